From an optimization exercise on the open Yosys and OpenROAD flow, aimed at small area; shortcuts taken in it are not production practice. Only simulation tests tie the RTL to the original design; equivalence was not proved. Runs are listed by start time; runs that overlapped did not see each other's results, and the first one shown may already differ from the original design. The series may have gaps, and a smaller design here may also do less where the tests do not look. Power is estimated from default activity; no workload was simulated.

==> flow/design.v <==
module fcvt_lane (
  input  wire [31:0] x,
  input  wire [15:0] r,
  input  wire [2:0]  fmt,     
  input  wire        sr,
  output reg  [15:0] y,
  output reg  [5:0]  flags
);
  localparam F_FP16 = 3'd0;
  localparam F_BF16 = 3'd1;
  localparam F_E4M3 = 3'd2;
  localparam F_E5M2 = 3'd3;
  localparam F_INT8 = 3'd4;
  localparam NV = 0, OF = 2, UF = 3, IX = 4, SAT = 5;
  wire        s       = x[31];
  wire [7:0]  ex      = x[30:23];
  wire [22:0] mx      = x[22:0];
  wire        is_nan  = (ex == 8'hFF) && (mx != 23'd0);
  wire        is_inf  = (ex == 8'hFF) && (mx == 23'd0);
  wire        is_zero = (ex == 8'h00) && (mx == 23'd0);
  wire        is_snan = is_nan && !mx[22];
  wire [23:0] sig     = {ex != 8'h00, mx};
  wire signed [10:0] e = (ex == 8'h00) ? -11'sd126 : $signed({3'b000, ex}) - 11'sd127;
  reg [3:0]          mbits;      
  reg signed [10:0]  bias;
  reg signed [10:0]  emin;       
  reg signed [10:0]  emax;       
  reg [22:0]         thr_m;      
  reg [11:0]         largest_q;  
  reg                ieee;       
  always @(*) begin
    case (fmt)
      F_FP16: begin mbits = 4'd10; bias = 11'sd15;  emin = -11'sd14;  emax = 11'sd15;
                    thr_m = 23'h7FF000; largest_q = 12'h7FF; ieee = 1'b1; end
      F_BF16: begin mbits = 4'd7;  bias = 11'sd127; emin = -11'sd126; emax = 11'sd127;
                    thr_m = 23'h7F8000; largest_q = 12'h0FF; ieee = 1'b1; end
      F_E4M3: begin mbits = 4'd3;  bias = 11'sd7;   emin = -11'sd6;   emax = 11'sd8;
                    thr_m = 23'h680000; largest_q = 12'h00E; ieee = 1'b0; end
      default: begin mbits = 4'd2; bias = 11'sd15;  emin = -11'sd14;  emax = 11'sd15;
                    thr_m = 23'h700000; largest_q = 12'h007; ieee = 1'b1; end
    endcase
  end
  wire is_int8 = (fmt == F_INT8);
  wire use_sr  = sr && (fmt == F_BF16 || fmt == F_E4M3 || fmt == F_E5M2);
  wire signed [10:0] e_eff = (e < emin) ? emin : e;
  wire signed [10:0] shift_f = 11'sd23 - $signed({7'd0, mbits}) + (e_eff - e);
  wire signed [10:0] shift_i = 11'sd23 - e;
  wire signed [10:0] shift_s = is_int8 ? shift_i : shift_f;
  wire [5:0]  shamt = (shift_s > 11'sd63) ? 6'd63 : shift_s[5:0];
  wire [87:0] wide   = {sig, 64'd0} >> shamt;
  wire [23:0] q_t    = wide[87:64];        
  wire [63:0] disc   = wide[63:0];         
  wire        guard  = disc[63];
  wire        sticky = |disc[62:0];
  wire        inexact = |disc;
  wire [15:0] frac16 = disc[63:48];        
  wire        at_largest = (e == emax) && (q_t[11:0] == largest_q);
  wire [16:0] sr_sum     = {1'b0, frac16} + {1'b0, r};
  wire        up_rne     = guard && (sticky || q_t[0]);
  wire        up_sr      = sr_sum[16] && !at_largest;
  wire        up         = use_sr ? up_sr : up_rne;
  wire [24:0] q_r        = {1'b0, q_t} + {24'd0, up};
  wire        carry  = q_r[mbits + 4'd1];
  wire        normal = q_r[mbits] || carry;
  wire signed [10:0] ef = e_eff + bias + {10'd0, carry};
  wire [7:0]  exp_f  = normal ? ef[7:0] : 8'd0;
  wire [9:0]  man_f  = carry ? 10'd0 : q_r[9:0];
  wire        ovf    = (e > emax) || ((e == emax) && (mx >= thr_m));
  wire [8:0]  qi     = q_r[8:0];
  wire        i_big  = (e > 11'sd7) || (s ? (qi > 9'd128) : (qi > 9'd127));
  wire [7:0]  i_val  = s ? (8'd0 - qi[7:0]) : qi[7:0];
  always @(*) begin
    y = 16'd0;
    flags = 6'd0;
    if (is_int8) begin
      if (is_nan) begin
        y = 16'd0;
        flags[NV] = 1'b1;
      end else if (is_inf || (!is_zero && i_big)) begin
        y = s ? 16'h0080 : 16'h007F;
        flags[IX] = 1'b1;
        flags[SAT] = 1'b1;
      end else if (is_zero) begin
        y = 16'd0;
      end else begin
        y = {8'd0, i_val};
        flags[IX] = inexact;
      end
    end else if (is_nan) begin
      case (fmt)
        F_FP16:  y = 16'h7E00;
        F_BF16:  y = 16'h7FC0;
        F_E4M3:  y = 16'h007F;
        default: y = 16'h007E;
      endcase
      flags[NV] = is_snan;
    end else if (is_inf || (!is_zero && ovf)) begin
      case (fmt)
        F_FP16:  y = {s, 15'h7C00};
        F_BF16:  y = {s, 15'h7F80};
        F_E4M3:  y = {8'd0, s, 7'h7E};
        default: y = {8'd0, s, 7'h7C};
      endcase
      if (ieee) begin
        flags[OF] = !is_inf;
        flags[IX] = !is_inf;
      end else begin
        flags[OF] = 1'b1;
        flags[IX] = 1'b1;
        flags[SAT] = 1'b1;
      end
    end else if (is_zero) begin
      y = (fmt == F_FP16 || fmt == F_BF16) ? {s, 15'd0} : {8'd0, s, 7'd0};
    end else begin
      case (fmt)
        F_FP16:  y = {s, exp_f[4:0], man_f[9:0]};
        F_BF16:  y = {s, exp_f[7:0], man_f[6:0]};
        F_E4M3:  y = {8'd0, s, exp_f[3:0], man_f[2:0]};
        default: y = {8'd0, s, exp_f[4:0], man_f[1:0]};
      endcase
      flags[IX] = inexact;
      flags[UF] = inexact && !normal;
    end
  end
endmodule
module fcvt_unit (
  input  wire         clk,
  input  wire         rst,
  input  wire         in_valid,
  input  wire [2:0]   in_fmt,      
  input  wire         in_sr,       
  input  wire [127:0] in_x,        
  input  wire [63:0]  in_r,        
  output reg          out_valid,
  output reg  [63:0]  out_y,       
  output reg  [23:0]  out_flags    
);
  wire [63:0] y;
  wire [23:0] flags;
  genvar i;
  generate
    for (i = 0; i < 4; i = i + 1) begin : g_lane
      fcvt_lane u_lane (
        .x     (in_x[32*i +: 32]),
        .r     (in_r[16*i +: 16]),
        .fmt   (in_fmt),
        .sr    (in_sr),
        .y     (y[16*i +: 16]),
        .flags (flags[6*i +: 6])
      );
    end
  endgenerate
  always @(posedge clk) begin
    if (rst)
      out_valid <= 1'b0;
    else
      out_valid <= in_valid;
    if (in_valid) begin
      out_y     <= y;
      out_flags <= flags;
    end
  end
endmodule
==> flow/run.sh <==
#!/bin/bash
# synth_recipe.tcl (not shown) runs the flow's synth.tcl, then flattens the netlist and writes it again
# the make line also repeats each setting of config.mk as NAME=value (left out here)
make -C /OpenROAD-flow-scripts/flow DESIGN_CONFIG=/design/flow/config.mk WORK_HOME=/design/flow/orfs CLKGATE_MAP_FILE= SYNTH_SCRIPT=/design/flow/synth_recipe.tcl finish
==> flow/config.mk <==
export PLATFORM = sky130hd
export DESIGN_NAME = fcvt_unit
export DESIGN_NICKNAME = fcvt_unit
export VERILOG_FILES = /design/flow/design.v
export SDC_FILE = /design/flow/constraint.sdc
export NUM_CORES = 4
export LEC_CHECK = 0
export CAP_MARGIN = 20
export CORE_MARGIN = 2
export CORE_UTILIZATION = 40
export PLACE_DENSITY = 0.6
export SLEW_MARGIN = 20
==> flow/constraint.sdc <==
create_clock -name core_clock -period 20.0 [get_ports {clk}]
set_input_delay 4.0000 -clock core_clock [delete_from_list [all_inputs] [get_ports {clk}]]
set_output_delay 4.0000 -clock core_clock [all_outputs]
set_load 0.01 [all_outputs]
==> results of run 1 <==
-- power breakdown --
part | switching [mW] | internal, mW
clock network | 0.0901 | 0.0985
logic | 1.93 | 1.01
registers | 0.0118 | 0.225
-- critical path: cells and delay by family --
kind / cells / cell delay [ps]
fa+ha+maj: 9 / 3280
compound gates: 25 / 5450
mux: 1 / 330
xor+xnor: 3 / 760
buf+inv: 7 / 1920
simple gates: 20 / 2390
-- state kept, by name (all words and copies together) (netlist names) --
register and count:
out_y 64, out_valid 1, out_flags 20
-- worst max-delay path by stage --
stage | to | slack (ps) | depth (start not counted)
after global routing | out_y[5]$_DFFE_PP_ | 1100 | 65
final | out_y[5]$_DFFE_PP_ | 1970 | 65
after floorplan | out_y[5]$_DFFE_PP_ | 4320 | 67
after global placement | out_y[5]$_DFFE_PP_ | 1830 | 64
after CTS | out_y[5]$_DFFE_PP_ | 2270 | 65
after detailed placement | out_y[5]$_DFFE_PP_ | 1870 | 65
-- layer usage --
layer  vias up  wire length (um)  global-route usage, %
li1      16100                 -                      -
met1     16500             53800                   44.8
met2      2135             56400                   52.6
met3       391             11300                   4.85
met4         6              5820                   14.0
met5         -                44                      0
-- placed cells by master (no fill, tap or decap), types with 79 or more instances in the layout --
master,instances
edfxtp_1,84
a21oi_1,309
nor3_1,139
inv_1,163
nor2_1,349
mux2i_1,94
ha_1,246
nand4_1,82
a31oi_1,92
buf_4,83
nand2_1,403
nand3_1,191
a211oi_1,79
clkdlybuf4s50_1,282
o21ai_0,260
-- cells by family (layout without fill, tap and decap cells) --
kind of cell | Yosys count | count (layout) | share of synthesized area (%)
AOI/OAI and AO/OA | 1512 | 1512 | 37.1
xor gates and xnor gates | 108 | 108 | 3.34
adders and majority gates | 263 | 263 | 12.0
buffers and inverters | 422 | 548 | 6.14
DFF | 85 | 85 | 8.97
muxes | 122 | 122 | 4.48
other | 1 | 5 | 0.0132
and+or+nand+nor | 1587 | 1587 | 27.9
-- through the flow --
step | setup slack, ps | std cells
2_1_floorplan | 4320 | 4103
3_3_place_gp | 1830 | 5153
3_5_place_dp | 1870 | 5153
4_1_cts | 2270 | 5169
5_1_grt | 1100 | 5170
6_report | 1970 | 5170
-- area by class of cell --
cell class / count / share of cell area [%]
inverters: 167 / 1.94
multi-input cells: 3596 / 74.9
clock buffers: 9 / 0.698
flip-flops and latches: 85 / 7.88
diodes: 1 / 0.00776
repair buffers: 365 / 10.7
clock inverters: 7 / 0.244
well taps: 940 / 3.65
==> summary.md, run 1 <==
| Metric | Value |
|---|---|
| Clock root buffer | `clkbuf_16` |
| Async SR Flop Fraction | `0%` |
| Area contributors post-synth | `ha_1, edfxtp_1, a21oi_1, nand2_1, nor2_1` |
| Synth unique cells | `121` |
| RSZ-0062 raised after global routing | `no` |
| Sequential Area | `2540 sq um` |
| Initial antenna violation count | `4` |
| Syn Inst Count | `4100` |
| Routed Antenna Nets | `0` |
| CTS resizes | `0` |
| Per-cell routed wire length | `24.6 um` |
| Remaining Overflow, GRT | `0` |
| Die extent in x | `270 um` |
| CP Class | `in -> reg` |
| Fin Setup TNS | `0 ps` |
| Vias in the first global route | `32.8k` |
| CP max-delay cell | `a2111oi_4` |
| Post-CTS setup buffer count | `0` |
| Worst setup EP type | `flop` |
| Die H | `270 um` |
| First-pass GRT wire length | `196 mm` |
| Clk sinks | `85` |
| Pwr Density | `104 nW/um^2` |
| Post-DP HPWL | `97.7 mm` |
| Synth Register Bits | `85` |
| Layout Area Growth over Synthesis | `13.8%` |
| Most used cell, CP | `ha_1` |
| Clock buffer count from CTS | `9` |
| Max-Cap Viols | `0` |
| Pre-antenna DRT Iters | `8` |
| Routed vias | `35.2k` |
| Placed Instance Area | `31900 sq um` |
| Post-route cell area | `32300 sq um` |
| Slew HR | `26.8%` |
| Multi-input logic area | `24200 sq um` |
| Core Util, Final | `46.1%` |
| Share of cells above drive strength 1 | `6.10%` |
| Max Buffers Root-to-Sink | `2` |
| Syn Area/Cell | `6.91 sq um` |
| Hold_ws | `4160 ps` |
| Synth cell count leaders | `nand2_1, nor2_1, a21oi_1` |
| IO buf count | `283` |
| Period Utilization, post-route | `90.2%` |
| CTS tree | `done` |
| Final hold vios | `0` |
| Most common flop cell mapped by yosys | `edfxtp_1` |
| Gpl congestion | `1.01` |
| Initial DRC count | `4663` |
| GRT Util Overall | `33.2%` |
| CTS hold repair buffers | `0` |
| Number of enable flip-flop cells after synthesis | `84` |
| HP Start | `in_valid` |
| Status | `timing/DRC/antenna clean` |
| Final Critical Period | `18030 ps` |
| Core Area | `70000 sq um` |
| Via density | `6.80` |
| Top-count cell post-synth | `nand2_1` |
| H-tree Lvls | `3` |
| Largest stage delay, worst path | `750 ps` |
| Share of the synthesized area in the top cell type | `10.9%` |
| FP Rows | `97` |
| I/O pin count | `288` |
| Worst Path Required | `20140 ps` |
| Hold-critical path endpoint | `out_flags[6]$_DFFE_PP_` |
| Cell Area, Synth | `28300 sq um` |
| Routed WL | `127 mm` |
| Die ar. | `73000 sq um` |
| Register area share after synthesis | `8.97%` |
| Clk slew on worst S/H paths | `90 ps` |
| Drt drc | `0` |
| Power Total | `3.36 mW` |
| Largest net degree at the start of global routing | `47` |
| Yosys warns | `2` |
| Worst vdd ir | `0.0484 mV` |
| Hold path cells | `1` |
| Crit path DAT | `18170 ps` |
| Worst Setup SP | `in_x[23]` |
| Worst Tran Pin Value | `1070 ps` |
| Yosys top cell by area | `ha_1` |
| FMAX | `55.5 MHz` |
| Min-delay worst type | `in -> reg` |
| Leak | `12.6 nW` |
| Initial core utilization | `40.5%` |
| Setup crit start kind | `input pin` |
| Fillers | `7322` |
| Nets@finish | `4685` |
| Max Slew Vio Count | `0` |
| Finish-stage setup viols | `0` |
| CP Max Fanout | `40` |
==> inputs of run 2 (changes only) <==
==> flow/design.v (replaced) <==
module fcvt_lane (
  input  wire [31:0] x,
  input  wire [15:0] r,
  input  wire [2:0]  fmt,     
  input  wire        sr,
  output reg  [15:0] y,
  output reg  [5:0]  flags
);
  wire f_i8 = fmt[2];
  wire f_16 = !fmt[2] && !fmt[1] && !fmt[0];
  wire f_bf = !fmt[2] && !fmt[1] &&  fmt[0];
  wire f_e4 = !fmt[2] &&  fmt[1] && !fmt[0];
  wire use_sr = sr && !fmt[2] && (fmt[1] || fmt[0]);
  wire        s      = x[31];
  wire [7:0]  ex     = x[30:23];
  wire [22:0] mx     = x[22:0];
  wire        ex_max = &ex;
  wire        ex_nz  = |ex;
  wire        mx_nz  = |mx;
  wire        is_nan = ex_max && mx_nz;
  wire        is_inf = ex_max && !mx_nz;
  reg [4:0] k, lo;
  reg       norm, sat;
  always @(*) begin
    case (fmt)
      3'd0:    begin k = 5'd18; lo = 5'd0; norm = ex >= 8'd113; sat = ex < 8'd82;  end
      3'd1:    begin k = 5'd0;  lo = 5'd0; norm = ex_nz;        sat = 1'b0;        end
      3'd2:    begin k = 5'd30; lo = 5'd4; norm = ex >= 8'd121; sat = ex < 8'd94;  end
      3'd3:    begin k = 5'd23; lo = 5'd5; norm = ex >= 8'd113; sat = ex < 8'd87;  end
      default: begin k = 5'd7;  lo = 5'd0; norm = 1'b0;         sat = ex < 8'd103; end
    endcase
  end
  wire [4:0] raw = ~ex[4:0] + k;
  wire       fix = (norm && !f_i8) || f_bf;
  wire [4:0] d   = fix ? lo : (sat ? 5'd31 : raw);
  wire [23:0] v0 = {ex_nz, mx};
  wire [23:0] v1 = d[4] ? {16'd0, v0[23:16]} : v0;
  wire        j1 = d[4] && |v0[15:0];
  wire [23:0] v2 = d[3] ? {8'd0, v1[23:8]} : v1;
  wire        j2 = j1 || (d[3] && |v1[7:0]);
  wire [23:0] v3 = d[2] ? {4'd0, v2[23:4]} : v2;
  wire        j3 = j2 || (d[2] && |v2[3:0]);
  wire [23:0] v4 = d[1] ? {2'd0, v3[23:2]} : v3;
  wire        j4 = j3 || (d[1] && |v3[1:0]);
  wire [23:0] S  = d[0] ? {1'd0, v4[23:1]} : v4;
  wire        jam = j4 || (d[0] && v4[0]);
  wire lowor   = |S[11:0] || jam;
  wire guard   = f_16 ? S[12] : S[15];
  wire sticky  = lowor || (!f_16 && |S[14:12]);
  wire lsb     = f_16 ? S[13] : S[16];
  wire inexact = guard || sticky;
  wire ex_142 = (ex == 8'd142);
  wire ex_135 = (ex == 8'd135);
  wire ex_254 = (ex == 8'd254);
  reg  ovf, at_largest;
  always @(*) begin
    case (fmt)
      3'd0: begin
        ovf = (ex > 8'd142) || (ex_142 && &mx[22:12]);
        at_largest = 1'b0;
      end
      3'd1: begin
        ovf = ex_254 && &mx[22:15];
        at_largest = ex_254 && &mx[22:16];
      end
      3'd2: begin
        ovf = (ex > 8'd135) || (ex_135 && mx[22] && mx[21] && (mx[20] || mx[19]));
        at_largest = ex_135 && mx[22] && mx[21] && !mx[20];
      end
      default: begin
        ovf = (ex > 8'd142) || (ex_142 && &mx[22:20]);
        at_largest = ex_142 && mx[22] && mx[21];
      end
    endcase
  end
  wire [16:0] cy;
  assign cy[0] = 1'b0;
  genvar i;
  generate
    for (i = 0; i < 16; i = i + 1) begin : g_cy
      assign cy[i+1] = (S[i] & r[i]) | (cy[i] & (S[i] | r[i]));
    end
  endgenerate
  wire up = use_sr ? (cy[16] && !at_largest) : (guard && (sticky || lsb));
  wire [4:0] e5 = {!ex[4], ex[3:0]};         
  wire [3:0] e4 = {!ex[3], ex[2:0]};         
  reg  [14:0] pk;
  always @(*) begin
    case (fmt)
      3'd0:    pk = {norm ? e5 : 5'd0, S[22:13]};
      3'd1:    pk = {ex, S[22:16]};
      3'd2:    pk = {8'd0, norm ? e4 : 4'd0, S[18:16]};
      3'd3:    pk = {8'd0, norm ? e5 : 5'd0, S[17:16]};
      default: pk = {7'd0, S[23:16] ^ {8{s}}};
    endcase
  end
  wire [15:0] ic;
  wire [14:0] pr;
  assign ic[0] = f_i8 ? (up ^ s) : up;
  generate
    for (i = 0; i < 15; i = i + 1) begin : g_inc
      assign pr[i]   = pk[i] ^ ic[i];
      assign ic[i+1] = pk[i] & ic[i];
    end
  endgenerate
  reg hid;
  always @(*) begin
    case (fmt)
      3'd0:    hid = pr[10];
      3'd1:    hid = pr[7];
      3'd2:    hid = pr[3];
      default: hid = pr[2];
    endcase
  end
  wire tiny  = !norm && !hid;
  wire i_big = (ex > 8'd134) || (s ^ (pr[7] || ic[8]));
  always @(*) begin
    y = 16'd0;
    flags = 6'd0;
    if (f_i8) begin
      if (is_nan) begin
        flags[0] = 1'b1;
      end else if (is_inf || i_big) begin
        y = s ? 16'h0080 : 16'h007F;
        flags[4] = 1'b1;
        flags[5] = 1'b1;
      end else begin
        y = {8'd0, pr[7:0]};
        flags[4] = inexact;
      end
    end else if (is_nan) begin
      case (fmt)
        3'd0:    y = 16'h7E00;
        3'd1:    y = 16'h7FC0;
        3'd2:    y = 16'h007F;
        default: y = 16'h007E;
      endcase
      flags[0] = !mx[22];
    end else if (is_inf || ovf) begin
      case (fmt)
        3'd0:    y = {s, 15'h7C00};
        3'd1:    y = {s, 15'h7F80};
        3'd2:    y = {8'd0, s, 7'h7E};
        default: y = {8'd0, s, 7'h7C};
      endcase
      flags[2] = f_e4 || !is_inf;
      flags[4] = f_e4 || !is_inf;
      flags[5] = f_e4;
    end else begin
      if (fmt[1]) y = {8'd0, s, pr[6:0]};
      else        y = {s, pr};
      flags[4] = inexact;
      flags[3] = inexact && tiny;
    end
  end
endmodule
module fcvt_unit (
  input  wire         clk,
  input  wire         rst,
  input  wire         in_valid,
  input  wire [2:0]   in_fmt,      
  input  wire         in_sr,       
  input  wire [127:0] in_x,        
  input  wire [63:0]  in_r,        
  output reg          out_valid,
  output reg  [63:0]  out_y,       
  output wire [23:0]  out_flags    
);
  wire [63:0] y;
  wire [23:0] flags;
  reg  [19:0] fl_q;
  genvar i;
  generate
    for (i = 0; i < 4; i = i + 1) begin : g_lane
      fcvt_lane u_lane (
        .x     (in_x[32*i +: 32]),
        .r     (in_r[16*i +: 16]),
        .fmt   (in_fmt),
        .sr    (in_sr),
        .y     (y[16*i +: 16]),
        .flags (flags[6*i +: 6])
      );
      assign out_flags[6*i +: 6] = {fl_q[5*i+4], fl_q[5*i+3], fl_q[5*i+2], fl_q[5*i+1], 1'b0, fl_q[5*i]};
      always @(posedge clk)
        fl_q[5*i +: 5] <= {flags[6*i+5], flags[6*i+4], flags[6*i+3], flags[6*i+2], flags[6*i]};
    end
  endgenerate
  always @(posedge clk) begin
    if (rst)
      out_valid <= 1'b0;
    else
      out_valid <= in_valid;
    out_y <= y;
  end
endmodule
--- a/flow/config.mk
+++ b/flow/config.mk
@@ -5,8 +5,9 @@
 export SDC_FILE = /design/flow/constraint.sdc
 export NUM_CORES = 4
 export LEC_CHECK = 0
+export ABC_AREA = 1
 export CAP_MARGIN = 20
 export CORE_MARGIN = 2
-export CORE_UTILIZATION = 40
-export PLACE_DENSITY = 0.6
+export CORE_UTILIZATION = 60
+export PLACE_DENSITY = 0.7
 export SLEW_MARGIN = 20
==> run 2 against run 1 <==
Effect of this change:
- sequential power down 16%
- core utilization up 27 points
- largest power group unchanged
- highest routed layer is now met4
- via count down 43%
- synthesized area down 48%
- critical path depth down 16
- setup slack better by 5000 ps
- first-iteration DRC count down 43%
- final area down 45%
- clock-buffer cell count up 1
- clock power down 14%
- maximum frequency up 38%
==> summary.md, run 2 <==
| Metric | Value |
|---|---|
| Routed WL | `53.7 mm (-58%)` |
| Die H | `161 um (-40%)` |
| Commonest non-fill, non-tap cell in the layout | `nand2_1` |
| Pwr Density | `65.3 nW/um^2 (-37%)` |
| Routed Antenna Nets | `0 (unchanged)` |
| Fin cells | `3230 (-38%)` |
| Post-CTS setup buffer count | `0 (unchanged)` |
| Nets@finish | `3179 (-32%)` |
| Yosys warns | `2 (unchanged)` |
| First-pass GRT wire length | `86.4 mm (-56%)` |
| Worst Tran Pin Value | `943 ps (-124 ps)` |
| Share of the synthesized area in the top cell type | `21.5% (+11 points)` |
| Area contributors post-synth | `nand2_1, dfxtp_1, nand3_1, o21ai_0, inv_1` |
| Top-count cell post-synth | `nand2_1` |
| Share of cells above drive strength 1 | `4.48% (-1.6 points)` |
| Global routing met2 resource utilization | `64.9% (+12 points)` |
| Multi-input logic area | `11400 sq um (-53%)` |
| Number of enable flip-flop cells after synthesis | `0 (-100%)` |
| Initial antenna violation count | `1 (-3)` |
| Biggest register | `out_y` |
| Synth unique cells | `72 (-40%)` |
| I/O pin count | `288 (unchanged)` |
| Drt drc | `0 (unchanged)` |
| Worst vdd ir | `0.0420 mV (-13%)` |
| Synth Register Bits | `85 (unchanged)` |
| Die extent in x | `161 um (-40%)` |
| Max Slew Vio Count | `0 (unchanged)` |
| Syn Area/Cell | `5.47 sq um (-21%)` |
| M1 GR Usage | `50.6% (+5.8 points)` |
| RSZ-0062 raised after global routing | `no` |
| Largest register FFs | `64 (unchanged)` |
| Cell Area, Synth | `14800 sq um (-48%)` |
| IO buf count | `283 (unchanged)` |
| Worst Path Required | `20200 ps (+60 ps)` |
| CTS hold repair buffers | `0 (unchanged)` |
| Final hold vios | `0 (unchanged)` |
| CP Max Fanout | `26 (-35%)` |
| Initial DRC count | `2648 (-43%)` |
| Setup crit end | `out_y[52]$_DFF_P_` |
| Clock buffer count from CTS | `9 (unchanged)` |
| Gpl congestion | `1.04 (+3.4%)` |
| CP max-delay cell | `clkinv_1` |
| Worst Setup SP | `in_fmt[1]` |
| Largest stage delay, worst path | `800 ps (+50 ps)` |
| Routed vias | `19.9k (-43%)` |
| Final Critical Period | `13060 ps (-4980 ps)` |
| Slew HR | `37.1% (+10 points)` |
| Vias in the first global route | `18.1k (-45%)` |
| Register area share after synthesis | `11.5% (+2.5 points)` |
| Via density | `6.17 (-9.3%)` |
| Most used cell, CP | `nand3_1` |
| Largest net degree at the start of global routing | `73 (+55%)` |
| Placed cell count | `3213 (-38%)` |
| Status | `timing/DRC/antenna clean` |
| Finish-stage setup viols | `0 (unchanged)` |
| Leak | `8.71 nW (-31%)` |
| Min-delay worst type | `in -> reg` |
| Top Registers | `out_y: 64 flops, fl_q: 20 flops, out_valid: 1 flops` |
| Crit path DAT | `13250 ps (-4920 ps)` |
| Hold_ws | `4170 ps (+13.7 ps)` |
| Period Utilization, post-route | `65.3% (-25 points)` |
| Core Area | `24300 sq um (-65%)` |
| Clk sinks | `85 (unchanged)` |
| Initial core utilization | `61.0% (+21 points)` |
| GRT Util Overall | `40.0% (+6.8 points)` |
| Post-DP HPWL | `41.8 mm (-57%)` |
| H-tree Lvls | `3 (unchanged)` |
| Syn Inst Count | `2713 (-34%)` |
| CP Class | `in -> reg` |
| Yosys top cell by area | `nand2_1` |
| Clk slew on worst S/H paths | `70 ps (-20 ps)` |
| Setup crit start kind | `input pin` |
| Gr busiest metal | `met2` |
| Most frequent cells in the layout | `nand2_1, nand3_1, clkdlybuf4s50_1` |
| Sequential Area | `1700 sq um (-33%)` |
| Synth cell count leaders | `nand2_1, nand3_1, inv_1` |
| FMAX | `76.6 MHz (+38%)` |
| Fin Setup TNS | `0 ps (unchanged)` |
| WP depth | `49 (-25%)` |
| Layout Area Growth over Synthesis | `19.9%` |
| Worst setup EP type | `flop` |
| Most common flop cell mapped by yosys | `dfxtp_1` |
| Clock root buffer | `clkbuf_16` |
| Async SR Flop Fraction | `0% (unchanged)` |
| Remaining Overflow, GRT | `0 (unchanged)` |
| CTS resizes | `0 (unchanged)` |
| FP Rows | `57 (-41%)` |
| Met3 Use GR | `8.19% (+3.3 points)` |
| Max Buffers Root-to-Sink | `2 (unchanged)` |
| Fillers | `2152 (-71%)` |
| Per-cell routed wire length | `16.6 um (-33%)` |
| Top cell family by delay on the critical path | `simple AND/OR/NAND/NOR gates` |
| CP Buf/Inv Count | `7 (unchanged)` |
| CTS tree | `done` |
| Die ar. | `26000 sq um (-64%)` |
| Pre-antenna DRT Iters | `9 (+1)` |
| Max-Cap Viols | `0 (unchanged)` |
==> run 2: cell types whose count changed in the layout (fill, tap and decap cells not counted), sizes merged, moves of 78 or more <==
cell and change:
nand3 +130, nor3 -118, inv +114, dfxtp +84
nor2 -155, mux2i -81, nand2 +469, a21oi -267
a211oi -78, edfxtp -84, ha -170
==> run 2: kinds of logic (layout without fill, tap and decap cells) <==
kind of cell	Yosys count	in the layout	synth area share, %
AOI/OAI and AO/OA	539	539	21.5
adders and majority gates	80	80	6.95
xor gates and xnor gates	27	27	1.59
buffers and inverters	405	594	11.6
other	1	5	0.0253
muxes	14	14	0.944
and+or+nand+nor	1562	1562	46.0
DFF	85	85	11.5
==> run 2: power breakdown <==
| part | total (mW) | internal, mW | switching [mW] |
|---|---|---|---|
| Clock | 0.163 | 0.0852 | 0.0774 |
| Sequential | 0.199 | 0.190 | 0.00854 |
| Combinational | 0.801 | 0.290 | 0.511 |
==> run 2: worst min-delay path by stage <==
stage / start / endpoint / slack, ps / cells past startpoint
2_1_floorplan: rst / out_valid$_SDFF_PP0_ / 4070 / 1
3_3_place_gp: in_valid / out_valid$_SDFF_PP0_ / 4520 / 3
3_5_place_dp: rst / out_valid$_SDFF_PP0_ / 4530 / 2
4_1_cts: rst / out_valid$_SDFF_PP0_ / 4180 / 2
5_1_grt: in_valid / out_valid$_SDFF_PP0_ / 4200 / 3
6_report: rst / out_valid$_SDFF_PP0_ / 4170 / 2
==> run 2: area by class of cell <==
class	count	share of cell area [%]
clock inverters	6	0.260
multi-input cells	2226	64.3
clock buffers	10	1.29
flip-flops and latches	85	9.56
well taps	324	2.28
inverters	286	6.07
repair buffers	292	16.3
diodes	1	0.0141
==> run 2: through the flow <==
stage	utilization [%]	setup WS (ps)	instance area, sq um	power (mW)
floorplan	-	8910	14900	0.768
global placement	72.0	7030	17500	0.959
detailed placement	72.0	6830	17500	0.978
CTS	73.1	7150	17800	1.14
global route	73.2	6240	17800	1.26
finish	73.2	6940	17800	1.16
==> run 2: layer usage <==
metal  share of wire (%)  vias to the layer above
met5                   0                        -
met4                 5.3                        0
met3                  11                      236
met2                  44                     1284
met1                  39                     8849
li1                    -                     9551
==> inputs of run 3 (changes only) <==
==> flow/flow/run.sh (new file) <==
#!/bin/bash
# Own layout flow: the standard ORFS flow, with two changes:
#  - synthesis maps with an area-oriented ABC script (flow/abc_area.script)
#    and without the fixed half/full-adder cell mapping;
#  - port buffers are the smallest buffer (buf_1) instead of the default.
# Each tool's output goes to a log of its own in this folder.
set -euo pipefail
HERE=$(pwd)
rm -rf "$HERE/scripts_own"
cp -r "$FLOW_HOME/scripts" "$HERE/scripts_own"
cp "$HERE/flow/abc_area.script" "$HERE/scripts_own/abc_area.script"
OWN="SCRIPTS_DIR=$HERE/scripts_own"
bash standard.sh "$OWN" ABC_AREA=1 ADDER_MAP_FILE= synth > "$HERE/synth.log" 2>&1
bash standard.sh "$OWN" ABC_AREA=1 ADDER_MAP_FILE= \
  "BUFFER_PORTS_ARGS=-buffer_cell sky130_fd_sc_hd__buf_1" finish > "$HERE/layout.log" 2>&1
test -f "$HERE/out/final.def"
==> flow/flow/abc_area.script (new file) <==
strash
rewrite
refactor
balance
rewrite -z
refactor -z
rewrite -z
balance
dch -f
amap
topo
==> flow/standard.sh (new file) <==
#!/bin/bash
# synth_recipe.tcl (not shown) runs the flow's synth.tcl, then flattens the netlist and writes it again
# the make line also repeats each setting of config.mk as NAME=value (left out here)
make -C /OpenROAD-flow-scripts/flow DESIGN_CONFIG=/design/flow/config.mk WORK_HOME=/design/flow/orfs CLKGATE_MAP_FILE= SYNTH_SCRIPT=/design/flow/synth_recipe.tcl "${@:-finish}"
removed: flow/run.sh
==> run 3 against run 2 <==
Effect of this change:
- still clean
- global-route usage up 2.3 points
- clock power up 9%
- die area down 20%
- first-iteration DRC count up 1.5%
- critical path depth up 18
- flip-flop and latch count unchanged
- synthesized cell count down 27%
- synthesized area down 21%
- total power down 16%
- setup slack worse by 3300 ps
- sequential power down 4%
- clock-buffer cell count up 1
- critical endpoint is now out_y[48]$_DFF_P_
- largest cell class unchanged
- largest power group unchanged
==> summary.md, run 3 <==
| Metric | Value |
|---|---|
| Drt drc | `0 (unchanged)` |
| Syn Inst Count | `1985 (-27%)` |
| Core Area | `19300 sq um (-20%)` |
| Die ar. | `20700 sq um (-20%)` |
| HP Start | `rst` |
| Final hold vios | `0 (unchanged)` |
| FP Rows | `51 (-11%)` |
| Most common flop cell mapped by yosys | `dfxtp_1` |
| Min-delay worst type | `in -> reg` |
| Layout Area Growth over Synthesis | `16.7%` |
| Slew HR | `32.8% (-4.3 points)` |
| Crit path DAT | `16560 ps (+3310 ps)` |
| Hold path cells | `2 (unchanged)` |
| Hold-critical path endpoint | `out_valid$_SDFF_PP0_` |
| Multi-input logic area | `9460 sq um (-17%)` |
| Clock root buffer | `clkbuf_16` |
| Largest family of logic cells by synthesized area | `compound AO/OA/AOI/OAI gates` |
| Number of enable flip-flop cells after synthesis | `0 (unchanged)` |
| Sequential Area | `1700 sq um (unchanged)` |
| Synth unique cells | `55 (-24%)` |
| Setup crit start kind | `input pin` |
| Worst Tran Pin Value | `997 ps (+53.9 ps)` |
| Post-synthesis simple-gate area fraction | `33.1% (-13 points)` |
| CP Class | `in -> reg` |
| Post-CTS setup buffer count | `0 (unchanged)` |
| Core Util, Final | `71.0% (-2.2 points)` |
| Fin Setup TNS | `0 ps (unchanged)` |
| Share of the synthesized area in the top cell type | `14.5% (-7.0 points)` |
| Routed vias | `17.5k (-12%)` |
| GRT Util Overall | `42.3% (+2.3 points)` |
| CTS resizes | `0 (unchanged)` |
| Share of cells above drive strength 1 | `2.34% (-2.1 points)` |
| Compound-Gate Fraction of Synth Area | `46.6% (+25 points)` |
| Synth Register Bits | `85 (unchanged)` |
| Initial DRC count | `2689 (+1.5%)` |
| Final Critical Period | `16350 ps (+3290 ps)` |
| CP max-delay cell | `nor2_1` |
| Gpl congestion | `1.08 (+3.2%)` |
| Initial core utilization | `60.8% (-0.23 points)` |
| Nets@finish | `2507 (-21%)` |
| Yosys top cell by area | `dfxtp_1` |
| Most frequent cells in the layout | `nor2_1, buf_1, o22ai_1` |
| Biggest register | `out_y` |
| FMAX | `61.2 MHz (-20%)` |
| Area contributors post-synth | `dfxtp_1, o22ai_1, nor2_1, nand2_1, a21oi_1` |
| Syn Area/Cell | `5.92 sq um (+8.3%)` |
| Multiplexer area fraction after synthesis | `0% (-0.94 points)` |
| Worst setup EP type | `flop` |
| Commonest non-fill, non-tap cell in the layout | `nor2_1` |
| Adder-cell area share of the yosys netlist | `0% (-6.9 points)` |
| Die extent in x | `144 um (-11%)` |
| Max Buffers Root-to-Sink | `2 (unchanged)` |
| Yosys warns | `2 (unchanged)` |
| Vias in the first global route | `15.1k (-17%)` |
| Via density | `6.81 (+10%)` |
| # diodes | `0 (-1)` |
| CP Buf/Inv Count | `9 (+2)` |
| Pwr Density | `71.2 nW/um^2 (+8.9%)` |
| Top-count cell post-synth | `nor2_1` |
| Max Slew Vio Count | `0 (unchanged)` |
| Routed Antenna Nets | `0 (unchanged)` |
| Routed WL | `46.3 mm (-14%)` |
| Post-DP HPWL | `35.4 mm (-15%)` |
| Clk slew on worst S/H paths | `60 ps (about the same)` |
| Largest stage delay, worst path | `850 ps (+50 ps)` |
| RSZ-0062 raised after global routing | `no` |
| CTS tree | `done` |
| Finish-stage setup viols | `0 (unchanged)` |
| I/O pin count | `288 (unchanged)` |
| Period Utilization, post-route | `81.7% (+16 points)` |
| Top cell family by delay on the critical path | `compound AO/OA/AOI/OAI gates` |
| Worst vdd ir | `0.0420 mV (+0.10%)` |
| Pre-antenna DRT Iters | `9 (unchanged)` |
| Fillers | `1785 (-17%)` |
| First-pass GRT wire length | `72.3 mm (-16%)` |
| Leak | `4.53 nW (-48%)` |
| Cell Area, Synth | `11800 sq um (-21%)` |
| Clock buffer count from CTS | `9 (unchanged)` |
| Max-Cap Viols | `0 (unchanged)` |
| Worst Path Required | `20210 ps (about the same)` |
| Largest net degree at the start of global routing | `67 (-8.2%)` |
| Remaining Overflow, GRT | `0 (unchanged)` |
| Async SR Flop Fraction | `0% (unchanged)` |
| Largest register FFs | `64 (unchanged)` |
| Status | `timing/DRC/antenna clean` |
| Per-cell routed wire length | `18.0 um (+8.1%)` |
| CTS hold repair buffers | `0 (unchanged)` |
| Die H | `144 um (-11%)` |
| Synth cell count leaders | `nor2_1, o22ai_1, nand2_1` |
| IO buf count | `283 (unchanged)` |
| CP Max Fanout | `19 (-27%)` |
| H-tree Lvls | `3 (unchanged)` |
| Initial antenna violation count | `0 (-1)` |
| Top Registers | `out_y: 64 flops, fl_q: 20 flops, out_valid: 1 flops` |
| XOR/XNOR Fraction of Synth Area | `0.149% (-1.4 points)` |
| Most used cell, CP | `nor2_1` |
| Register area share after synthesis | `14.5% (+3.0 points)` |
| Clk sinks | `85 (unchanged)` |
## run 3: cell families (layout without fill, tap and decap cells)
group	count (synthesis)	after routing
flip-flops	85	85
AO/OA/AOI/OAI	834	834
XOR/XNOR	2	2
AND/OR/NAND/NOR	893	893
buffers and inverters	170	494
other	1	4
## run 3: metrics by stage
stage	std cells	total power, mW	setup WS (ps)	area (sq um)	hold slack [ps]
finish	2577	0.977	3650	13700	3800
global route	2577	1.05	2670	13700	3810
CTS	2576	0.955	4330	13700	3800
detailed placement	2561	0.779	4050	13400	4160
global placement	2561	0.767	4700	13400	4160
floorplan	1988	0.627	3930	11800	4070
## run 3: layout make-up
type | instances | share of cell area (%)
Multi-Input combinational cell | 1733 | 68.9
Timing Repair Buffer | 313 | 9.42
Sequential cell | 85 | 12.4
Tap cell | 265 | 2.42
Inverter | 166 | 4.54
Clock buffer | 11 | 1.77
Clock inverter | 4 | 0.529
## run 3: power breakdown
part	switching (mW)	internal (mW)
Sequential	0.00433	0.187
Combinational	0.394	0.214
Clock	0.0651	0.112
## run 3: per-layer routing
metal | global-route usage [%] | vias to the layer above | wire [um]
met2 | 68.6 | 1288 | 20300
met1 | 54.1 | 7703 | 17300
met3 | 7.65 | 271 | 6010
met4 | 20.8 | 0 | 2720
met5 | 0 | - | 0
li1 | - | 8285 | -
## run 3: worst max-delay path by stage
stage | from | end | slack (ps) | cells past startpoint
6_report | in_fmt[1] | out_y[48]$_DFF_P_ | 3650 | 67
5_1_grt | in_fmt[1] | out_y[48]$_DFF_P_ | 2670 | 67
4_1_cts | in_fmt[1] | out_y[48]$_DFF_P_ | 4330 | 67
3_5_place_dp | in_fmt[1] | out_y[48]$_DFF_P_ | 4050 | 67
3_3_place_gp | in_fmt[1] | out_y[48]$_DFF_P_ | 4700 | 67
2_1_floorplan | in_fmt[0] | out_y[48]$_DFF_P_ | 3930 | 66
==> inputs of run 4 (changes only) <==
--- a/flow/design.v
+++ b/flow/design.v
@@ -82,25 +82,52 @@
     end
   endgenerate
   wire up = use_sr ? (cy[16] && !at_largest) : (guard && (sticky || lsb));
+  wire ovf_x   = ovf && !ex_max;                        
+  wire i_big   = !ex_max && ((ex > 8'd134) ||
+                 ((ex == 8'd134) && !(s && !(|mx[22:16]) && !up)) ||
+                 ((ex == 8'd133) && &mx[22:17] && up && !s));
+  wire special = ex_max || (f_i8 ? i_big : ovf_x);
+  wire wide    = !fmt[1] && !fmt[2];                    
   wire [4:0] e5 = {!ex[4], ex[3:0]};         
   wire [3:0] e4 = {!ex[3], ex[2:0]};         
-  reg  [14:0] pk;
+  reg  [15:0] pk;
   always @(*) begin
-    case (fmt)
-      3'd0:    pk = {norm ? e5 : 5'd0, S[22:13]};
-      3'd1:    pk = {ex, S[22:16]};
-      3'd2:    pk = {8'd0, norm ? e4 : 4'd0, S[18:16]};
-      3'd3:    pk = {8'd0, norm ? e5 : 5'd0, S[17:16]};
-      default: pk = {7'd0, S[23:16] ^ {8{s}}};
-    endcase
+    if (is_nan) begin
+      case (fmt)
+        3'd0:    pk = 16'h7E00;
+        3'd1:    pk = 16'h7FC0;
+        3'd2:    pk = 16'h007F;
+        3'd3:    pk = 16'h007E;
+        default: pk = 16'h0000;
+      endcase
+    end else if (special) begin
+      case (fmt)
+        3'd0:    pk = {s, 15'h7C00};
+        3'd1:    pk = {s, 15'h7F80};
+        3'd2:    pk = {8'd0, s, 7'h7E};
+        3'd3:    pk = {8'd0, s, 7'h7C};
+        default: pk = s ? 16'h0080 : 16'h007F;
+      endcase
+    end else begin
+      case (fmt)
+        3'd0:    pk = {s, norm ? e5 : 5'd0, S[22:13]};
+        3'd1:    pk = {s, ex, S[22:16]};
+        3'd2:    pk = {8'd0, s, norm ? e4 : 4'd0, S[18:16]};
+        3'd3:    pk = {8'd0, s, norm ? e5 : 5'd0, S[17:16]};
+        default: pk = {8'd0, S[23:16] ^ {8{s}}};
+      endcase
+    end
   end
   wire [15:0] ic;
-  wire [14:0] pr;
-  assign ic[0] = f_i8 ? (up ^ s) : up;
+  wire [15:0] pr;
+  assign ic[0] = !special && (f_i8 ? (up ^ s) : up);
   generate
-    for (i = 0; i < 15; i = i + 1) begin : g_inc
-      assign pr[i]   = pk[i] ^ ic[i];
-      assign ic[i+1] = pk[i] & ic[i];
+    for (i = 0; i < 16; i = i + 1) begin : g_inc
+      assign pr[i] = pk[i] ^ ic[i];
+      if (i == 7)
+        assign ic[i+1] = pk[i] && ic[i] && !f_i8;
+      else if (i < 15)
+        assign ic[i+1] = pk[i] && ic[i];
     end
   endgenerate
   reg hid;
@@ -112,46 +139,17 @@
       default: hid = pr[2];
     endcase
   end
-  wire tiny  = !norm && !hid;
-  wire i_big = (ex > 8'd134) || (s ^ (pr[7] || ic[8]));
+  wire tiny = !norm && !hid;
+  wire of_f  = !f_i8 && (ovf_x || (f_e4 && is_inf));
+  wire sat_f = f_i8 ? (special && !is_nan) : (f_e4 && (ovf_x || is_inf));
   always @(*) begin
-    y = 16'd0;
-    flags = 6'd0;
-    if (f_i8) begin
-      if (is_nan) begin
-        flags[0] = 1'b1;
-      end else if (is_inf || i_big) begin
-        y = s ? 16'h0080 : 16'h007F;
-        flags[4] = 1'b1;
-        flags[5] = 1'b1;
-      end else begin
-        y = {8'd0, pr[7:0]};
-        flags[4] = inexact;
-      end
-    end else if (is_nan) begin
-      case (fmt)
-        3'd0:    y = 16'h7E00;
-        3'd1:    y = 16'h7FC0;
-        3'd2:    y = 16'h007F;
-        default: y = 16'h007E;
-      endcase
-      flags[0] = !mx[22];
-    end else if (is_inf || ovf) begin
-      case (fmt)
-        3'd0:    y = {s, 15'h7C00};
-        3'd1:    y = {s, 15'h7F80};
-        3'd2:    y = {8'd0, s, 7'h7E};
-        default: y = {8'd0, s, 7'h7C};
-      endcase
-      flags[2] = f_e4 || !is_inf;
-      flags[4] = f_e4 || !is_inf;
-      flags[5] = f_e4;
-    end else begin
-      if (fmt[1]) y = {8'd0, s, pr[6:0]};
-      else        y = {s, pr};
-      flags[4] = inexact;
-      flags[3] = inexact && tiny;
-    end
+    y = pr;
+    flags[0] = is_nan && (f_i8 || !mx[22]);
+    flags[1] = 1'b0;
+    flags[2] = of_f;
+    flags[3] = !special && !f_i8 && inexact && tiny;
+    flags[4] = (!special && inexact) || of_f || sat_f;
+    flags[5] = sat_f;
   end
 endmodule
 module fcvt_unit (
--- a/flow/flow/run.sh
+++ b/flow/flow/run.sh
@@ -1,8 +1,6 @@
 #!/bin/bash
-# Own layout flow: the standard ORFS flow, with two changes:
-#  - synthesis maps with an area-oriented ABC script (flow/abc_area.script)
-#    and without the fixed half/full-adder cell mapping;
-#  - port buffers are the smallest buffer (buf_1) instead of the default.
+# Own layout flow: the standard ORFS flow, with these changes:
+#  - port buffers are the smallest buffer (buf_1) instead of the default;
 # Each tool's output goes to a log of its own in this folder.
 set -euo pipefail
 HERE=$(pwd)
==> flow/flow/abc_area.script (replaced) <==
strash
&get -n
&deepsyn -T 200
&put
dch -f
amap
strash
rewrite
refactor
balance
rewrite -z
refactor -z
rewrite -z
balance
dch -f
amap
topo
--- a/flow/config.mk
+++ b/flow/config.mk
@@ -8,6 +8,6 @@
 export ABC_AREA = 1
 export CAP_MARGIN = 20
 export CORE_MARGIN = 2
-export CORE_UTILIZATION = 60
-export PLACE_DENSITY = 0.7
+export CORE_UTILIZATION = 50
+export PLACE_DENSITY = 0.65
 export SLEW_MARGIN = 20
==> run 4 against run 3 <==
Effect of this change:
- clock power increased by 4%
- global-route usage shrank 2.8 points
- clock-buffer cell count up 2
- cell count fell by 9.1%
- first-iteration DRC count is 16% lower
- total power fell by 13%
- synthesized area down 12%
- flip-flop and latch count unchanged
- die area is 6.0% higher
- maximum frequency up 4.0%
- worst hold slack better by 4.0 ps
- critical endpoint is now out_y[29]$_DFF_P_
==> summary.md, run 4 <==
| Metric | Value |
|---|---|
| # diodes | `0 (unchanged)` |
| H-tree Lvls | `3 (unchanged)` |
| Crit path DAT | `15990 ps (-570 ps)` |
| Min-delay worst type | `in -> reg` |
| Layout Area Growth over Synthesis | `18.2%` |
| Post-route cell area | `12300 sq um (-10%)` |
| Synth Register Bits | `85 (unchanged)` |
| RSZ-0062 raised after global routing | `no` |
| Routed WL | `46.0 mm (-0.73%)` |
| Clock power frac | `21.8% (+3.7 points)` |
| Net Switching | `0.384 mW (-17%)` |
| Core Area | `20300 sq um (+5.0%)` |
| FMAX | `63.6 MHz (+4.0%)` |
| Syn Inst Count | `1750 (-12%)` |
| Placed Instance Area | `12000 sq um (-11%)` |
| Power Total | `0.847 mW (-13%)` |
| Syn Area/Cell | `5.94 sq um (+0.37%)` |
| Most used cell, CP | `nand2_1` |
| Per-cell routed wire length | `19.6 um (+9.2%)` |
| Place WS | `4680 ps (+630 ps)` |
| M1 GR Usage | `51.3% (-2.8 points)` |
| Combinational share of power | `54.8% (-7.5 points)` |
| Max-Cap Viols | `0 (unchanged)` |
| Pwr Density | `68.9 nW/um^2 (-3.3%)` |
| I/O pin count | `288 (unchanged)` |
| Worst Tran Pin Value | `1080 ps (+86.4 ps)` |
| Die H | `148 um (+3.0%)` |
| CTS hold repair buffers | `0 (unchanged)` |
| Gr busiest metal | `met2` |
| Pre-antenna DRT Iters | `9 (unchanged)` |
| Worst Path Required | `20280 ps (+70 ps)` |
| Worst vdd ir | `0.0511 mV (+21%)` |
| CP max-delay cell | `a221oi_1` |
| Share of cells above drive strength 1 | `1.98% (-0.36 points)` |
| Most frequent cells in the layout | `nor2_1, buf_1, clkinv_1` |
| Remaining Overflow, GRT | `0 (unchanged)` |
| Most common flop cell mapped by yosys | `dfxtp_1` |
| Global routing met2 resource utilization | `63.8% (-4.8 points)` |
| Share of the synthesized area in the top cell type | `16.4% (+1.9 points)` |
| Synth cell count leaders | `nor2_1, clkinv_1, nand2_1` |
| Placed cell count | `2326 (-9.2%)` |
| Top Registers | `out_y: 64 flops, fl_q: 20 flops, out_valid: 1 flops` |
| Slew HR | `27.3% (-5.5 points)` |
| Clock buffer count from CTS | `9 (unchanged)` |
| Fillers | `2076 (+16%)` |
| Finish-stage setup viols | `0 (unchanged)` |
| Routed Antenna Nets | `0 (unchanged)` |
| GRT Util Overall | `39.6% (-2.8 points)` |
| Routed vias | `15.7k (-10%)` |
| Die extent in x | `148 um (+3.0%)` |
| Gpl congestion | `1.07 (-0.37%)` |
| Final WS setup | `4290 ps (+634 ps)` |
| Max Slew Vio Count | `0 (unchanged)` |
| Commonest non-fill, non-tap cell in the layout | `nor2_1` |
| Hold_ws | `3800 ps (+3.98 ps)` |
| Core Util, Final | `60.6% (-10 points)` |
| Yosys warns | `2 (unchanged)` |
| CP Max Fanout | `15 (-4)` |
| Biggest register | `out_y` |
| Initial antenna violation count | `1 (+1)` |
| Pint | `0.463 mW (-9.8%)` |
| Largest register FFs | `64 (unchanged)` |
| Leak | `4.04 nW (-11%)` |
| Vias in the first global route | `14.0k (-7.1%)` |
| Cell Area, Synth | `10400 sq um (-12%)` |
| CTS resizes | `0 (unchanged)` |
| Initial core utilization | `51.2% (-9.6 points)` |
| Via density | `6.71 (-1.5%)` |
| Post-DP HPWL | `36.0 mm (+1.7%)` |
| Worst setup EP type | `flop` |
| First-pass GRT wire length | `71.3 mm (-1.4%)` |
| Top-count cell post-synth | `nor2_1` |
| Nets@finish | `2266 (-9.6%)` |
| Area contributors post-synth | `dfxtp_1, nor2_1, clkinv_1, o22ai_1, nand2_1` |
| Register area share after synthesis | `16.4% (+1.9 points)` |
| Max Buffers Root-to-Sink | `2 (unchanged)` |
| Initial DRC count | `2261 (-16%)` |
| Largest net degree at the start of global routing | `35 (-48%)` |
| Period Utilization, post-route | `78.6% (-3.2 points)` |
| Fin Setup TNS | `0 ps (unchanged)` |
| Final hold vios | `0 (unchanged)` |
| Clk sinks | `85 (unchanged)` |
| Post-CTS setup buffer count | `0 (unchanged)` |
| CP Class | `in -> reg` |
| CP Buf/Inv Count | `10 (+1)` |
| Top cell family by delay on the critical path | `simple AND/OR/NAND/NOR gates` |
| FP Rows | `52 (+2.0%)` |
| Largest stage delay, worst path | `810 ps (-40 ps)` |
| Die ar. | `22000 sq um (+6.0%)` |
| Drt drc | `0 (unchanged)` |
| CTS tree | `done` |
| Met3 Use GR | `8.40% (+0.76 points)` |
| Sw frac | `45.4% (-2.1 points)` |
| Async SR Flop Fraction | `0% (unchanged)` |
| Clock root buffer | `clkbuf_16` |
| Number of enable flip-flop cells after synthesis | `0 (unchanged)` |
| Status | `timing/DRC/antenna clean` |
| Setup crit start kind | `input pin` |
| Fin cells | `2342 (-9.1%)` |
| Sequential share of power | `23.4% (+3.8 points)` |
| Synth unique cells | `48 (-13%)` |
| IO buf count | `283 (unchanged)` |
| Final Critical Period | `15710 ps (-634 ps)` |
| Yosys top cell by area | `dfxtp_1` |
| Clk slew on worst S/H paths | `60 ps (about the same)` |
-- run 4: changes by cell type after synthesis, moves of 14 or more --
cell      delta
o22ai_1    -130
a21oi_1     -69
nand2_1     -61
o22a_1      -51
clkinv_1    +47
nor2_1      -34
o221ai_1    +30
a22oi_1     +28
o21ai_0     +27
o21a_1      +23
a211oi_1    +19
or2_0       -15
a31o_1      -14
-- run 4: cell type report --
type / instances / area (sq um) / area share [%]
inverters: 213 / 800 / 6.50
clock buffers: 13 / 260 / 2.12
multi-input cells: 1451 / 7890 / 64.2
repair buffers: 307 / 1240 / 10.1
well taps: 270 / 338 / 2.75
flip-flops and latches: 85 / 1700 / 13.8
clock inverters: 3 / 67.6 / 0.549
-- run 4: power groups by stage --
stage	clock [mW]	sequential, mW	combinational, mW
after global routing	0.191	0.200	0.503
after CTS	0.184	0.198	0.447
after global placement	0	0.201	0.441
after floorplan	0	0.211	0.297
after detailed placement	0	0.202	0.444
final	0.184	0.198	0.464
-- run 4: final timing paths --
| check | depth (start not counted) | end | start |
|---|---|---|---|
| max | 59 | out_y[29]$_DFF_P_ | in_fmt[1] |
| min | 2 | out_valid$_SDFF_PP0_ | rst |
-- run 4: metal layers --
layer  routed length (um)  vias up  part of all wire, %
met4                 2180        0                  4.7
met3                 5750      216                   13
met1                17900     7064                   39
met5                    0        -                    0
li1                     -     7203                    -
met2                20100     1231                   44
-- run 4: logic make-up (layout without fill, tap and decap cells) --
family / after synthesis / count (layout) / share of synthesized area (%)
simple gates: 757 / 757 / 30.9
compound gates: 684 / 684 / 44.2
buf+inv: 217 / 536 / 7.97
flops: 85 / 85 / 16.4
xor+xnor: 6 / 6 / 0.505
other cells: 1 / 4 / 0.0360
==> inputs of run 5 (changes only) <==
==> flow/flow/run.sh (replaced) <==
#!/bin/bash
# Own layout flow: the standard ORFS flow, with these changes:
#  - port buffers are the smallest buffer (buf_1) instead of the default;
#  - clock tree: clkbuf_8 buffers, clkbuf_16 at the root, and no dummy loads.
# Each tool's output goes to a log of its own in this folder.
set -euo pipefail
HERE=$(pwd)
rm -rf "$HERE/scripts_own"
cp -r "$FLOW_HOME/scripts" "$HERE/scripts_own"
cp "$HERE/flow/abc_area.script" "$HERE/scripts_own/abc_area.script"
OWN="SCRIPTS_DIR=$HERE/scripts_own"
CTS="CTS_ARGS=-sink_clustering_enable -repair_clock_nets -buf_list sky130_fd_sc_hd__clkbuf_8 -root_buf sky130_fd_sc_hd__clkbuf_16 -dont_use_dummy_load"
bash standard.sh "$OWN" ABC_AREA=1 ADDER_MAP_FILE= synth > "$HERE/synth.log" 2>&1
bash standard.sh "$OWN" ABC_AREA=1 ADDER_MAP_FILE= \
  "BUFFER_PORTS_ARGS=-buffer_cell sky130_fd_sc_hd__buf_1" "$CTS" finish > "$HERE/layout.log" 2>&1
test -f "$HERE/out/final.def"
==> run 5 against run 4 <==
Effect of this change:
- non-clock buffer count stayed put
- setup slack better by 34 ps
- worst hold slack better by 9.5 ps
- sequential power hardly changed
- global-route usage is 0.25 points lower
- cell count is 0.30% lower
- critical path depth stayed put
- maximum frequency is 0.21% higher
- total power is 5.4% lower
- still clean on timing, DRC and antenna
- synthesized area stayed put
==> summary.md, run 5 <==
| Metric | Value |
|---|---|
| Core Area | `20300 sq um (unchanged)` |
| Area contributors post-synth | `dfxtp_1, nor2_1, clkinv_1, o22ai_1, nand2_1` |
| Yosys top cell by area | `dfxtp_1` |
| Largest register FFs | `64 (unchanged)` |
| Crit path DAT | `15940 ps (-50 ps)` |
| Routed vias | `15.6k (-0.48%)` |
| Synth Register Bits | `85 (unchanged)` |
| Placed cell count | `2326 (unchanged)` |
| GRT Util Overall | `39.3% (-0.25 points)` |
| FMAX | `63.8 MHz (+0.21%)` |
| Sequential share of power | `24.8% (+1.4 points)` |
| Share of the synthesized area in the top cell type | `16.4% (unchanged)` |
| CP Max Fanout | `15 (unchanged)` |
| CTS resizes | `0 (unchanged)` |
| Combinational share of power | `58.0% (+3.2 points)` |
| CP Buf/Inv Count | `10 (unchanged)` |
| Die extent in x | `148 um (unchanged)` |
| Pint | `0.426 mW (-8.0%)` |
| Final hold vios | `0 (unchanged)` |
| HP Start | `rst` |
| Vias in the first global route | `14.0k (-0.35%)` |
| RSZ-0062 raised after global routing | `no` |
| Fin cells | `2335 (-0.30%)` |
| Hold path cells | `2 (unchanged)` |
| Synth unique cells | `48 (unchanged)` |
| Gpl congestion | `1.07 (unchanged)` |
| Worst setup EP type | `flop` |
| Via density | `6.70 (-0.19%)` |
| Max Buffers Root-to-Sink | `2 (unchanged)` |
| Sw frac | `46.9% (+1.5 points)` |
| Pwr Density | `65.7 nW/um^2 (-4.6%)` |
| Biggest register | `out_y` |
| Clock root buffer | `clkbuf_16` |
| CP max-delay cell | `nor2_1` |
| Power Total | `0.801 mW (-5.4%)` |
| Routed WL | `45.9 mm (-0.15%)` |
| Routed Antenna Nets | `0 (unchanged)` |
| Syn Area/Cell | `5.94 sq um (unchanged)` |
| Net Switching | `0.376 mW (-2.2%)` |
| Most common flop cell mapped by yosys | `dfxtp_1` |
| Fin Setup TNS | `0 ps (unchanged)` |
| Leak | `4.00 nW (-1.1%)` |
| Worst Path Required | `20260 ps (-20 ps)` |
| Top-count cell post-synth | `nor2_1` |
| Largest net degree at the start of global routing | `35 (unchanged)` |
| Final Critical Period | `15680 ps (-33.6 ps)` |
| Register area share after synthesis | `16.4% (unchanged)` |
| Per-cell routed wire length | `19.7 um (+0.14%)` |
| Syn Inst Count | `1750 (unchanged)` |
| Min-delay worst type | `in -> reg` |
| Nets@finish | `2266 (unchanged)` |
| Post-DP HPWL | `36.0 mm (unchanged)` |
| Worst Tran Pin Value | `1100 ps (+17.8 ps)` |
| Remaining Overflow, GRT | `0 (unchanged)` |
| Clock power frac | `17.3% (-4.5 points)` |
| IO buf count | `283 (unchanged)` |
| Post-CTS setup buffer count | `0 (unchanged)` |
| Number of enable flip-flop cells after synthesis | `0 (unchanged)` |
| Synth cell count leaders | `nor2_1, clkinv_1, nand2_1` |
| Pre-antenna DRT Iters | `9 (unchanged)` |
| First-pass GRT wire length | `70.9 mm (-0.52%)` |
| Clock buffer count from CTS | `9 (unchanged)` |
| FP Rows | `52 (unchanged)` |
| H-tree Lvls | `3 (unchanged)` |
| Initial antenna violation count | `1 (unchanged)` |
| Initial core utilization | `51.2% (unchanged)` |
| Slew HR | `26.1% (-1.2 points)` |
| Async SR Flop Fraction | `0% (unchanged)` |
| Finish-stage setup viols | `0 (unchanged)` |
| Top Registers | `out_y: 64 flops, fl_q: 20 flops, out_valid: 1 flops` |
| Die H | `148 um (unchanged)` |
| Period Utilization, post-route | `78.4% (-0.17 points)` |
| Core Util, Final | `60.1% (-0.51 points)` |
| # diodes | `0 (unchanged)` |
| Cell Area, Synth | `10400 sq um (unchanged)` |
| Initial DRC count | `2213 (-2.1%)` |
| Max-Cap Viols | `0 (unchanged)` |
| Setup crit start kind | `input pin` |
| Most used cell, CP | `nand2_1` |
| Hold-critical path endpoint | `out_valid$_SDFF_PP0_` |
| Clk slew on worst S/H paths | `50 ps (about the same)` |
| Most frequent cells in the layout | `nor2_1, buf_1, clkinv_1` |
| Largest stage delay, worst path | `820 ps (about the same)` |
| CTS hold repair buffers | `0 (unchanged)` |
| Drt drc | `0 (unchanged)` |
| Yosys warns | `2 (unchanged)` |
| Max Slew Vio Count | `0 (unchanged)` |
| Die ar. | `22000 sq um (unchanged)` |
| Worst vdd ir | `0.0492 mV (-3.8%)` |
| Top cell family by delay on the critical path | `simple AND/OR/NAND/NOR gates` |
| Commonest non-fill, non-tap cell in the layout | `nor2_1` |
| Share of cells above drive strength 1 | `1.74% (-0.24 points)` |
| Layout Area Growth over Synthesis | `17.3%` |
| I/O pin count | `288 (unchanged)` |
| Status | `timing/DRC/antenna clean` |
| Clk sinks | `85 (unchanged)` |
| CTS tree | `done` |
| CP Class | `in -> reg` |
==> run 5: how the worst max path moves through the flow <==
stage / endpoint / slack [ps] / cells after the start / startpoint
global placement: out_y[29]$_DFF_P_ / 4940 / 59 / in_fmt[1]
finish: out_y[29]$_DFF_P_ / 4320 / 59 / in_fmt[1]
detailed placement: out_y[29]$_DFF_P_ / 4680 / 59 / in_fmt[1]
global route: out_y[61]$_DFF_P_ / 3410 / 59 / in_fmt[1]
CTS: out_y[29]$_DFF_P_ / 4950 / 59 / in_fmt[1]
floorplan: out_y[29]$_DFF_P_ / 5670 / 54 / in_fmt[1]
==> run 5: cell type report <==
class,count,area (sq um)
Fill cell,2092,8100
Multi-Input combinational cell,1451,7890
Sequential cell,85,1700
Timing Repair Buffer,307,1240
Inverter,213,800
Tap cell,270,338
Clock buffer,9,225
==> run 5: layer usage <==
layer,track usage (%),vias up,routed length (um)
met5,0,-,0
met4,16.0,0,2120
met3,8.83,222,5910
met2,63.5,1187,20100
met1,50.8,7032,17800
li1,-,7197,-
==> run 5: kinds of logic after synthesis <==
logic type,after synthesis,share of synthesized area (%)
xor gates and xnor gates,6,0.505
DFF,85,16.4
AOI/OAI and AO/OA,684,44.2
and+or+nand+nor,757,30.9
buffers and inverters,217,7.97
other,1,0.0360
==> run 5: power groups by stage <==
stage                     registers [mW]  clock network [mW]  logic [mW]
after floorplan                    0.211                   0       0.297
after global placement             0.201                   0       0.441
after detailed placement           0.202                   0       0.444
after CTS                          0.198               0.138       0.447
after global routing               0.200               0.145       0.502
final                              0.199               0.138       0.464
==> run 5: through the flow <==
| stage | hold slack (ps) | instance area (sq um) | setup slack (ps) |
|---|---|---|---|
| after floorplan | 4070 | 10400 | 5670 |
| after global placement | 4160 | 12000 | 4940 |
| after detailed placement | 4170 | 12000 | 4680 |
| after CTS | 3820 | 12200 | 4950 |
| after global routing | 3830 | 12200 | 3410 |
| final | 3810 | 12200 | 4320 |
==> inputs of run 6 (changes only) <==
==> flow/flow/abc_area.script (replaced) <==
strash
&get -n
&deepsyn -T 600
&put
dch -f
amap
strash
rewrite
refactor
balance
rewrite -z
refactor -z
rewrite -z
balance
dch -f
amap
topo
==> run 6 against run 5 <==
Effect of this change:
- combinational power fell by 9.3%
- largest cell class unchanged
- clock-buffer cell count is the same
- still clean on timing, DRC and antenna
- synthesized cell count is 2.9% lower
==> summary.md, run 6 <==
| Metric | Value |
|---|---|
| Status | `timing/DRC/antenna clean` |
| Post-CTS setup buffer count | `0 (unchanged)` |
| Core Area | `20200 sq um (-0.64%)` |
| Final Critical Period | `16160 ps (+484 ps)` |
| Share of the synthesized area in the top cell type | `16.6% (+0.27 points)` |
| Yosys warns | `2 (unchanged)` |
| Yosys top cell by area | `dfxtp_1` |
| Initial core utilization | `50.7% (-0.52 points)` |
| Per-cell routed wire length | `19.6 um (-0.36%)` |
| Routed vias | `15.3k (-2.2%)` |
| Finish-stage setup viols | `0 (unchanged)` |
| Max Slew Vio Count | `0 (unchanged)` |
| FMAX | `61.9 MHz (-3.0%)` |
| Crit path DAT | `16400 ps (+460 ps)` |
| Largest net degree at the start of global routing | `31 (-11%)` |
| Fin Setup TNS | `0 ps (unchanged)` |
| FP Rows | `52 (unchanged)` |
| Die ar. | `21600 sq um (-1.6%)` |
| Routed WL | `44.7 mm (-2.6%)` |
| Pwr Density | `63.1 nW/um^2 (-4.0%)` |
| IO buf count | `283 (unchanged)` |
| Number of enable flip-flop cells after synthesis | `0 (unchanged)` |
| Leak | `3.85 nW (-3.8%)` |
| Share of cells above drive strength 1 | `1.74% (-0.0038 points)` |
| Cell Area, Synth | `10200 sq um (-1.6%)` |
| Clock root buffer | `clkbuf_16` |
| Pre-antenna DRT Iters | `10 (+1)` |
| CP Buf/Inv Count | `9 (-1)` |
| Die H | `147 um (-0.81%)` |
| Clk slew on worst S/H paths | `60 ps (about the same)` |
| CTS hold repair buffers | `0 (unchanged)` |
| I/O pin count | `288 (unchanged)` |
| Worst setup EP type | `flop` |
| Clock buffer count from CTS | `9 (unchanged)` |
| Register area share after synthesis | `16.6% (+0.27 points)` |
| CP Class | `in -> reg` |
| Top-count cell post-synth | `nor2_1` |
| Async SR Flop Fraction | `0% (unchanged)` |
| Initial antenna violation count | `0 (-1)` |
| Hold-critical path endpoint | `out_valid$_SDFF_PP0_` |
| Via density | `6.70 (about the same)` |
| Min-delay worst type | `in -> reg` |
| # diodes | `0 (unchanged)` |
| First-pass GRT wire length | `69.8 mm (-1.6%)` |
| Period Utilization, post-route | `80.8% (+2.4 points)` |
| HP Start | `rst` |
| Worst Path Required | `20240 ps (-20 ps)` |
| Die extent in x | `147 um (-0.81%)` |
| Slew HR | `26.1% (about the same)` |
| Largest register FFs | `64 (unchanged)` |
| CP max-delay cell | `clkinv_1` |
| Place WS | `3880 ps (-795 ps)` |
| Drt drc | `0 (unchanged)` |
| Max-Cap Viols | `0 (unchanged)` |
| Initial DRC count | `1947 (-12%)` |
| Worst vdd ir | `0.0405 mV (-18%)` |
| Vias in the first global route | `13.5k (-3.1%)` |
| H-tree Lvls | `3 (unchanged)` |
| Post-DP HPWL | `34.8 mm (-3.4%)` |
| Most common flop cell mapped by yosys | `dfxtp_1` |
| Commonest non-fill, non-tap cell in the layout | `nor2_1` |
| Nets@finish | `2213 (-2.3%)` |
| Synth Register Bits | `85 (unchanged)` |
| Top cell family by delay on the critical path | `simple AND/OR/NAND/NOR gates` |
| Most frequent cells in the layout | `nor2_1, buf_1, clkinv_1` |
| Top Registers | `out_y: 64 flops, fl_q: 20 flops, out_valid: 1 flops` |
| Remaining Overflow, GRT | `0 (unchanged)` |
| Hold path cells | `2 (unchanged)` |
| Syn Area/Cell | `6.02 sq um (+1.3%)` |
| Area contributors post-synth | `dfxtp_1, nor2_1, o22ai_1, clkinv_1, o21ai_0` |
| Largest stage delay, worst path | `620 ps (-200 ps)` |
| Gpl congestion | `1.07 (-0.66%)` |
| Setup crit start kind | `input pin` |
| Worst Tran Pin Value | `1100 ps (-3.85 ps)` |
| Final WS setup | `3840 ps (-484 ps)` |
| Synth cell count leaders | `nor2_1, clkinv_1, o22ai_1` |
| Layout Area Growth over Synthesis | `17.5%` |
| Syn Inst Count | `1699 (-2.9%)` |
| CTS tree | `done` |
| Clk sinks | `85 (unchanged)` |
| GRT Util Overall | `39.1% (-0.18 points)` |
| Biggest register | `out_y` |
| Final hold vios | `0 (unchanged)` |
| CTS resizes | `0 (unchanged)` |
| CP Max Fanout | `15 (unchanged)` |
| Max Buffers Root-to-Sink | `2 (unchanged)` |
| RSZ-0062 raised after global routing | `no` |
| Routed Antenna Nets | `0 (unchanged)` |
| Synth unique cells | `56 (+17%)` |
## run 6: changes by cell type in the layout (fill, tap and decap cells not counted), moves of 7 or more
cell	delta
nor2_1	+7
o21a_1	-9
a31oi_1	-12
nand2_1	-49
nor4_1	+7
a221oi_1	+17
o22ai_1	+21
o221ai_1	-18
o21ai_0	-20
## run 6: kinds of logic (layout without fill, tap and decap cells)
| group | Yosys count | in the layout | synth area share [%] |
|---|---|---|---|
| AND/OR/NAND/NOR | 726 | 726 | 30.6 |
| AO/OA/AOI/OAI | 671 | 671 | 44.6 |
| buffers and inverters | 213 | 523 | 7.96 |
| flip-flops | 85 | 85 | 16.6 |
| XOR/XNOR | 3 | 3 | 0.257 |
| other | 1 | 4 | 0.0367 |
## run 6: worst max path at each step
stage                          from                end  slack [ps]  cells after the start
after floorplan           in_fmt[2]  out_y[29]$_DFF_P_        5740                     52
after global placement    in_fmt[1]  out_y[30]$_DFF_P_        4190                     55
after detailed placement  in_fmt[1]  out_y[29]$_DFF_P_        3880                     55
after CTS                 in_fmt[1]  out_y[29]$_DFF_P_        4210                     55
after global routing      in_fmt[1]  out_y[61]$_DFF_P_        2810                     53
final                     in_fmt[1]  out_y[61]$_DFF_P_        3840                     53
## run 6: layout make-up
type | count | area, sq um
Tap cell | 270 | 338
Clock buffer | 9 | 225
Sequential cell | 85 | 1700
Timing Repair Buffer | 305 | 1230
Fill cell | 2047 | 8150
Inverter | 209 | 785
Multi-Input combinational cell | 1404 | 7740
## run 6: metal layers
metal / vias to the layer above / share of wire, % / GRT usage, %
li1: 7073 / - / -
met1: 6826 / 40 / 52.4
met2: 1188 / 43 / 60.6
met3: 210 / 13 / 9.97
met4: 0 / 4.3 / 15.0
met5: - / 0 / 0
## run 6: per-stage QoR
| step | cells | power, mW | util, % | hold WS, ps | instance area [sq um] |
|---|---|---|---|---|---|
| after floorplan | 1702 | 0.475 | - | 4070 | 10200 |
| after global placement | 2273 | 0.601 | 58.4 | 4160 | 11800 |
| after detailed placement | 2273 | 0.604 | 58.5 | 4160 | 11800 |
| after CTS | 2282 | 0.743 | 59.6 | 3820 | 12000 |
| after global routing | 2282 | 0.805 | 59.6 | 3820 | 12000 |
| final | 2282 | 0.758 | 59.6 | 3820 | 12000 |
## run 6: report_power, final
group / switching, mW / internal, mW
clock: 0.0611 / 0.0790
combinational: 0.281 / 0.140
sequential: 0.00725 / 0.189
==> inputs of run 7 (changes only) <==
==> flow/flow/run.sh (replaced) <==
#!/bin/bash
# Own layout flow: the standard ORFS flow, with these changes:
#  - port buffers are the smallest buffer (buf_1) instead of the default;
#  - clock tree: clkbuf_8 buffers, clkbuf_16 at the root, larger sink clusters, and no dummy loads.
# Each tool's output goes to a log of its own in this folder.
set -euo pipefail
HERE=$(pwd)
rm -rf "$HERE/scripts_own"
cp -r "$FLOW_HOME/scripts" "$HERE/scripts_own"
cp "$HERE/flow/abc_area.script" "$HERE/scripts_own/abc_area.script"
OWN="SCRIPTS_DIR=$HERE/scripts_own"
CTS="CTS_ARGS=-sink_clustering_enable -repair_clock_nets -buf_list sky130_fd_sc_hd__clkbuf_8 -root_buf sky130_fd_sc_hd__clkbuf_16 -dont_use_dummy_load -sink_clustering_size 25 -sink_clustering_max_diameter 80"
bash standard.sh "$OWN" ABC_AREA=1 ADDER_MAP_FILE= synth > "$HERE/synth.log" 2>&1
bash standard.sh "$OWN" ABC_AREA=1 ADDER_MAP_FILE= \
  "BUFFER_PORTS_ARGS=-buffer_cell sky130_fd_sc_hd__buf_1" "$CTS" finish > "$HERE/layout.log" 2>&1
test -f "$HERE/out/final.def"
==> flow/flow/abc_area.script (replaced) <==
strash
&get -n
&deepsyn -T 200
&put
dch -f
amap
strash
rewrite
refactor
balance
rewrite -z
refactor -z
rewrite -z
balance
dch -f
amap
topo
==> run 7 against run 6 <==
Effect of this change:
- clock power barely moved
- sequential share of layout area fell by 0.21 points
- highest routed layer unchanged
- flip-flop and latch count did not move
- first-iteration DRC count rose by 14%
- die area rose by 1.6%
- synthesized area rose by 1.7%
- synthesized cell count rose by 3.0%
- clock-buffer cell count did not move
- non-clock buffer count rose by 2
- core utilization rose by 0.51 points
- critical path type unchanged
- worst hold slack got worse by 3.1 ps
- final area rose by 1.5%
==> summary.md, run 7 <==
| Metric | Value |
|---|---|
| Status | `timing/DRC/antenna clean` |
| Layout Area Growth over Synthesis | `17.3%` |
| Core Area | `20300 sq um (+0.65%)` |
| Gpl congestion | `1.07 (+0.67%)` |
| Placed Instance Area | `12000 sq um (+1.5%)` |
| Placed cell count | `2326 (+2.3%)` |
| GRT Util Overall | `39.3% (+0.18 points)` |
| Most common flop cell mapped by yosys | `dfxtp_1` |
| Pre-antenna DRT Iters | `9 (-1)` |
| Commonest non-fill, non-tap cell in the layout | `nor2_1` |
| Clock buffer count from CTS | `9 (unchanged)` |
| Largest family of logic cells by synthesized area | `compound AO/OA/AOI/OAI gates` |
| Min-delay worst type | `in -> reg` |
| Worst vdd ir | `0.0492 mV (+21%)` |
| Fillers | `2092 (+2.2%)` |
| Place WS | `4680 ps (+795 ps)` |
| # diodes | `0 (unchanged)` |
| CTS hold repair buffers | `0 (unchanged)` |
| Adder-cell area share of the yosys netlist | `0% (unchanged)` |
| Clock root buffer | `clkbuf_16` |
| IO buf count | `283 (unchanged)` |
| Top-count cell post-synth | `nor2_1` |
| Syn Inst Count | `1750 (+3.0%)` |
| CP Class | `in -> reg` |
| Compound-Gate Fraction of Synth Area | `44.2% (-0.36 points)` |
| Drt drc | `0 (unchanged)` |
| Post-synthesis simple-gate area fraction | `30.9% (+0.37 points)` |
| Die H | `148 um (+0.81%)` |
| Per-cell routed wire length | `19.7 um (+0.36%)` |
| Max-Cap Viols | `0 (unchanged)` |
| Nets@finish | `2266 (+2.4%)` |
| Final Critical Period | `15680 ps (-484 ps)` |
| Share of the synthesized area in the top cell type | `16.4% (-0.27 points)` |
| Synth unique cells | `48 (-14%)` |
| FMAX | `63.8 MHz (+3.1%)` |
| Clk slew on worst S/H paths | `50 ps (about the same)` |
| Hold_ws | `3810 ps (-3.09 ps)` |
| Largest register FFs | `64 (unchanged)` |
| Worst setup EP type | `flop` |
| Initial antenna violation count | `1 (+1)` |
| Remaining Overflow, GRT | `0 (unchanged)` |
| Leak | `4.00 nW (+3.9%)` |
| Post-route cell area | `12200 sq um (+1.5%)` |
| Number of enable flip-flop cells after synthesis | `0 (unchanged)` |
| Final WS setup | `4320 ps (+484 ps)` |
| Pwr Density | `65.7 nW/um^2 (+4.2%)` |
| I/O pin count | `288 (unchanged)` |
| Die ar. | `22000 sq um (+1.6%)` |
| CTS tree | `done` |
| Biggest register | `out_y` |
| Top cell family by delay on the critical path | `simple AND/OR/NAND/NOR gates` |
| H-tree Lvls | `3 (unchanged)` |
| Post-CTS setup buffer count | `0 (unchanged)` |
| Largest net degree at the start of global routing | `35 (+13%)` |
| Post-DP HPWL | `36.0 mm (+3.5%)` |
| Yosys top cell by area | `dfxtp_1` |
| Final hold vios | `0 (unchanged)` |
| Async SR Flop Fraction | `0% (unchanged)` |
| Via density | `6.70 (about the same)` |
| Syn Area/Cell | `5.94 sq um (-1.3%)` |
| Register area share after synthesis | `16.4% (-0.27 points)` |
| Routed Antenna Nets | `0 (unchanged)` |
| Initial DRC count | `2213 (+14%)` |
| Largest stage delay, worst path | `820 ps (+200 ps)` |
| Routed vias | `15.6k (+2.2%)` |
| Setup crit start kind | `input pin` |
| Share of cells above drive strength 1 | `1.74% (+0.0038 points)` |
| XOR/XNOR Fraction of Synth Area | `0.505% (+0.25 points)` |
| Fin cells | `2335 (+2.3%)` |
| Power Total | `0.801 mW (+5.7%)` |
| Multiplexer area fraction after synthesis | `0% (unchanged)` |
| Fin Setup TNS | `0 ps (unchanged)` |
| Clk sinks | `85 (unchanged)` |
| CP Buf/Inv Count | `10 (+1)` |
| First-pass GRT wire length | `70.9 mm (+1.7%)` |
| Worst Tran Pin Value | `1100 ps (+3.85 ps)` |
| Slew HR | `26.1% (about the same)` |
| FP Rows | `52 (unchanged)` |
| Most used cell, CP | `nand2_1` |
| CP max-delay cell | `nor2_1` |
| Max Buffers Root-to-Sink | `2 (unchanged)` |
| Worst Path Required | `20260 ps (+20 ps)` |
| Core Util, Final | `60.1% (+0.51 points)` |
| Most frequent cells in the layout | `nor2_1, buf_1, clkinv_1` |
| Yosys warns | `2 (unchanged)` |
| Routed WL | `45.9 mm (+2.7%)` |
| CTS resizes | `0 (unchanged)` |
| Finish-stage setup viols | `0 (unchanged)` |
| Die extent in x | `148 um (+0.81%)` |
| Max Slew Vio Count | `0 (unchanged)` |
| Crit path DAT | `15940 ps (-460 ps)` |
| Vias in the first global route | `14.0k (+3.2%)` |
| Synth cell count leaders | `nor2_1, clkinv_1, nand2_1` |
| Area contributors post-synth | `dfxtp_1, nor2_1, clkinv_1, o22ai_1, nand2_1` |
| Top Registers | `out_y: 64 flops, fl_q: 20 flops, out_valid: 1 flops` |
| RSZ-0062 raised after global routing | `no` |
| Cell Area, Synth | `10400 sq um (+1.7%)` |
| CP Max Fanout | `15 (unchanged)` |
| Period Utilization, post-route | `78.4% (-2.4 points)` |
| Initial core utilization | `51.2% (+0.52 points)` |
| Synth Register Bits | `85 (unchanged)` |
run 7: routing by layer:
layer	global-route usage (%)	vias to the layer above	part of all wire [%]
met5	0	-	0
met2	63.5	1187	44
met3	8.83	222	13
met1	50.8	7032	39
li1	-	7197	-
met4	16.0	0	4.6
run 7: worst paths after layout:
kind / startpoint / endpoint / cells after the start
worst min-delay path: rst / out_valid$_SDFF_PP0_ / 2
worst max-delay path: in_fmt[1] / out_y[29]$_DFF_P_ / 59
run 7: area by class of cell:
type / count / area [sq um] / share of cell area, %
clock buffers: 9 / 225 / 1.85
inverters: 213 / 800 / 6.55
multi-input cells: 1451 / 7890 / 64.7
flip-flops and latches: 85 / 1700 / 14.0
well taps: 270 / 338 / 2.77
repair buffers: 307 / 1240 / 10.2
run 7: report_power, final:
group	switching [mW]	total, mW	internal (mW)
Combinational	0.309	0.464	0.156
Sequential	0.00749	0.199	0.191
Clock	0.0593	0.138	0.0790
Total	0.376	0.801	0.426
run 7: logic make-up after synthesis:
group,count (synthesis)
simple gates,757
compound gates,684
buf+inv,217
flops,85
xor+xnor,6
other cells,1
==> inputs of run 8 (changes only) <==
==> flow/flow/run.sh (replaced) <==
#!/bin/bash
# Own layout flow: the standard ORFS flow, with these changes:
#  - port buffers are the smallest buffer (buf_1) instead of the default;
#  - clock tree: clkbuf_8 buffers, clkbuf_16 at the root, and no dummy loads.
# Each tool's output goes to a log of its own in this folder.
set -euo pipefail
HERE=$(pwd)
rm -rf "$HERE/scripts_own"
cp -r "$FLOW_HOME/scripts" "$HERE/scripts_own"
cp "$HERE/flow/abc_area.script" "$HERE/scripts_own/abc_area.script"
OWN="SCRIPTS_DIR=$HERE/scripts_own"
CTS="CTS_ARGS=-sink_clustering_enable -repair_clock_nets -buf_list sky130_fd_sc_hd__clkbuf_8 -root_buf sky130_fd_sc_hd__clkbuf_16 -dont_use_dummy_load"
bash standard.sh "$OWN" ABC_AREA=1 ADDER_MAP_FILE= synth > "$HERE/synth.log" 2>&1
bash standard.sh "$OWN" ABC_AREA=1 ADDER_MAP_FILE= \
  "BUFFER_PORTS_ARGS=-buffer_cell sky130_fd_sc_hd__buf_1" "$CTS" finish > "$HERE/layout.log" 2>&1
test -f "$HERE/out/final.def"
==> flow/flow/abc_area.script (replaced) <==
strash
&get -n
&deepsyn -T 1500
&put
dch -f
amap
strash
rewrite
refactor
balance
rewrite -z
refactor -z
rewrite -z
balance
dch -f
amap
topo
==> run 8 against run 7 <==
Effect of this change:
- worst hold slack improved by 11 ps
- via count fell by 0.15%
- critical endpoint is now out_y[45]$_DFF_P_
- combinational power fell by 4.7%
==> summary.md, run 8 <==
| Metric | Value |
|---|---|
| Status | `timing/DRC/antenna clean` |
| Final Critical Period | `16620 ps (+939 ps)` |
| Largest register FFs | `64 (unchanged)` |
| CTS resizes | `0 (unchanged)` |
| XOR/XNOR Fraction of Synth Area | `0.254% (-0.25 points)` |
| Nets@finish | `2260 (-0.26%)` |
| Largest net degree at the start of global routing | `36 (+2.9%)` |
| Period Utilization, post-route | `83.1% (+4.7 points)` |
| Synth unique cells | `55 (+15%)` |
| Biggest register | `out_y` |
| Adder-cell area share of the yosys netlist | `0% (unchanged)` |
| Crit path DAT | `16830 ps (+890 ps)` |
| Pwr Density | `64.6 nW/um^2 (-1.7%)` |
| Fin Setup TNS | `0 ps (unchanged)` |
| Top cell family by delay on the critical path | `simple AND/OR/NAND/NOR gates` |
| Gpl congestion | `1.06 (-0.74%)` |
| Vias in the first global route | `14.1k (+0.65%)` |
| Multiplexer area fraction after synthesis | `0% (unchanged)` |
| Most common flop cell mapped by yosys | `dfxtp_1` |
| Initial antenna violation count | `1 (unchanged)` |
| Initial core utilization | `51.0% (-0.29 points)` |
| Core Area | `20300 sq um (unchanged)` |
| Post-DP HPWL | `36.7 mm (+2.1%)` |
| Die extent in x | `148 um (-0.28%)` |
| Layout Area Growth over Synthesis | `17.4%` |
| H-tree Lvls | `3 (unchanged)` |
| Core Util, Final | `59.8% (-0.26 points)` |
| Finish-stage setup viols | `0 (unchanged)` |
| Top Registers | `out_y: 64 flops, fl_q: 20 flops, out_valid: 1 flops` |
| Commonest non-fill, non-tap cell in the layout | `nor2_1` |
| FMAX | `60.2 MHz (-5.7%)` |
| Max Slew Vio Count | `0 (unchanged)` |
| CP max-delay cell | `nor2_1` |
| Register area share after synthesis | `16.5% (+0.093 points)` |
| I/O pin count | `288 (unchanged)` |
| Worst Path Required | `20210 ps (-50 ps)` |
| Top-count cell post-synth | `nor2_1` |
| Worst vdd ir | `0.0402 mV (-18%)` |
| Final hold vios | `0 (unchanged)` |
| GRT Util Overall | `40.5% (+1.2 points)` |
| Worst setup EP type | `flop` |
| Fin cells | `2329 (-0.26%)` |
| Setup crit start kind | `input pin` |
| # diodes | `0 (unchanged)` |
| Remaining Overflow, GRT | `0 (unchanged)` |
| Routed Antenna Nets | `0 (unchanged)` |
| Pre-antenna DRT Iters | `8 (-1)` |
| CTS tree | `done` |
| Routed vias | `15.6k (-0.15%)` |
| First-pass GRT wire length | `72.3 mm (+2.0%)` |
| CP Max Fanout | `13 (-2)` |
| Leak | `3.98 nW (-0.35%)` |
| Cell Area, Synth | `10300 sq um (-0.57%)` |
| Yosys top cell by area | `dfxtp_1` |
| Async SR Flop Fraction | `0% (unchanged)` |
| Die ar. | `21900 sq um (-0.55%)` |
| Per-cell routed wire length | `20.1 um (+2.2%)` |
| RSZ-0062 raised after global routing | `no` |
| IO buf count | `283 (unchanged)` |
| Worst Tran Pin Value | `1080 ps (-25.8 ps)` |
| Share of the synthesized area in the top cell type | `16.5% (+0.093 points)` |
| Max-Cap Viols | `0 (unchanged)` |
| Hold_ws | `3820 ps (+10.9 ps)` |
| CTS hold repair buffers | `0 (unchanged)` |
| Yosys warns | `2 (unchanged)` |
| Area contributors post-synth | `dfxtp_1, nor2_1, o22ai_1, clkinv_1, o21ai_0` |
| Clock buffer count from CTS | `9 (unchanged)` |
| Compound-Gate Fraction of Synth Area | `43.2% (-0.98 points)` |
| Clock root buffer | `clkbuf_16` |
| Clk sinks | `85 (unchanged)` |
| Max Buffers Root-to-Sink | `2 (unchanged)` |
| Initial DRC count | `2071 (-6.4%)` |
| Placed cell count | `2320 (-0.26%)` |
| Number of enable flip-flop cells after synthesis | `0 (unchanged)` |
| Via density | `6.70 (+0.11%)` |
| Share of cells above drive strength 1 | `1.75% (+0.0051 points)` |
| Slew HR | `26.4% (+0.36 points)` |
| Synth Register Bits | `85 (unchanged)` |
| Most used cell, CP | `nor2_1` |
| CP Class | `in -> reg` |
| Clk slew on worst S/H paths | `50 ps (about the same)` |
| Largest stage delay, worst path | `850 ps (+30 ps)` |
| Routed WL | `46.8 mm (+1.9%)` |
| Post-synthesis simple-gate area fraction | `31.4% (+0.44 points)` |
| Synth cell count leaders | `nor2_1, clkinv_1, o22ai_1` |
| Final WS setup | `3380 ps (-939 ps)` |
| Post-CTS setup buffer count | `0 (unchanged)` |
| Syn Inst Count | `1743 (-0.40%)` |
| CP Buf/Inv Count | `9 (-1)` |
| Largest family of logic cells by synthesized area | `compound AO/OA/AOI/OAI gates` |
| Most frequent cells in the layout | `nor2_1, buf_1, clkinv_1` |
| Syn Area/Cell | `5.93 sq um (-0.17%)` |
| Place WS | `3540 ps (-1140 ps)` |
| FP Rows | `52 (unchanged)` |
| Die H | `148 um (-0.28%)` |
| Min-delay worst type | `in -> reg` |
| Drt drc | `0 (unchanged)` |
## run 8: cell count changes after synthesis, moves of 8 or more
cell / change
clkinv_1: +18
o22ai_1: +31
a22oi_1: -16
a32oi_1: +8
nor3_1: +8
o221ai_1: -17
o21ai_0: -12
or3_1: -11
nand2_1: -36
nor2_1: +10
## run 8: metrics by stage
stage | cell area, sq um | power (mW)
floorplan | 10400 | 0.487
global placement | 11900 | 0.619
detailed placement | 11900 | 0.623
CTS | 12100 | 0.767
global route | 12100 | 0.826
finish | 12100 | 0.784
## run 8: layout make-up
class	count	area, sq um
clock buffers	9	225
fillers	2060	8150
inverters	231	867
multi-input cells	1426	7760
flip-flops and latches	85	1700
well taps	270	338
repair buffers	308	1250
## run 8: cells by family (layout without fill, tap and decap cells)
family	after synthesis	after routing
other	1	4
DFF	85	85
xor gates and xnor gates	3	3
AOI/OAI and AO/OA	668	668
buffers and inverters	235	548
and+or+nand+nor	751	751
## run 8: routing by layer
| metal | vias up | track usage [%] | share of wire (%) |
|---|---|---|---|
| met5 | - | 0 | 0 |
| met4 | 0 | 16.7 | 4.2 |
| met3 | 225 | 7.87 | 13 |
| met2 | 1235 | 63.6 | 43 |
| met1 | 6989 | 54.7 | 40 |
| li1 | 7166 | - | - |
## run 8: power breakdown
part,internal [mW],leakage (nW),total (mW),switching [mW]
combinational,0.147,3.17,0.442,0.295
clock,0.0793,0.111,0.146,0.0670
sequential,0.190,0.706,0.196,0.00636
total,0.416,3.98,0.784,0.368
## run 8: path summary, 6_finish.rpt
check | slack, ps | cells after the start | start | to
worst min-delay path | 3820 | 2 | rst | out_valid$_SDFF_PP0_
worst max-delay path | 3380 | 60 | in_fmt[1] | out_y[45]$_DFF_P_
==> inputs of run 9 (changes only) <==
==> flow/flow/abc_area.script (replaced) <==
strash
&get -n
&deepsyn -T 600
&put
dch -f
amap
strash
&get -n
&deepsyn -T 600
&put
dch -f
amap
strash
rewrite
refactor
balance
rewrite -z
refactor -z
rewrite -z
balance
dch -f
amap
topo
==> run 9 against run 8 <==
Effect of this change:
- maximum frequency grew 4.3%
- critical path type unchanged
- setup slack better by 690 ps
- clock power about the same
- highest routed layer unchanged
- synthesized area down 1.7%
- largest cell class unchanged
==> summary.md, run 9 <==
| Metric | Value |
|---|---|
| Pre-antenna DRT Iters | `9 (+1)` |
| Status | `timing/DRC/antenna clean` |
| Register area share after synthesis | `16.7% (+0.28 points)` |
| Sw frac | `46.0% (-0.97 points)` |
| Top-count cell post-synth | `nor2_1` |
| Per-cell routed wire length | `18.9 um (-5.8%)` |
| Drt drc | `0 (unchanged)` |
| Slew HR | `22.1% (-4.3 points)` |
| Max-Cap Viols | `0 (unchanged)` |
| Top Registers | `out_y: 64 flops, fl_q: 20 flops, out_valid: 1 flops` |
| H-tree Lvls | `3 (unchanged)` |
| Syn Area/Cell | `6.05 sq um (+1.9%)` |
| Fin Setup TNS | `0 ps (unchanged)` |
| # diodes | `0 (unchanged)` |
| Post-DP HPWL | `33.5 mm (-8.8%)` |
| Clk slew on worst S/H paths | `60 ps (about the same)` |
| Leak | `3.84 nW (-3.6%)` |
| Routed Antenna Nets | `0 (unchanged)` |
| Setup crit end | `out_y[45]$_DFF_P_` |
| Commonest non-fill, non-tap cell in the layout | `nor2_1` |
| Share of the synthesized area in the top cell type | `16.7% (+0.28 points)` |
| Pint | `0.414 mW (-0.50%)` |
| GRT Util Overall | `37.8% (-2.7 points)` |
| Largest family of logic cells by synthesized area | `compound AO/OA/AOI/OAI gates` |
| CP Class | `in -> reg` |
| Most common flop cell mapped by yosys | `dfxtp_1` |
| Net Switching | `0.352 mW (-4.3%)` |
| Synth Register Bits | `85 (unchanged)` |
| Crit path DAT | `16150 ps (-680 ps)` |
| Clock power frac | `18.9% (+0.2 points)` |
| Combinational share of power | `55.3% (-1.0 points)` |
| Async SR Flop Fraction | `0% (unchanged)` |
| Min-delay worst type | `in -> reg` |
| Routed vias | `15.0k (-4.1%)` |
| Nets@finish | `2192 (-3.0%)` |
| Multiplexer area fraction after synthesis | `0% (unchanged)` |
| HP Start | `rst` |
| CTS resizes | `0 (unchanged)` |
| Largest stage delay, worst path | `960 ps (+110 ps)` |
| CTS tree | `done` |
| Initial core utilization | `50.6% (-0.38 points)` |
| CP max-delay cell | `nor2_1` |
| Die H | `147 um (-0.83%)` |
| Area contributors post-synth | `dfxtp_1, nor2_1, o22ai_1, clkinv_1, nand2_1` |
| FMAX | `62.8 MHz (+4.3%)` |
| Synth unique cells | `54 (-1.8%)` |
| Worst Path Required | `20220 ps (about the same)` |
| Post-CTS setup buffer count | `0 (unchanged)` |
| Clock buffer count from CTS | `9 (unchanged)` |
| Core Area | `20100 sq um (-0.96%)` |
| Compound-Gate Fraction of Synth Area | `44.4% (+1.2 points)` |
| Clock root buffer | `clkbuf_16` |
| Finish-stage setup viols | `0 (unchanged)` |
| Largest net degree at the start of global routing | `34 (-5.6%)` |
| CP Buf/Inv Count | `5 (-4)` |
| Worst setup EP type | `flop` |
| Max Buffers Root-to-Sink | `2 (unchanged)` |
| Vias in the first global route | `13.4k (-4.9%)` |
| Via density | `6.62 (-1.2%)` |
| Adder-cell area share of the yosys netlist | `0% (unchanged)` |
| Post-synthesis simple-gate area fraction | `30.0% (-1.4 points)` |
| Max Slew Vio Count | `0 (unchanged)` |
| Hold_ws | `3820 ps (-5.34 ps)` |
| Period Utilization, post-route | `79.6% (-3.5 points)` |
| Cell Area, Synth | `10200 sq um (-1.7%)` |
| Setup crit start kind | `input pin` |
| Clk sinks | `85 (unchanged)` |
| Syn Inst Count | `1681 (-3.6%)` |
| Die ar. | `21500 sq um (-1.7%)` |
| IO buf count | `283 (unchanged)` |
| Initial antenna violation count | `0 (-1)` |
| Worst Tran Pin Value | `1160 ps (+88.7 ps)` |
| Initial DRC count | `2063 (-0.39%)` |
| Remaining Overflow, GRT | `0 (unchanged)` |
| I/O pin count | `288 (unchanged)` |
| Sequential share of power | `25.7% (+0.7 points)` |
| RSZ-0062 raised after global routing | `no` |
| CTS hold repair buffers | `0 (unchanged)` |
| Pwr Density | `64.3 nW/um^2 (-0.46%)` |
| Most frequent cells in the layout | `nor2_1, buf_1, clkinv_1` |
| CP Max Fanout | `17 (+4)` |
| Top cell family by delay on the critical path | `compound AO/OA/AOI/OAI gates` |
| Share of cells above drive strength 1 | `1.51% (-0.24 points)` |
| XOR/XNOR Fraction of Synth Area | `0.172% (-0.082 points)` |
| Final hold vios | `0 (unchanged)` |
| Synth cell count leaders | `nor2_1, clkinv_1, nand2_1` |
| Final Critical Period | `15930 ps (-693 ps)` |
| Yosys warns | `2 (unchanged)` |
| Biggest register | `out_y` |
| Layout Area Growth over Synthesis | `17.3%` |
| Most used cell, CP | `nand2_1` |
| Worst vdd ir | `0.0496 mV (+23%)` |
| Number of enable flip-flop cells after synthesis | `0 (unchanged)` |
| Yosys top cell by area | `dfxtp_1` |
| FP Rows | `52 (unchanged)` |
| WP depth | `52 (-13%)` |
| Die extent in x | `147 um (-0.83%)` |
| Routed WL | `42.8 mm (-8.6%)` |
| Worst Setup SP | `in_fmt[1]` |
| First-pass GRT wire length | `67.3 mm (-6.9%)` |
| Gpl congestion | `1.08 (+1.9%)` |
| Largest register FFs | `64 (unchanged)` |
## run 9: cell types whose count changed after synthesis, moves of 11 or more
| cell | previous run | this run |
|---|---|---|
| a22oi_1 | 17 | 32 |
| a222oi_1 | 3 | 18 |
| o22a_1 | 36 | 25 |
| nor3_1 | 71 | 58 |
| nor2_1 | 391 | 348 |
| o221ai_1 | 26 | 47 |
| o21ai_0 | 121 | 103 |
| nand2_1 | 146 | 157 |
## run 9: worst min-delay path by stage
stage	end	slack, ps	depth (start not counted)
floorplan	out_valid$_SDFF_PP0_	4070	1
global placement	out_valid$_SDFF_PP0_	4180	2
detailed placement	out_valid$_SDFF_PP0_	4180	2
CTS	out_valid$_SDFF_PP0_	3820	2
global route	out_valid$_SDFF_PP0_	3830	2
finish	out_valid$_SDFF_PP0_	3820	2
## run 9: per-stage QoR
| step | setup WS, ps | std cells | area (sq um) | utilization, % | total power [mW] |
|---|---|---|---|---|---|
| 5_1_grt | 2920 | 2261 | 11900 | 59.3 | 0.816 |
| 6_report | 4070 | 2261 | 11900 | 59.3 | 0.766 |
| 2_1_floorplan | 4740 | 1684 | 10200 | - | 0.483 |
| 4_1_cts | 4700 | 2261 | 11900 | 59.3 | 0.754 |
| 3_3_place_gp | 4960 | 2252 | 11700 | 58.2 | 0.608 |
| 3_5_place_dp | 4430 | 2252 | 11700 | 58.2 | 0.610 |
## run 9: kinds of logic after synthesis
logic type	count (synthesis)
DFF	85
other	1
xor gates and xnor gates	2
buffers and inverters	232
and+or+nand+nor	703
AOI/OAI and AO/OA	658
## run 9: metal layers
| metal | share of wire, % | track usage (%) | vias up |
|---|---|---|---|
| li1 | - | - | 7041 |
| met1 | 40 | 50.1 | 6551 |
| met2 | 42 | 57.9 | 1177 |
| met3 | 13 | 9.44 | 207 |
| met4 | 5.1 | 17.5 | 0 |
| met5 | 0 | 0 | - |
## run 9: layout make-up
class | instances | area [sq um]
Multi-Input combinational cell | 1367 | 7600
Fill cell | 2038 | 8180
Timing Repair Buffer | 302 | 1200
Tap cell | 270 | 338
Inverter | 228 | 856
Clock buffer | 9 | 225
Sequential cell | 85 | 1700
## run 9: power groups by stage
stage | registers [mW] | clock network, mW | logic (mW)
final | 0.197 | 0.145 | 0.424
after global routing | 0.199 | 0.152 | 0.465
after CTS | 0.197 | 0.145 | 0.411
after detailed placement | 0.201 | 0 | 0.409
after global placement | 0.201 | 0 | 0.407
after floorplan | 0.211 | 0 | 0.273

==> re-timing with driven ports <==
In the flow no input, the clock included, has a driving cell. The finished layouts below were timed again as built, in two steps.
Step 1, drivers: a clkbuf_16 drives clk and a buf_2 each remaining input, both assumed.
Step 2 moves the port delays by t, midway between the first and last clock arrival at a register: inputs arrive t later, outputs are due t later. That takes back most of the time a late clock gives input paths.
Three values: no drivers, after step 1, after step 2; two values: the first two.
run | shift t [ns] | setup WS [ns] | worst hold slack (ns) | worst register clock-pin slew, ns
run 1 | 0.448 | 1.966 / 1.926 / 1.478 | 4.157 / 4.123 / 4.571 | 0.09 / 0.09
run 2 | 0.404 | 6.944 / 6.932 / 6.527 | 4.171 / 4.144 / 4.549 | 0.08 / 0.08
run 3 | 0.395 | 3.653 / 3.671 / 3.276 | 3.800 / 3.780 / 4.175 | 0.06 / 0.06
run 4 | 0.398 | 4.287 / 4.308 / 3.910 | 3.804 / 3.783 / 4.181 | 0.07 / 0.07
run 5 | 0.387 | 4.320 / 4.341 / 3.954 | 3.813 / 3.793 / 4.180 | 0.06 / 0.06
run 6 | 0.387 | 3.836 / 3.850 / 3.463 | 3.816 / 3.793 / 4.180 | 0.06 / 0.06
run 7 | 0.387 | 4.320 / 4.341 / 3.954 | 3.813 / 3.793 / 4.180 | 0.06 / 0.06
run 8 | 0.394 | 3.381 / 3.409 / 3.015 | 3.824 / 3.795 / 4.188 | 0.07 / 0.07
run 9 | 0.392 | 4.074 / 4.095 / 3.703 | 3.819 / 3.800 / 4.192 | 0.06 / 0.06
After both steps every run listed still meets setup and hold. The setup slack of run 1, which loses most, moves by -0.040 ns with the drivers and by -0.488 ns with both steps.
